What follows belongs to an exercise in optimizing a design on an open flow for small area, a short achievable clock period and few clock cycles per item; a production flow would make more cautious choices.
Function was checked by simulation only, so behaviour that the tests miss may differ from the original.
The runs stand in the order in which they began. Some may have run side by side, so a run need not build on the results above it, and the first need not be the original design.
Some runs may be left out. An edit can pass the tests and still lose a function that they never use.

**config.mk**
```make
export PLATFORM = sky130hd
export DESIGN_NAME = ss_noise
export DESIGN_NICKNAME = ss_noise
export VERILOG_FILES = /design/flow/design.v
export SDC_FILE = /design/flow/constraint.sdc
export NUM_CORES = 4
export LEC_CHECK = 0
export CAP_MARGIN = 20
export CORE_MARGIN = 2
export CORE_UTILIZATION = 40
export SLEW_MARGIN = 20
```
**constraint.sdc**
```tcl
create_clock -name core_clock -period 7.0 [get_ports {clk}]
set_input_delay 1.4000 -clock core_clock [delete_from_list [all_inputs] [get_ports {clk}]]
set_output_delay 1.4000 -clock core_clock [all_outputs]
set_load 0.01 [all_outputs]
```
**design.v**
```verilog
module aes_sbox (
    input  wire [7:0] a,
    output wire [7:0] y
);
    function [3:0] gf4_mul;
        input [3:0] p;
        input [3:0] q;
        reg [6:0] t;
        begin
            t = ({7{q[0]}} & {3'b0, p}) ^ ({7{q[1]}} & {2'b0, p, 1'b0}) ^
                ({7{q[2]}} & {1'b0, p, 2'b0}) ^ ({7{q[3]}} & {p, 3'b0});
            gf4_mul = t[3:0] ^ {t[6:4], 1'b0} ^ {1'b0, t[6:4]};
        end
    endfunction
    function [3:0] gf4_inv;
        input [3:0] p;
        case (p)
            4'd0: gf4_inv = 4'd0;
            4'd1: gf4_inv = 4'd1;
            4'd2: gf4_inv = 4'd9;
            4'd3: gf4_inv = 4'd14;
            4'd4: gf4_inv = 4'd13;
            4'd5: gf4_inv = 4'd11;
            4'd6: gf4_inv = 4'd7;
            4'd7: gf4_inv = 4'd6;
            4'd8: gf4_inv = 4'd15;
            4'd9: gf4_inv = 4'd2;
            4'd10: gf4_inv = 4'd12;
            4'd11: gf4_inv = 4'd5;
            4'd12: gf4_inv = 4'd10;
            4'd13: gf4_inv = 4'd4;
            4'd14: gf4_inv = 4'd3;
            4'd15: gf4_inv = 4'd8;
            default: gf4_inv = 4'd0;
        endcase
    endfunction
    wire [7:0] c;
    assign c[0] = a[0] ^ a[5] ^ a[7];
    assign c[1] = a[2];
    assign c[2] = a[2] ^ a[3] ^ a[4] ^ a[5] ^ a[6] ^ a[7];
    assign c[3] = a[3] ^ a[4];
    assign c[4] = a[4] ^ a[5] ^ a[6];
    assign c[5] = a[1] ^ a[4] ^ a[6] ^ a[7];
    assign c[6] = a[2] ^ a[3] ^ a[5] ^ a[7];
    assign c[7] = a[5] ^ a[7];
    wire [3:0] h = c[7:4];
    wire [3:0] l = c[3:0];
    wire [3:0] n = gf4_mul(gf4_mul(h, h), 4'd8) ^ gf4_mul(h, l) ^ gf4_mul(l, l);
    wire [3:0] ni = gf4_inv(n);
    wire [7:0] v = {gf4_mul(h, ni), gf4_mul(h ^ l, ni)};
    assign y[0] = ~(v[0] ^ v[2] ^ v[6]);
    assign y[1] = ~(v[0] ^ v[1] ^ v[2] ^ v[3] ^ v[4] ^ v[5]);
    assign y[2] = (v[0] ^ v[3] ^ v[5] ^ v[6]);
    assign y[3] = (v[0] ^ v[2] ^ v[5]);
    assign y[4] = (v[0] ^ v[1] ^ v[3] ^ v[4] ^ v[5]);
    assign y[5] = ~(v[1] ^ v[2] ^ v[3] ^ v[5] ^ v[6] ^ v[7]);
    assign y[6] = ~(v[4] ^ v[6] ^ v[7]);
    assign y[7] = (v[1] ^ v[2]);
endmodule
module aes_round (
    input  wire [127:0] state_in,
    input  wire [127:0] round_key,
    input  wire         last,
    output wire [127:0] state_out
);
    wire [127:0] sub;
    wire [127:0] shifted;
    wire [127:0] mixed;
    genvar i;
    generate
        for (i = 0; i < 16; i = i + 1) begin : g_sbox
            aes_sbox u_sbox (.a(state_in[127-8*i -: 8]), .y(sub[127-8*i -: 8]));
        end
    endgenerate
    generate
        genvar c, r;
        for (c = 0; c < 4; c = c + 1) begin : g_col
            for (r = 0; r < 4; r = r + 1) begin : g_row
                assign shifted[127-8*(4*c+r) -: 8] = sub[127-8*(4*((c+r)%4)+r) -: 8];
            end
        end
    endgenerate
    function [7:0] xtime;
        input [7:0] b;
        xtime = {b[6:0], 1'b0} ^ (b[7] ? 8'h1b : 8'h00);
    endfunction
    function [31:0] mix_column;
        input [31:0] col;
        reg [7:0] a0, a1, a2, a3;
        begin
            a0 = col[31:24];
            a1 = col[23:16];
            a2 = col[15:8];
            a3 = col[7:0];
            mix_column = {xtime(a0) ^ xtime(a1) ^ a1 ^ a2 ^ a3,
                          a0 ^ xtime(a1) ^ xtime(a2) ^ a2 ^ a3,
                          a0 ^ a1 ^ xtime(a2) ^ xtime(a3) ^ a3,
                          xtime(a0) ^ a0 ^ a1 ^ a2 ^ xtime(a3)};
        end
    endfunction
    assign mixed = {mix_column(shifted[127:96]), mix_column(shifted[95:64]),
                    mix_column(shifted[63:32]),  mix_column(shifted[31:0])};
    assign state_out = (last ? shifted : mixed) ^ round_key;
endmodule
module aes256_key_step (
    input  wire [255:0] win_in,
    input  wire         even,       
    input  wire [7:0]   rcon,       
    output wire [255:0] win_out
);
    wire [31:0] w0 = win_in[255:224];
    wire [31:0] w1 = win_in[223:192];
    wire [31:0] w2 = win_in[191:160];
    wire [31:0] w3 = win_in[159:128];
    wire [31:0] w7 = win_in[31:0];
    wire [31:0] rot = even ? {w7[23:0], w7[31:24]} : w7;
    wire [31:0] sub;
    genvar i;
    generate
        for (i = 0; i < 4; i = i + 1) begin : g_sbox
            aes_sbox u_sbox (.a(rot[31-8*i -: 8]), .y(sub[31-8*i -: 8]));
        end
    endgenerate
    wire [31:0] t  = sub ^ (even ? {rcon, 24'h0} : 32'h0);
    wire [31:0] n0 = w0 ^ t;
    wire [31:0] n1 = w1 ^ n0;
    wire [31:0] n2 = w2 ^ n1;
    wire [31:0] n3 = w3 ^ n2;
    assign win_out = {win_in[127:0], n0, n1, n2, n3};
endmodule
module ss_noise (
    input  wire         clk,
    input  wire         rst,
    input  wire         cmd_valid,
    output wire         cmd_ready,
    input  wire [255:0] cmd_key,
    input  wire [23:0]  cmd_step,
    input  wire [23:0]  cmd_ord,
    input  wire [13:0]  cmd_last_blk,
    output wire         out_valid,
    input  wire         out_ready,
    output wire [127:0] out_data,
    output wire         out_last
);
    function [127:0] swap16;
        input [127:0] v;
        integer i;
        begin
            for (i = 0; i < 16; i = i + 1)
                swap16[127-8*i -: 8] = v[8*i +: 8];
        end
    endfunction
    function [255:0] swap32;
        input [255:0] v;
        integer i;
        begin
            for (i = 0; i < 32; i = i + 1)
                swap32[255-8*i -: 8] = v[8*i +: 8];
        end
    endfunction
    function [7:0] rcon_of;
        input [3:0] round;    
        case (round)
            4'd1:    rcon_of = 8'h01;
            4'd3:    rcon_of = 8'h02;
            4'd5:    rcon_of = 8'h04;
            4'd7:    rcon_of = 8'h08;
            4'd9:    rcon_of = 8'h10;
            4'd11:   rcon_of = 8'h20;
            4'd13:   rcon_of = 8'h40;
            default: rcon_of = 8'h00;
        endcase
    endfunction
    reg         busy;
    reg [255:0] key_q;         
    reg [23:0]  step_q;
    reg [23:0]  ord_q;
    reg [13:0]  last_blk_q;
    reg [13:0]  blk_q;
    reg [127:0] state_q;       
    reg [255:0] win_q;         
    reg [3:0]   round_q;       
    reg         out_valid_q;
    reg [127:0] out_data_q;
    reg         out_last_q;
    wire        cmd_fire  = cmd_valid && cmd_ready;
    wire        out_free  = !out_valid_q || out_ready;
    wire        last_rnd  = (round_q == 4'd14);
    wire        emit      = busy && last_rnd && out_free;
    wire        final_blk = (blk_q == last_blk_q);
    wire [255:0] cmd_key_f = swap32(cmd_key);
    wire [127:0] round_out;
    wire [255:0] win_next;
    aes_round u_round (
        .state_in  (state_q),
        .round_key (win_q[127:0]),
        .last      (last_rnd),
        .state_out (round_out)
    );
    aes256_key_step u_key_step (
        .win_in  (win_q),
        .even    (round_q[0]),
        .rcon    (rcon_of(round_q)),
        .win_out (win_next)
    );
    function [127:0] counter_block;
        input [23:0] step;
        input [23:0] ord;
        input [13:0] blk;
        counter_block = swap16({64'h0, step, ord, blk});
    endfunction
    assign cmd_ready = !busy;
    assign out_valid = out_valid_q;
    assign out_data  = out_data_q;
    assign out_last  = out_last_q;
    always @(posedge clk) begin
        if (rst) begin
            busy        <= 1'b0;
            out_valid_q <= 1'b0;
        end else begin
            if (cmd_fire)
                busy <= 1'b1;
            else if (emit && final_blk)
                busy <= 1'b0;
            if (emit)
                out_valid_q <= 1'b1;
            else if (out_ready)
                out_valid_q <= 1'b0;
        end
    end
    always @(posedge clk) begin
        if (cmd_fire) begin
            key_q      <= cmd_key_f;
            step_q     <= cmd_step;
            ord_q      <= cmd_ord;
            last_blk_q <= cmd_last_blk;
            blk_q      <= 14'd0;
            state_q    <= counter_block(cmd_step, cmd_ord, 14'd0) ^ cmd_key_f[255:128];
            win_q      <= cmd_key_f;
            round_q    <= 4'd1;
        end else if (busy) begin
            if (!last_rnd) begin
                state_q <= round_out;
                win_q   <= win_next;
                round_q <= round_q + 4'd1;
            end else if (out_free && !final_blk) begin
                blk_q   <= blk_q + 14'd1;
                state_q <= counter_block(step_q, ord_q, blk_q + 14'd1) ^ key_q[255:128];
                win_q   <= key_q;
                round_q <= 4'd1;
            end
        end
        if (emit) begin
            out_data_q <= swap16(round_out);
            out_last_q <= final_blk;
        end
    end
endmodule
```
**run.sh**
```bash
#!/bin/bash
# synth_recipe.tcl (not shown) runs the flow's synth.tcl, then flattens the netlist and writes it again
# the make line also repeats each setting of config.mk as NAME=value (left out here)
make -C /OpenROAD-flow-scripts/flow DESIGN_CONFIG=/design/flow/config.mk WORK_HOME=/design/flow/orfs CLKGATE_MAP_FILE= SYNTH_SCRIPT=/design/flow/synth_recipe.tcl finish
```
==> results of run 1 <==
==> per-stage QoR <==
step,hold slack (ns),utilization (%)
floorplan,0.4823,-
global placement,0.5309,46.32
detailed placement,0.5447,46.33
CTS,0.5535,48.20
global route,0.5814,49.15
finish,0.5565,49.15
==> area by class of cell <==
cell class,instances,area share (%)
Clock buffer,126,2.806
Timing Repair Buffer,1305,11.69
Inverter,209,0.8281
Multi-Input combinational cell,6378,54.10
Clock inverter,66,0.7366
Tap cell,2542,3.326
Antenna cell,2,0.005233
Sequential cell,851,26.51
==> cells by family (layout without fill, tap and decap cells) <==
| kind of cell | Yosys count | count (layout) | synth area share (%) |
|---|---|---|---|
| xor+xnor | 2374 | 2374 | 33.34 |
| simple gates | 2067 | 2067 | 11.95 |
| compound gates | 1353 | 1353 | 10.60 |
| flops | 851 | 851 | 32.42 |
| buf+inv | 635 | 1706 | 3.260 |
| mux | 326 | 326 | 4.415 |
| fa+ha+maj | 258 | 258 | 4.012 |
| other cells | 0 | 2 | 0 |
==> sequential cells by signal, summed over array words and instances, names as in the netlist, 4 cells and up <==
signal	count
last_blk_q	14
round_q	4
blk_q	14
win_q	256
ord_q	24
state_q	128
out_data_q	128
step_q	24
key_q	256
==> per-layer routing <==
layer  GRT usage, %  vias to the layer above  share of wire (%)
met5              0                        -                  0
met4          15.81                        0                6.5
met3          3.366                      455                5.8
met2          46.58                     2233                 46
met1          36.70                    31150                 41
li1               -                    29360                  -
==> repair_timing <==
action                                  in CTS  in global routing
setup buffers                               11                 82
pin swaps                                    1                 32
endpoints found under the setup margin      40                265
cloned                                       0                  0
resized for setup                           26                202
==> worst max-delay path, stage by stage (launching register included) <==
cell and delay [ns]:
edfxtp_1 0.55, xnor2_1 0.33, xor2_1 0.32, inv_2 0.15
ha_1 0.22, xnor2_1 0.14, xnor2_1 0.20, xnor2_1 0.13
xnor2_2 0.30, inv_1 0.17, ha_1 0.21, mux2_2 0.26
a211o_1 0.32, and2_1 0.17, a221oi_1 0.47, xnor2_1 0.29
xnor3_1 0.48, xnor3_1 0.58, xor2_1 0.35, xor2_1 0.19
buf_4 0.17, xor2_1 0.15, nand2_1 0.07, a21oi_1 0.20
buf_4 0.18
==> how the worst max path moves through the flow <==
stage	start	endpoint	slack (ns)
3_5_place_dp	state_q[29]	state_q[13]	-0.32
3_3_place_gp	state_q[101]	state_q[67]	-0.31
6_report	state_q[116]	state_q[10]	0.22
2_1_floorplan	cmd_valid	state_q[108]	0.05
5_1_grt	state_q[109]	out_data_q[84]	-0.09
4_1_cts	state_q[107]	out_data_q[92]	0.005
==> cells in the mapped netlist (147+ instances only) <==
library cell,n
xnor2_1,1362
nand2_1,865
edfxtp_1,831
xor2_1,614
nor2_1,515
a21oi_1,407
o21ai_0,358
clkbuf_1,287
xnor3_1,284
mux2i_1,262
ha_1,222
inv_1,184
nand3_1,147
==> flow_summary.json, run 1 <==
{
  "clk_pin_slew_ns": 0.06,
  "critPathLaunchType": "register",
  "place_area_mm2": 0.09015,
  "setup_tns_ns": 0,
  "syn2layout_area_growth_pct": 22.28,
  "num-fill-cells": 17860,
  "grt_first_pass_wirelength_um": 416700,
  "netlist_instances": 7864,
  "ios": 453,
  "synth_cell_types": 114,
  "via_per_inst": 5.506,
  "hold-path-endpoint": "blk_q[7]",
  "fin_crit_sh_pct": 96.93,
  "cts_tree": "built",
  "finalHoldViolCount": 0,
  "io_buffers": 452,
  "postSynth.asyncResetShare_pct": 0,
  "synth_area_per_cell_um2": 9.945,
  "final_cell_mix": "xnor2_1, nand2_1, edfxtp_1, buf_4, xor2_1",
  "drive_above_1_share_pct": 16.00,
  "setup-violations-final": 0,
  "dp_hpwl_um": 229300,
  "whs_path_depth": 2,
  "fin_nets": 9392,
  "hold_path_class": "reg -> reg",
  "gr-total-overflow": 0,
  "maxSlewHeadroom_pct": 21.39,
  "hp-start": "blk_q[7]",
  "crit_path_end_kind": "register",
  "path_max_fanout": 8,
  "drc": 0,
  "rows": 162,
  "dp_slack_ns": -0.3213,
  "rrSetupSlack_ns": 0.22,
  "drt_pass1_iterations": 8,
  "antenna_found_initial": 8,
  "stdcell_count": 11480,
  "grt_pass1_vias": 60600,
  "gp_congestion": 0.9904,
  "yosys-top-cells-area": "edfxtp_1, xnor2_1, xnor3_1",
  "fp.dieW_um": 446.2,
  "fin_crit_ns": 6.785,
  "tightest_slew_ns": 1.176,
  "crit_arrival_ns": 7.40,
  "criticalPathCategory": "reg -> reg",
  "layout_commonest_cell": "xnor2_1",
  "layout.area.seq_mm2": 0.02536,
  "core_area_mm2": 0.1946,
  "synth_edf_count": 831,
  "design_area_mm2": 0.09564,
  "synth_seq_area_share_pct": 32.42,
  "yosys_warnings": 3,
  "slew_viol_final": 0,
  "cts.sinks": 851,
  "wl_per_cell_um": 25.51,
  "ctsHoldBuffers": 0,
  "grt_usage_pct": 28.51,
  "finalWorstSetupSlack_ns": 0.2152,
  "cts_buffer_depth": 3,
  "r2r_end": "state_q[10]",
  "r2r_start": "state_q[116]",
  "cp.required_ns": 7.62,
  "grt_max_degree": 169,
  "fmax_mhz": 147.4,
  "htreeDepth": 3,
  "start_util_pct": 40.19,
  "maxCapViolations": 0,
  "worstSkewPairLatency_ns": 0.80,
  "cts_buffers": 103,
  "grt_setup_unrepaired": "true",
  "status": "no timing/DRC/antenna violations",
  "synth_area_mm2": 0.07821,
  "die_h_um": 446.2,
  "drt-total-wl_um": 292800,
  "dp_cells": 11190,
  "root_buffer": "clkbuf_16",
  "synth-seq-cells": 851,
  "fin_skew_ns": 0.05142,
  "reg2reg_depth": 24,
  "drtAntennaViolNets": 0,
  "synth_nets": 8408,
  "vias": 63200,
  "synth_top_area_share_pct": 31.91,
  "synth_top_area_cell": "edfxtp_1",
  "synth_top_flop_cell": "edfxtp_1",
  "drt_iter0_markers": 5599,
  "multi_input_area_mm2": 0.05174,
  "dieArea_mm2": 0.1991
}
Testbench counts, summed over its fixed seeds: cycles 339,014, blocks 24,201.
Power of run 1 is left out: the tool's default activity adds up to more than one toggle a clock period on the data nets, which glitch-free logic cannot reach.
==> run 2: changes to the inputs <==
==> design.v (replaced) <==
module aes_sbox_p1 (
    input  wire [7:0]  a,
    output wire [11:0] m
);
    function [3:0] gf4_mul;
        input [3:0] p;
        input [3:0] q;
        reg [6:0] t;
        begin
            t = ({7{q[0]}} & {3'b0, p}) ^ ({7{q[1]}} & {2'b0, p, 1'b0}) ^
                ({7{q[2]}} & {1'b0, p, 2'b0}) ^ ({7{q[3]}} & {p, 3'b0});
            gf4_mul = t[3:0] ^ {t[6:4], 1'b0} ^ {1'b0, t[6:4]};
        end
    endfunction
    function [3:0] gf4_inv;
        input [3:0] p;
        case (p)
            4'd0: gf4_inv = 4'd0;
            4'd1: gf4_inv = 4'd1;
            4'd2: gf4_inv = 4'd9;
            4'd3: gf4_inv = 4'd14;
            4'd4: gf4_inv = 4'd13;
            4'd5: gf4_inv = 4'd11;
            4'd6: gf4_inv = 4'd7;
            4'd7: gf4_inv = 4'd6;
            4'd8: gf4_inv = 4'd15;
            4'd9: gf4_inv = 4'd2;
            4'd10: gf4_inv = 4'd12;
            4'd11: gf4_inv = 4'd5;
            4'd12: gf4_inv = 4'd10;
            4'd13: gf4_inv = 4'd4;
            4'd14: gf4_inv = 4'd3;
            4'd15: gf4_inv = 4'd8;
            default: gf4_inv = 4'd0;
        endcase
    endfunction
    wire [7:0] c;
    assign c[0] = a[0] ^ a[5] ^ a[7];
    assign c[1] = a[2];
    assign c[2] = a[2] ^ a[3] ^ a[4] ^ a[5] ^ a[6] ^ a[7];
    assign c[3] = a[3] ^ a[4];
    assign c[4] = a[4] ^ a[5] ^ a[6];
    assign c[5] = a[1] ^ a[4] ^ a[6] ^ a[7];
    assign c[6] = a[2] ^ a[3] ^ a[5] ^ a[7];
    assign c[7] = a[5] ^ a[7];
    wire [3:0] h = c[7:4];
    wire [3:0] l = c[3:0];
    wire [3:0] n = gf4_mul(gf4_mul(h, h), 4'd8) ^ gf4_mul(h, l) ^ gf4_mul(l, l);
    assign m = {h, h ^ l, gf4_inv(n)};
endmodule
module aes_sbox_p2 (
    input  wire [11:0] m,
    output wire [7:0]  y
);
    function [3:0] gf4_mul;
        input [3:0] p;
        input [3:0] q;
        reg [6:0] t;
        begin
            t = ({7{q[0]}} & {3'b0, p}) ^ ({7{q[1]}} & {2'b0, p, 1'b0}) ^
                ({7{q[2]}} & {1'b0, p, 2'b0}) ^ ({7{q[3]}} & {p, 3'b0});
            gf4_mul = t[3:0] ^ {t[6:4], 1'b0} ^ {1'b0, t[6:4]};
        end
    endfunction
    wire [3:0] h  = m[11:8];
    wire [3:0] hl = m[7:4];
    wire [3:0] ni = m[3:0];
    wire [7:0] v = {gf4_mul(h, ni), gf4_mul(hl, ni)};
    assign y[0] = ~(v[0] ^ v[2] ^ v[6]);
    assign y[1] = ~(v[0] ^ v[1] ^ v[2] ^ v[3] ^ v[4] ^ v[5]);
    assign y[2] = (v[0] ^ v[3] ^ v[5] ^ v[6]);
    assign y[3] = (v[0] ^ v[2] ^ v[5]);
    assign y[4] = (v[0] ^ v[1] ^ v[3] ^ v[4] ^ v[5]);
    assign y[5] = ~(v[1] ^ v[2] ^ v[3] ^ v[5] ^ v[6] ^ v[7]);
    assign y[6] = ~(v[4] ^ v[6] ^ v[7]);
    assign y[7] = (v[1] ^ v[2]);
endmodule
module aes_round_s1 (
    input  wire [127:0] state_in,
    output wire [191:0] mid
);
    genvar i;
    generate
        for (i = 0; i < 16; i = i + 1) begin : g_sbox
            aes_sbox_p1 u_sbox (.a(state_in[127-8*i -: 8]), .m(mid[191-12*i -: 12]));
        end
    endgenerate
endmodule
module aes_round_s2 (
    input  wire [191:0] mid,
    input  wire [127:0] round_key,
    input  wire         last,
    output wire [127:0] state_out
);
    wire [127:0] sub;
    wire [127:0] shifted;
    wire [127:0] mixed;
    genvar i;
    generate
        for (i = 0; i < 16; i = i + 1) begin : g_sbox
            aes_sbox_p2 u_sbox (.m(mid[191-12*i -: 12]), .y(sub[127-8*i -: 8]));
        end
    endgenerate
    generate
        genvar c, r;
        for (c = 0; c < 4; c = c + 1) begin : g_col
            for (r = 0; r < 4; r = r + 1) begin : g_row
                assign shifted[127-8*(4*c+r) -: 8] = sub[127-8*(4*((c+r)%4)+r) -: 8];
            end
        end
    endgenerate
    function [7:0] xtime;
        input [7:0] b;
        xtime = {b[6:0], 1'b0} ^ (b[7] ? 8'h1b : 8'h00);
    endfunction
    function [31:0] mix_column;
        input [31:0] col;
        reg [7:0] a0, a1, a2, a3;
        begin
            a0 = col[31:24];
            a1 = col[23:16];
            a2 = col[15:8];
            a3 = col[7:0];
            mix_column = {xtime(a0) ^ xtime(a1) ^ a1 ^ a2 ^ a3,
                          a0 ^ xtime(a1) ^ xtime(a2) ^ a2 ^ a3,
                          a0 ^ a1 ^ xtime(a2) ^ xtime(a3) ^ a3,
                          xtime(a0) ^ a0 ^ a1 ^ a2 ^ xtime(a3)};
        end
    endfunction
    assign mixed = {mix_column(shifted[127:96]), mix_column(shifted[95:64]),
                    mix_column(shifted[63:32]),  mix_column(shifted[31:0])};
    assign state_out = (last ? shifted : mixed) ^ round_key;
endmodule
module aes256_key_s1 (
    input  wire [31:0] w7,
    input  wire        even,       
    output wire [47:0] mid
);
    wire [31:0] rot = even ? {w7[23:0], w7[31:24]} : w7;
    genvar i;
    generate
        for (i = 0; i < 4; i = i + 1) begin : g_sbox
            aes_sbox_p1 u_sbox (.a(rot[31-8*i -: 8]), .m(mid[47-12*i -: 12]));
        end
    endgenerate
endmodule
module aes256_key_s2 (
    input  wire [255:0] win_in,
    input  wire [47:0]  mid,
    input  wire [7:0]   rcon,       
    output wire [255:0] win_out
);
    wire [31:0] w0 = win_in[255:224];
    wire [31:0] w1 = win_in[223:192];
    wire [31:0] w2 = win_in[191:160];
    wire [31:0] w3 = win_in[159:128];
    wire [31:0] sub;
    genvar i;
    generate
        for (i = 0; i < 4; i = i + 1) begin : g_sbox
            aes_sbox_p2 u_sbox (.m(mid[47-12*i -: 12]), .y(sub[31-8*i -: 8]));
        end
    endgenerate
    wire [31:0] t  = sub ^ {rcon, 24'h0};
    wire [31:0] n0 = w0 ^ t;
    wire [31:0] n1 = w1 ^ w0 ^ t;
    wire [31:0] n2 = w2 ^ w1 ^ w0 ^ t;
    wire [31:0] n3 = w3 ^ w2 ^ w1 ^ w0 ^ t;
    assign win_out = {win_in[127:0], n0, n1, n2, n3};
endmodule
module ss_noise (
    input  wire         clk,
    input  wire         rst,
    input  wire         cmd_valid,
    output wire         cmd_ready,
    input  wire [255:0] cmd_key,
    input  wire [23:0]  cmd_step,
    input  wire [23:0]  cmd_ord,
    input  wire [13:0]  cmd_last_blk,
    output wire         out_valid,
    input  wire         out_ready,
    output wire [127:0] out_data,
    output wire         out_last
);
    function [127:0] swap16;
        input [127:0] v;
        integer i;
        begin
            for (i = 0; i < 16; i = i + 1)
                swap16[127-8*i -: 8] = v[8*i +: 8];
        end
    endfunction
    function [255:0] swap32;
        input [255:0] v;
        integer i;
        begin
            for (i = 0; i < 32; i = i + 1)
                swap32[255-8*i -: 8] = v[8*i +: 8];
        end
    endfunction
    function [7:0] rcon_of;
        input [4:0] p;
        case (p)
            5'd2:    rcon_of = 8'h01;
            5'd6:    rcon_of = 8'h02;
            5'd10:   rcon_of = 8'h04;
            5'd14:   rcon_of = 8'h08;
            5'd18:   rcon_of = 8'h10;
            5'd22:   rcon_of = 8'h20;
            5'd26:   rcon_of = 8'h40;
            default: rcon_of = 8'h00;
        endcase
    endfunction
    localparam [4:0] PH_LAST = 5'd29;
    reg         idle;           
    reg [255:0] key_q;          
    reg [23:0]  step_q;
    reg [23:0]  ord_q;
    reg [13:0]  last_q;
    reg [4:0]   ph;             
    reg [13:0]  hd;             
    reg         hd_last;        
    reg [13:0]  base;           
    reg [13:0]  lidx;           
    reg         acc0;           
    reg         cin;            
    reg         ld0, ld1;       
    reg         lr0, lr1;       
    reg         wrl, wst;       
    reg         krot;           
    reg [7:0]   rcon_q;         
    reg         osel;           
    reg         chk;            
    reg [127:0] st0, st1;       
    reg [191:0] mid0, mid1;     
    reg [255:0] win;            
    reg [47:0]  kmid;           
    reg         out_valid_q;
    reg [127:0] out_data_q;
    reg         out_last_q;
    wire        cmd_fire = cmd_valid && idle;
    wire        out_free = !out_valid_q || out_ready;
    wire        acc      = !idle && cin && out_free;
    assign cmd_ready = idle;
    assign out_valid = out_valid_q;
    assign out_data  = out_data_q;
    assign out_last  = out_last_q;
    wire [127:0] ctrk = swap16({64'h0, step_q, ord_q, lidx}) ^ key_q[255:128];
    wire [191:0] s1_0, s1_1;
    wire [127:0] s2_0, s2_1;
    wire [47:0]  ks1;
    wire [255:0] ks2;
    aes_round_s1 u_l0_s1 (.state_in(ld0 ? ctrk : st0), .mid(s1_0));
    aes_round_s2 u_l0_s2 (.mid(mid0), .round_key(win[127:0]), .last(lr0), .state_out(s2_0));
    aes_round_s1 u_l1_s1 (.state_in(ld1 ? ctrk : st1), .mid(s1_1));
    aes_round_s2 u_l1_s2 (.mid(mid1), .round_key(win[255:128]), .last(lr1), .state_out(s2_1));
    aes256_key_s1 u_k_s1 (.w7(win[31:0]), .even(krot), .mid(ks1));
    aes256_key_s2 u_k_s2 (.win_in(win), .mid(kmid), .rcon(rcon_q), .win_out(ks2));
    always @(posedge clk) begin
        mid0 <= s1_0;
        st0  <= s2_0;
        mid1 <= s1_1;
        st1  <= s2_1;
        kmid <= ks1;
        if (wrl)
            win <= key_q;
        else if (wst)
            win <= ks2;
    end
    wire [4:0] ph_n = (cmd_fire || ph == PH_LAST) ? 5'd0 : ph + 5'd1;
    always @(posedge clk) begin
        ph     <= ph_n;
        ld0    <= (ph_n == 5'd0) || (ph_n == 5'd1);
        ld1    <= (ph_n == 5'd2) || (ph_n == 5'd3);
        lr0    <= (ph_n == 5'd27) || (ph_n == 5'd28);
        lr1    <= (ph_n == 5'd29) || (ph_n == 5'd0);
        wrl    <= (ph_n == 5'd0);
        wst    <= (ph_n != 5'd0) && !ph_n[0];
        krot   <= (ph_n[1:0] == 2'd1);
        rcon_q <= rcon_of(ph_n);
        osel   <= (ph_n == 5'd0) || (ph_n == 5'd1);
        chk    <= (ph_n == 5'd28);
    end
    wire [13:0] hd_p1 = hd + 14'd1;
    wire [13:0] hd_p3 = hd + 14'd3;
    always @(posedge clk) begin
        if (cmd_fire) begin
            key_q  <= swap32(cmd_key);
            step_q <= cmd_step;
            ord_q  <= cmd_ord;
            last_q <= cmd_last_blk;
        end
    end
    always @(posedge clk) begin
        if (rst) begin
            idle        <= 1'b1;
            out_valid_q <= 1'b0;
            cin         <= 1'b0;
        end else begin
            if (cmd_fire)
                idle <= 1'b0;
            else if (acc && hd_last)
                idle <= 1'b1;
            if (acc)
                out_valid_q <= 1'b1;
            else if (out_ready)
                out_valid_q <= 1'b0;
            if (ph_n == 5'd28)
                cin <= (base == hd);
            else if (ph_n == 5'd29 || ph_n == 5'd0 || ph_n == 5'd1)
                cin <= acc && !cmd_fire;
            else
                cin <= 1'b0;
        end
    end
    always @(posedge clk) begin
        if (cmd_fire) begin
            hd      <= 14'd0;
            hd_last <= (cmd_last_blk == 14'd0);
            base    <= 14'd0;
            lidx    <= 14'd0;
        end else begin
            if (acc) begin
                hd      <= hd_p1;
                hd_last <= (hd_p1 == last_q);
            end
            if (ph == PH_LAST) begin
                if (acc)
                    base <= acc0 ? hd_p3 : hd_p1;
                else
                    base <= hd;
                if (acc)
                    lidx <= acc0 ? hd_p3 : hd_p1;
                else
                    lidx <= hd;
            end else begin
                lidx <= lidx + 14'd1;
            end
        end
        if (chk)
            acc0 <= acc;
    end
    always @(posedge clk) begin
        if (acc) begin
            out_data_q <= swap16(osel ? st1 : st0);
            out_last_q <= hd_last;
        end
    end
endmodule
==> flow_summary.json, run 2 <==
{
  "setup-violations-final": 0,
  "via_per_inst": 5.182,
  "synth_seq_area_share_pct": 32.34,
  "drc": 0,
  "cts.sinks": 1458,
  "ctsHoldBuffers": 0,
  "fmax_mhz": 182.6,
  "cts_buffers": 178,
  "stdcell_count": 14840,
  "criticalPathCategory": "reg -> reg",
  "worstSkewPairLatency_ns": 0.89,
  "fin_crit_sh_pct": 78.22,
  "fp.dieW_um": 533.3,
  "reg_top3": "key_q x256, win x256",
  "synth_top_flop_cell": "dfxtp_1",
  "reg2reg_depth": 14,
  "hold_path_class": "reg -> reg",
  "maxSlewHeadroom_pct": 14.05,
  "whs_path_depth": 0,
  "grt_first_pass_wirelength_um": 525200,
  "num-fill-cells": 26050,
  "grt_setup_unrepaired": "false",
  "crit_arrival_ns": 6.21,
  "gp_congestion": 0.9497,
  "synth_cell_types": 95,
  "synth_nets": 11320,
  "grtUsageMet1_pct": 34.81,
  "grt_pass1_vias": 75040,
  "drtAntennaViolNets": 0,
  "met2_usage_pct": 39.79,
  "gr-total-overflow": 0,
  "grtUsageMet3_pct": 3.142,
  "synthTopCellsByCount": "xnor2_1, nand2_1, xor2_1",
  "antenna_found_initial": 26,
  "drt_pass1_iterations": 6,
  "drive_above_1_share_pct": 10.56,
  "fin_skew_ns": 0.05885,
  "synth_edf_count": 705,
  "holdWs_ns": 0.4488,
  "synth-seq-cells": 1458,
  "synth_top_area_cell": "edfxtp_1",
  "maxCapViolations": 0,
  "fin_crit_ns": 5.475,
  "hold-path-endpoint": "acc0",
  "critPathLaunchType": "register",
  "dp_hpwl_um": 295200,
  "root_buffer": "clkbuf_16",
  "grt_usage_pct": 25.02,
  "final_cell_mix": "xnor2_1, nand2_1, xor2_1",
  "htreeDepth": 4,
  "slew_viol_final": 0,
  "rrSetupSlack_ns": 1.52,
  "status": "no timing/DRC/antenna violations",
  "yosys-top-cells-area": "edfxtp_1, xnor2_1, dfxtp_1",
  "finalHoldViolCount": 0,
  "cp.required_ns": 7.74,
  "synth_area_per_cell_um2": 10.57,
  "cts_resized": 0,
  "dieArea_mm2": 0.2844,
  "rows": 194,
  "cts_setup_buffers": 0,
  "cts_tree": "built",
  "wl_per_cell_um": 24.71,
  "top_usage_layer": "met2",
  "r2r_end": "mid0[12]",
  "core_area_mm2": 0.2791,
  "r2r_start": "osel",
  "hp-start": "chk",
  "fin_nets": 11670,
  "start_util_pct": 40.15,
  "die_h_um": 533.3,
  "syn2layout_area_growth_pct": 12.58,
  "yosys_warnings": 4,
  "netlist_instances": 10600,
  "path_max_fanout": 25,
  "tightest_slew_ns": 1.280,
  "grt_max_degree": 155,
  "postSynth.asyncResetShare_pct": 0,
  "dp_slack_ns": 1.553,
  "layout_commonest_cell": "xnor2_1",
  "synth_area_mm2": 0.1121,
  "finalWorstSetupSlack_ns": 1.525,
  "clk_pin_slew_ns": 0.06,
  "io_buffers": 452,
  "drt-total-wl_um": 366500,
  "ios": 453,
  "drt_iter0_markers": 6830,
  "cts_buffer_depth": 4,
  "vias": 76890,
  "crit_path_end_kind": "register",
  "dp_cells": 14490,
  "synth_top_area_share_pct": 18.89,
  "setup_tns_ns": 0,
  "synth_most_common_cell": "xnor2_1"
}
[run 2: changes by cell type after synthesis, moves of 234 or more]
cell and change:
xnor2_1 +798, nand2_1 +777, dfxtp_1 +733, xor2_1 +527
mux2_2 +341, a21oi_1 -234
[run 2: through the flow]
step                      area, um^2  util [%]
final                         126200     45.20
after global routing          126100     45.19
after CTS                     126100     45.18
after detailed placement      120200     43.08
after global placement        120200     43.07
after floorplan               112100         -
[run 2: worst max path at each step]
stage / start / end / slack (ns)
CTS: osel / mid0[12] / 1.54
global placement: osel / mid0[12] / 1.74
global route: osel / mid0[3] / 1.23
floorplan: cmd_valid / key_q[0] / 0.66
detailed placement: osel / mid0[12] / 1.55
finish: osel / mid0[12] / 1.52
[run 2: layout make-up]
cell class                      count  area, um^2  share of cell area, %
Antenna cell                       12       30.03                0.02380
Sequential cell                  1458       36260                  28.74
Clock buffer                      224        4762                  3.775
Tap cell                         3724        4659                  3.693
Timing Repair Buffer              543        5333                  4.227
Inverter                          382        1448                  1.147
Multi-Input combinational cell   8387       72560                  57.51
Clock inverter                    106        1106                 0.8767
[run 2: worst max-delay path, cell delays in order (launching register included)]
cell,delay (ns)
dfxtp_4,0.48
clkinv_2,0.82
mux2i_2,0.82
xnor2_1,0.26
xor2_1,0.46
ha_1,0.26
xnor2_1,0.16
xnor2_2,0.18
xor2_1,0.20
xnor2_1,0.10
xnor2_1,0.58
inv_1,0.18
ha_1,0.33
inv_1,0.05
mux4_2,0.44
[run 2: kinds of logic after synthesis]
logic type	after synthesis	synth area share, %
AOI/OAI and AO/OA	871	4.746
muxes	902	9.385
and+or+nand+nor	2276	8.321
xor gates and xnor gates	3927	37.66
buffers and inverters	756	2.985
DFF	1458	32.34
adders and majority gates	411	4.565
[run 2: per-layer routing]
| metal | vias to the layer above | wire length, um |
|---|---|---|
| li1 | 35950 | - |
| met1 | 37910 | 162600 |
| met2 | 2558 | 165600 |
| met3 | 466 | 22930 |
| met4 | 8 | 15400 |
| met5 | - | 63 |
Testbench counts for the RTL of run 2, summed over its fixed seeds: cycles 183,567, blocks 24,201.
Power of run 2 is left out for the same reason.
==> run 3: changes to the inputs <==
--- a/design.v
+++ b/design.v
@@ -1,5 +1,18 @@
-module aes_sbox_p1 (
-    input  wire [7:0]  a,
+module aes_sbox_in (
+    input  wire [7:0] a,
+    output wire [7:0] c
+);
+    assign c[0] = a[0] ^ a[5] ^ a[7];
+    assign c[1] = a[2];
+    assign c[2] = a[2] ^ a[3] ^ a[4] ^ a[5] ^ a[6] ^ a[7];
+    assign c[3] = a[3] ^ a[4];
+    assign c[4] = a[4] ^ a[5] ^ a[6];
+    assign c[5] = a[1] ^ a[4] ^ a[6] ^ a[7];
+    assign c[6] = a[2] ^ a[3] ^ a[5] ^ a[7];
+    assign c[7] = a[5] ^ a[7];
+endmodule
+module aes_sbox_p1c (
+    input  wire [7:0]  c,
     output wire [11:0] m
 );
     function [3:0] gf4_mul;
@@ -34,20 +47,19 @@
             default: gf4_inv = 4'd0;
         endcase
     endfunction
-    wire [7:0] c;
-    assign c[0] = a[0] ^ a[5] ^ a[7];
-    assign c[1] = a[2];
-    assign c[2] = a[2] ^ a[3] ^ a[4] ^ a[5] ^ a[6] ^ a[7];
-    assign c[3] = a[3] ^ a[4];
-    assign c[4] = a[4] ^ a[5] ^ a[6];
-    assign c[5] = a[1] ^ a[4] ^ a[6] ^ a[7];
-    assign c[6] = a[2] ^ a[3] ^ a[5] ^ a[7];
-    assign c[7] = a[5] ^ a[7];
     wire [3:0] h = c[7:4];
     wire [3:0] l = c[3:0];
     wire [3:0] n = gf4_mul(gf4_mul(h, h), 4'd8) ^ gf4_mul(h, l) ^ gf4_mul(l, l);
     assign m = {h, h ^ l, gf4_inv(n)};
 endmodule
+module aes_sbox_p1 (
+    input  wire [7:0]  a,
+    output wire [11:0] m
+);
+    wire [7:0] c;
+    aes_sbox_in  u_in (.a(a), .c(c));
+    aes_sbox_p1c u_p1 (.c(c), .m(m));
+endmodule
 module aes_sbox_p2 (
     input  wire [11:0] m,
     output wire [7:0]  y
@@ -75,14 +87,25 @@
     assign y[6] = ~(v[4] ^ v[6] ^ v[7]);
     assign y[7] = (v[1] ^ v[2]);
 endmodule
-module aes_round_s1 (
+module aes_round_in (
     input  wire [127:0] state_in,
+    output wire [127:0] mapped
+);
+    genvar i;
+    generate
+        for (i = 0; i < 16; i = i + 1) begin : g_sbox
+            aes_sbox_in u_in (.a(state_in[127-8*i -: 8]), .c(mapped[127-8*i -: 8]));
+        end
+    endgenerate
+endmodule
+module aes_round_s1 (
+    input  wire [127:0] mapped,
     output wire [191:0] mid
 );
     genvar i;
     generate
         for (i = 0; i < 16; i = i + 1) begin : g_sbox
-            aes_sbox_p1 u_sbox (.a(state_in[127-8*i -: 8]), .m(mid[191-12*i -: 12]));
+            aes_sbox_p1c u_sbox (.c(mapped[127-8*i -: 8]), .m(mid[191-12*i -: 12]));
         end
     endgenerate
 endmodule
@@ -211,7 +234,12 @@
             default: rcon_of = 8'h00;
         endcase
     endfunction
-    localparam [4:0] PH_LAST = 5'd29;
+    localparam integer NL = 4;                 
+    localparam [4:0] PH_LAST = 5'd27;
+    function [4:0] ph_res;
+        input integer j;
+        ph_res = j % 28;
+    endfunction
     reg         idle;           
     reg [255:0] key_q;          
     reg [23:0]  step_q;
@@ -222,18 +250,17 @@
     reg         hd_last;        
     reg [13:0]  base;           
     reg [13:0]  lidx;           
-    reg         acc0;           
     reg         cin;            
-    reg         ld0, ld1;       
-    reg         lr0, lr1;       
+    reg [NL-1:0] ld;            
+    reg [NL-1:0] lr;            
+    reg [NL-1:0] osel;          
     reg         wrl, wst;       
     reg         krot;           
     reg [7:0]   rcon_q;         
-    reg         osel;           
-    reg         chk;            
-    reg [127:0] st0, st1;       
-    reg [191:0] mid0, mid1;     
+    reg [127:0] st  [0:NL-1];   
+    reg [191:0] mid [0:NL-1];   
     reg [255:0] win;            
+    reg [127:0] rkd [0:NL-1];   
     reg [47:0]  kmid;           
     reg         out_valid_q;
     reg [127:0] out_data_q;
@@ -246,21 +273,51 @@
     assign out_data  = out_data_q;
     assign out_last  = out_last_q;
     wire [127:0] ctrk = swap16({64'h0, step_q, ord_q, lidx}) ^ key_q[255:128];
-    wire [191:0] s1_0, s1_1;
-    wire [127:0] s2_0, s2_1;
+    wire [127:0] ctrk_m;        
+    aes_round_in u_ctr_in (.state_in(ctrk), .mapped(ctrk_m));
     wire [47:0]  ks1;
     wire [255:0] ks2;
-    aes_round_s1 u_l0_s1 (.state_in(ld0 ? ctrk : st0), .mid(s1_0));
-    aes_round_s2 u_l0_s2 (.mid(mid0), .round_key(win[127:0]), .last(lr0), .state_out(s2_0));
-    aes_round_s1 u_l1_s1 (.state_in(ld1 ? ctrk : st1), .mid(s1_1));
-    aes_round_s2 u_l1_s2 (.mid(mid1), .round_key(win[255:128]), .last(lr1), .state_out(s2_1));
+    wire [127:0] res [0:NL];    
+    genvar k;
+    generate
+        for (k = 0; k < NL; k = k + 1) begin : g_lane
+            wire [191:0] s1;
+            wire [127:0] s2;
+            wire [127:0] rk = (k == 0) ? win[127:0] : rkd[k];
+            wire [127:0] st_m;
+            aes_round_in u_in (.state_in(st[k]), .mapped(st_m));
+            aes_round_s1 u_s1 (.mapped(ld[k] ? ctrk_m : st_m), .mid(s1));
+            aes_round_s2 u_s2 (.mid(mid[k]), .round_key(rk), .last(lr[k]), .state_out(s2));
+            always @(posedge clk) begin
+                mid[k] <= s1;
+                st[k]  <= s2;
+            end
+            if (k >= 1) begin : g_rkd
+                always @(posedge clk)
+                    if (wrl || wst)
+                        rkd[k] <= (k == 1) ? win[127:0] : rkd[k-1];
+            end
+        end
+    endgenerate
+    function [127:0] pick;
+        input [NL-1:0] sel;
+        input [128*NL-1:0] v;
+        integer i;
+        begin
+            pick = 128'h0;
+            for (i = 0; i < NL; i = i + 1)
+                pick = pick | ({128{sel[i]}} & v[128*i +: 128]);
+        end
+    endfunction
+    wire [128*NL-1:0] st_flat;
+    generate
+        for (k = 0; k < NL; k = k + 1) begin : g_flat
+            assign st_flat[128*k +: 128] = st[k];
+        end
+    endgenerate
     aes256_key_s1 u_k_s1 (.w7(win[31:0]), .even(krot), .mid(ks1));
     aes256_key_s2 u_k_s2 (.win_in(win), .mid(kmid), .rcon(rcon_q), .win_out(ks2));
     always @(posedge clk) begin
-        mid0 <= s1_0;
-        st0  <= s2_0;
-        mid1 <= s1_1;
-        st1  <= s2_1;
         kmid <= ks1;
         if (wrl)
             win <= key_q;
@@ -268,21 +325,32 @@
             win <= ks2;
     end
     wire [4:0] ph_n = (cmd_fire || ph == PH_LAST) ? 5'd0 : ph + 5'd1;
+    integer j;
     always @(posedge clk) begin
         ph     <= ph_n;
-        ld0    <= (ph_n == 5'd0) || (ph_n == 5'd1);
-        ld1    <= (ph_n == 5'd2) || (ph_n == 5'd3);
-        lr0    <= (ph_n == 5'd27) || (ph_n == 5'd28);
-        lr1    <= (ph_n == 5'd29) || (ph_n == 5'd0);
+        for (j = 0; j < NL; j = j + 1) begin
+            ld[j]   <= (ph_n == 2*j) || (ph_n == 2*j + 1);
+            lr[j]   <= (ph_n == ph_res(2*j + 27)) || (ph_n == ph_res(2*j));
+            osel[j] <= (ph_n == ph_res(2*j)) || (ph_n == ph_res(2*j + 1));
+        end
         wrl    <= (ph_n == 5'd0);
         wst    <= (ph_n != 5'd0) && !ph_n[0];
         krot   <= (ph_n[1:0] == 2'd1);
         rcon_q <= rcon_of(ph_n);
-        osel   <= (ph_n == 5'd0) || (ph_n == 5'd1);
-        chk    <= (ph_n == 5'd28);
     end
+    function in_tail;
+        input [4:0] p;
+        integer i;
+        begin
+            in_tail = 1'b0;
+            for (i = 1; i < 2*NL; i = i + 1)
+                if (p == ph_res(i))
+                    in_tail = 1'b1;
+        end
+    endfunction
     wire [13:0] hd_p1 = hd + 14'd1;
-    wire [13:0] hd_p3 = hd + 14'd3;
+    wire [13:0] base_pn = base + 2*NL;
+    wire        base_ok = (base == hd);
     always @(posedge clk) begin
         if (cmd_fire) begin
             key_q  <= swap32(cmd_key);
@@ -305,9 +373,11 @@
                 out_valid_q <= 1'b1;
             else if (out_ready)
                 out_valid_q <= 1'b0;
-            if (ph_n == 5'd28)
-                cin <= (base == hd);
-            else if (ph_n == 5'd29 || ph_n == 5'd0 || ph_n == 5'd1)
+            if (cmd_fire)
+                cin <= 1'b0;
+            else if (ph == PH_LAST)
+                cin <= base_ok;
+            else if (in_tail(ph_n))
                 cin <= acc && !cmd_fire;
             else
                 cin <= 1'b0;
@@ -325,24 +395,16 @@
                 hd_last <= (hd_p1 == last_q);
             end
             if (ph == PH_LAST) begin
-                if (acc)
-                    base <= acc0 ? hd_p3 : hd_p1;
-                else
-                    base <= hd;
-                if (acc)
-                    lidx <= acc0 ? hd_p3 : hd_p1;
-                else
-                    lidx <= hd;
+                base <= base_ok ? base_pn : hd;
+                lidx <= base_ok ? base_pn : hd;
             end else begin
                 lidx <= lidx + 14'd1;
             end
         end
-        if (chk)
-            acc0 <= acc;
     end
     always @(posedge clk) begin
         if (acc) begin
-            out_data_q <= swap16(osel ? st1 : st0);
+            out_data_q <= swap16(pick(osel, st_flat));
             out_last_q <= hd_last;
         end
     end
--- a/config.mk
+++ b/config.mk
@@ -8,4 +8,5 @@
 export CAP_MARGIN = 20
 export CORE_MARGIN = 2
 export CORE_UTILIZATION = 40
+export SETUP_SLACK_MARGIN = 3.3
 export SLEW_MARGIN = 20
==> flow_summary.json, run 3 <==
{
  "worstPathCellList": "xor3_4, xnor3_2, buf_12, xnor2_4, a21o_1, inv_2, ha_4, xnor2_4, xnor2_2, buf_4, xnor2_4, buf_6, ha_4, mux4_2",
  "fp.dieW_um": 695.6,
  "tightest_slew_ns": 1.374,
  "dp_cells": 25280,
  "synth_edf_count": 1088,
  "crit_arrival_ns": 4.90,
  "fin_crit_ns": 4.031,
  "final_cell_mix": "xnor2_1, nand2_1, xor2_1",
  "synth_top_flop_cell": "dfxtp_1",
  "synth_cell_types": 83,
  "r2r_start": "key_q[199]",
  "gp_congestion": 1.009,
  "path_max_fanout": 5,
  "start_util_pct": 40.08,
  "fin_crit_sh_pct": 57.59,
  "synth_seq_area_share_pct": 31.68,
  "reg_top3": "mid x768, st x512, rkd x384",
  "grt_pass1_vias": 134100,
  "largest_reg_flops": 768,
  "fmax_mhz": 248.1,
  "cts.sinks": 2484,
  "synth_most_common_cell": "xnor2_1",
  "vias": 142200,
  "dp_slack_ns": 1.601,
  "top_register": "mid",
  "htreeDepth": 5,
  "drive_above_1_share_pct": 23.42,
  "die_h_um": 695.6,
  "io_buffers": 452,
  "drt_iter0_markers": 14180,
  "cpMostUsedCell": "xnor2_4",
  "fin_skew_ns": 0.06007,
  "setup-violations-final": 0,
  "gr-total-overflow": 0,
  "post-route-util_pct": 50.79,
  "via_per_inst": 5.258,
  "grt_first_pass_wirelength_um": 971600,
  "synth_area_per_cell_um2": 10.13,
  "crit_start": "key_q[199]",
  "ios": 453,
  "dp_hpwl_um": 540400,
  "stdcell_count": 27050,
  "synth_area_mm2": 0.1913,
  "dieArea_mm2": 0.4839,
  "slew_viol_final": 0,
  "yosys-top-cells-area": "xnor2_1, edfxtp_1, dfxtp_1",
  "netlist_instances": 18890,
  "crit_path_end_kind": "register",
  "cts_tree": "built",
  "maxSlewHeadroom_pct": 8.422,
  "drtAntennaViolNets": 0,
  "fin_nets": 21480,
  "drc": 0,
  "hold_path_class": "reg -> reg",
  "core_area_mm2": 0.4773,
  "grt_usage_pct": 27.68,
  "yosys_warnings": 10,
  "synth_nets": 20000,
  "drt_pass1_iterations": 8,
  "cts_buffers": 302,
  "wl_per_cell_um": 26.24,
  "grt_max_degree": 135,
  "slowest_stage": "xor3_4",
  "synth_top_area_share_pct": 20.90,
  "synthTopCellsByCount": "xnor2_1, nand2_1, xor2_1",
  "finalWorstSetupSlack_ns": 2.969,
  "drt-total-wl_um": 709700,
  "cts_buffer_depth": 4,
  "synth_top_area_cell": "xnor2_1",
  "worstSkewPairLatency_ns": 1.01,
  "layout_commonest_cell": "xnor2_1",
  "synth-seq-cells": 2484,
  "slowest_delay_ns": 0.71,
  "grt_setup_unrepaired": "true",
  "setup_tns_ns": 0,
  "hp-start": "rkd[3][29]",
  "cp.required_ns": 7.87,
  "root_buffer": "clkbuf_16",
  "finalHoldViolCount": 0,
  "postSynth.asyncResetShare_pct": 0,
  "criticalPathCategory": "reg -> reg",
  "maxCapViolations": 0,
  "rows": 254,
  "critPathLaunchType": "register",
  "status": "no timing/DRC/antenna violations",
  "clk_pin_slew_ns": 0.06,
  "syn2layout_area_growth_pct": 26.71,
  "antenna_found_initial": 67
}
-- run 3: cell count changes after synthesis, moves of 176 or more --
cell,before,now
nand2_1,1642,3224
ha_1,400,788
inv_1,365,541
edfxtp_1,705,1088
xnor2_1,2160,4565
dfxtp_1,753,1396
mux2i_1,404,609
xor2_1,1141,2033
a22oi_1,37,310
o21ai_0,310,514
xnor3_1,339,604
nor2_1,303,675
-- run 3: cell families (layout without fill, tap and decap cells) --
| logic type | Yosys count | in the layout | share of synthesized area (%) |
|---|---|---|---|
| other cells | 0 | 25 | 0 |
| compound gates | 1588 | 1588 | 5.020 |
| flops | 2484 | 2484 | 31.68 |
| fa+ha+maj | 788 | 788 | 5.153 |
| mux | 1023 | 1023 | 6.074 |
| xor+xnor | 7485 | 7485 | 40.45 |
| simple gates | 4337 | 4337 | 9.133 |
| buf+inv | 1180 | 2920 | 2.487 |
-- run 3: area by class of cell --
class	instances	area, um^2
repair buffers	1813	17320
repair inverters	3	33.78
well taps	6400	8008
fillers	42200	234900
flip-flops and latches	2484	60940
clock inverters	151	1574
multi-input cells	15220	143800
inverters	548	2188
diodes	25	62.56
clock buffers	405	8519
-- run 3: worst max-delay path: cells and delay by family, from the launching register on --
family | cells | cell delay (ns)
compound gates | 1 | 0.20
fa+ha+maj | 2 | 0.35
buf+inv | 4 | 0.56
mux | 1 | 0.46
xor+xnor | 6 | 1.83
flops | 1 | 0.48
-- run 3: repair_timing --
action | CTS | global route
setup buffers | 577 | 589
pin swaps | 392 | 655
endpoints found under the setup margin | 718 | 657
gates resized for setup | 1842 | 1516
hold buffers | 0 | 0
gates cloned | 13 | 14
-- run 3: final timing paths --
| check | end | slack, ns | depth (start not counted) |
|---|---|---|---|
| setup / recovery | mid[1][96] | 2.97 | 14 |
| hold / removal | st[3][29] | 0.41 | 1 |
| setup reg to reg | mid[1][96] | 2.97 | 14 |
| hold reg to reg | st[3][29] | 0.41 | 1 |
-- run 3: routing by layer --
layer	part of all wire (%)	track usage [%]	wire [um]
met5	0.022	0	154
met1	40	36.58	285000
met2	45	43.42	316200
met3	8.5	4.747	60440
met4	6.7	14.36	47900
-- run 3: per-stage QoR --
| step | hold WS, ns | cell area, um^2 |
|---|---|---|
| floorplan | 0.4244 | 191600 |
| global placement | 0.4307 | 203000 |
| detailed placement | 0.4328 | 203100 |
| CTS | 0.4074 | 229000 |
| global route | 0.4218 | 242400 |
| finish | 0.4072 | 242400 |
Testbench counts for the RTL of run 3, summed over its fixed seeds: cycles 87,677, blocks 24,201.
Power of run 3 is left out for the same reason.
==> run 4: changes to the inputs <==
==> flow/run.sh (new file) <==
#!/bin/bash
# Own layout flow: the standard layout, with a synthesis that differs from
# the standard one only in technology mapping: the adder extraction
# (extract_fa) is skipped and ABC runs the script in flow/abc.script instead of
# ORFS's speed script. Registers, their names and cell types are untouched
# (flip-flops are mapped before ABC). Each tool's output goes to a log here.
set -euo pipefail
W=$PWD
SCRIPTS=$FLOW_HOME/scripts

# the synthesis script: ORFS's synth.tcl with the two changes above
python3 - "$SCRIPTS/synth.tcl" "$W/synth_own.tcl" "$W/flow/abc.script" <<'PY'
import sys
src, dst, abc = sys.argv[1:4]
s = open(src).read()
a = "  extract_fa {*}[dont_use_extract_fa_args]"
b = "  log_cmd abc {*}$abc_args"
assert s.count(a) == 1 and s.count(b) == 1
s = s.replace(a, "  # extract_fa skipped by the own flow")
s = s.replace(b, "  lset abc_args 1 {%s}\n%s" % (abc, b))
open(dst, "w").write(s)
PY
# The standard flow's synthesis wrapper, sourcing that script instead of ORFS's
sed "s#source \$::env(SCRIPTS_DIR)/synth.tcl#source $W/synth_own.tcl#" synth_recipe.tcl > "$W/synth_top.tcl"
grep -q "source $W/synth_own.tcl" "$W/synth_top.tcl"

make -C "$FLOW_HOME" DESIGN_CONFIG="$W/config.mk" WORK_HOME="$W/orfs" CLKGATE_MAP_FILE= \
    SYNTH_SCRIPT="$W/synth_top.tcl" synth > "$W/synth.log" 2>&1

# the rest of the layout as the standard flow makes it
bash standard.sh > "$W/layout.log" 2>&1
==> flow/abc.script (new file) <==
strash
&get -n
&fraig -x
&put
scorr
dc2
dretime
strash
&get -n
&dch -f
&nf
&put
==> standard.sh (new file) <==
#!/bin/bash
# synth_recipe.tcl (not shown) runs the flow's synth.tcl, then flattens the netlist and writes it again
# the make line also repeats each setting of config.mk as NAME=value (left out here)
make -C /OpenROAD-flow-scripts/flow DESIGN_CONFIG=/design/flow/config.mk WORK_HOME=/design/flow/orfs CLKGATE_MAP_FILE= SYNTH_SCRIPT=/design/flow/synth_recipe.tcl "${@:-finish}"
removed: run.sh
==> flow_summary.json, run 4 <==
{
  "status": "no timing/DRC/antenna violations",
  "synth_seq_area_share_pct": 35.00,
  "fin_crit_sh_pct": 53.51,
  "rrSetupSlack_ns": 3.25,
  "cts_tree": "built",
  "synth_edf_count": 1088,
  "dp_cells": 24130,
  "cp.required_ns": 7.78,
  "crit_arrival_ns": 4.53,
  "dieArea_mm2": 0.4383,
  "yosys-top-cells-area": "xnor2_1, edfxtp_1, dfxtp_1",
  "synth_area_per_cell_um2": 9.748,
  "worstSkewPairLatency_ns": 0.97,
  "maxSlewHeadroom_pct": 19.46,
  "die_h_um": 662.0,
  "cts.sinks": 2484,
  "netlist_instances": 17770,
  "synthTopCellsByCount": "xnor2_1, nand2_1, xor2_1",
  "start_util_pct": 40.19,
  "maxCapViolations": 0,
  "criticalPathCategory": "reg -> reg",
  "setup_tns_ns": 0,
  "grt_max_degree": 182,
  "synth_area_mm2": 0.1732,
  "synth_nets": 18090,
  "syn2layout_area_growth_pct": 21.24,
  "layout_commonest_cell": "xnor2_1",
  "setup-violations-final": 0,
  "slowest_stage": "dfxtp_1",
  "synth_top_area_cell": "xnor2_1",
  "path_buf_inv": 1,
  "ctsHoldBuffers": 0,
  "cpMostUsedCell": "xor2_1",
  "tightest_slew_ns": 1.185,
  "rows": 241,
  "wl_met3_um": 47400,
  "post-route-util_pct": 48.73,
  "root_buffer": "clkbuf_16",
  "path_delay_family": "XOR/XNOR gates",
  "yosys_warnings": 10,
  "drt_pass1_iterations": 10,
  "r2r_start": "mid[1][159]",
  "core_area_mm2": 0.4309,
  "slowest_delay_ns": 0.52,
  "gr-total-overflow": 0,
  "drive_above_1_share_pct": 12.26,
  "hold-path-endpoint": "st[3][13]",
  "io_buffers": 452,
  "wl_per_cell_um": 24.88,
  "stdcell_count": 25040,
  "fp.dieW_um": 662.0,
  "gp_congestion": 1.001,
  "reg_top3": "mid x768, st x512, rkd x384",
  "via_per_inst": 5.169,
  "grt_setup_unrepaired": "true",
  "synth-seq-cells": 2484,
  "ios": 453,
  "synth_top_flop_cell": "dfxtp_1",
  "dp_hpwl_um": 492600,
  "fin_skew_ns": 0.08152,
  "dr_wl_met2_um": 276200,
  "reg2reg_depth": 12,
  "drt_iter0_markers": 13580,
  "critPathLaunchType": "register",
  "drtAntennaViolNets": 0,
  "postSynth.asyncResetShare_pct": 0,
  "antenna_found_initial": 47,
  "grt_pass1_vias": 121800,
  "vias": 129400,
  "finalHoldViolCount": 0,
  "worstPathCellList": "nand2_1, xnor3_1, xnor3_1, xor2_1, xnor2_2, xnor2_2, buf_12, xor2_1, xor2_1, xnor2_1, o21ai_1, xor2_1",
  "path_max_fanout": 9,
  "drc": 0,
  "clk_pin_slew_ns": 0.06,
  "fmax_mhz": 267.0,
  "top_register": "mid",
  "r2r_end": "st[1][43]",
  "htreeDepth": 5,
  "hp-start": "rkd[3][13]",
  "fin_nets": 19370,
  "drt-total-wl_um": 623000,
  "synth_cell_types": 54,
  "final_cell_mix": "xnor2_1, nand2_1, xor2_1",
  "synth_most_common_cell": "xnor2_1",
  "cts_buffer_depth": 4,
  "hold_path_class": "reg -> reg",
  "m1WireLength_um": 254100,
  "top_layer_used": "met5",
  "cts_buffers": 298,
  "synth_top_area_share_pct": 23.73,
  "crit_path_end_kind": "register",
  "grt_first_pass_wirelength_um": 868500,
  "slew_viol_final": 0,
  "grt_usage_pct": 27.35,
  "largest_reg_flops": 768,
  "whs_path_depth": 1,
  "fin_crit_ns": 3.746
}
[run 4: changes by cell type after synthesis, moves of 192 or more]
cell      before   now
ha_1         788     0
inv_1        541     0
nand2_1     3224  3679
clkbuf_1     347     0
mux2_2       334     0
mux2i_1      609   278
o21ai_0      514   794
xor2_1      2033  2307
a22oi_1      310    67
nor2_1       675   918
clkinv_1       4   227
mux2_1         0   192
[run 4: metal layers]
layer	GRT usage (%)	vias to the layer above
li1	-	61030
met1	35.94	62580
met2	42.70	4775
met3	3.901	1016
met4	16.40	8
met5	0	-
[run 4: what timing repair did]
item | in CTS | in global routing
endpoints found under the setup margin | 703 | 661
gates cloned | 0 | 2
setup buffers | 108 | 217
pin swaps | 66 | 138
gates resized for setup | 947 | 753
[run 4: cell families after synthesis]
logic type                count (synthesis)  synth area share (%)
muxes                                   470                 2.855
and+or+nand+nor                        5230                 12.27
buffers and inverters                   227                0.4920
DFF                                    2484                 35.00
xor gates and xnor gates               7612                 43.43
AOI/OAI and AO/OA                      1744                 5.957
[run 4: worst max-delay path by stage]
| stage | from | to | slack, ns | cells past startpoint |
|---|---|---|---|---|
| 3_3_place_gp | mid[1][75] | st[1][77] | 2.40 | 11 |
| 2_1_floorplan | wrl | rkd[1][0] | -3.79 | 1 |
| 3_5_place_dp | mid[2][123] | st[2][101] | 2.40 | 11 |
| 5_1_grt | key_q[132] | mid[1][0] | 3.11 | 11 |
| 6_report | mid[1][159] | st[1][43] | 3.25 | 12 |
| 4_1_cts | mid[0][3] | st[0][106] | 3.05 | 10 |
[run 4: area by class of cell]
type                            instances  area, um^2
Antenna cell                           30       75.07
Clock buffer                          385        8310
Clock inverter                        164        1948
Fill cell                           39540      220900
Inverter                              227       939.7
Multi-Input combinational cell      15060      121400
Sequential cell                      2484       60790
Tap cell                             5710        7144
Timing Repair Buffer                  980        9353
[run 4: metrics by stage]
| stage | setup WS, ns | area (um^2) | hold WS [ns] |
|---|---|---|---|
| 6_report | 3.254 | 210000 | 0.4080 |
| 5_1_grt | 3.114 | 209900 | 0.4237 |
| 4_1_cts | 3.053 | 203800 | 0.4155 |
| 3_5_place_dp | 2.398 | 187200 | 0.4322 |
| 3_3_place_gp | 2.405 | 187200 | 0.4313 |
| 2_1_floorplan | -3.793 | 173700 | 0.4267 |
[run 4: worst reg2reg max path, delay by kind of cell, from the launching register on]
family	cells	cell delay (ns)
and+or+nand+nor	1	0.10
buffers and inverters	1	0.16
AOI/OAI and AO/OA	1	0.42
xor gates and xnor gates	9	2.41
DFF	1	0.52
Power of run 4 is left out for the same reason.
==> run 5: changes to the inputs <==
--- a/config.mk
+++ b/config.mk
@@ -7,6 +7,6 @@
 export LEC_CHECK = 0
 export CAP_MARGIN = 20
 export CORE_MARGIN = 2
-export CORE_UTILIZATION = 40
-export SETUP_SLACK_MARGIN = 3.3
+export CORE_UTILIZATION = 35
+export SETUP_SLACK_MARGIN = 3.5
 export SLEW_MARGIN = 20
==> flow_summary.json, run 5 <==
{
  "multi_input_area_mm2": 0.1271,
  "synth_top_area_share_pct": 23.73,
  "maxSlewHeadroom_pct": 19.13,
  "grt_max_degree": 147,
  "path_buf_inv": 3,
  "path_max_fanout": 4,
  "slowest_delay_ns": 0.52,
  "crit_path_end_kind": "register",
  "die_h_um": 707.4,
  "setup_tns_ns": 0,
  "synthTopCellsByCount": "xnor2_1, nand2_1, xor2_1",
  "yosys_warnings": 10,
  "dp_hpwl_um": 506800,
  "synth_top_area_cell": "xnor2_1",
  "wl_per_cell_um": 24.86,
  "tightest_slew_ns": 1.209,
  "rows": 258,
  "cts.sinks": 2484,
  "core_area_mm2": 0.4933,
  "crit_arrival_ns": 4.48,
  "fmax_mhz": 276.1,
  "synth_area_mm2": 0.1732,
  "slew_viol_final": 0,
  "root_buffer": "clkbuf_16",
  "synth_edf_count": 1088,
  "layout.area.seq_mm2": 0.06095,
  "worstPathCellList": "xor2_2, buf_6, xnor3_2, xnor3_2, buf_6, mux2i_4, nor2_2, xnor2_2, xnor2_2, xnor3_2, buf_6, nor3_4, a21oi_2, xor2_1",
  "start_util_pct": 35.11,
  "gp_congestion": 0.9957,
  "syn2layout_area_growth_pct": 27.03,
  "hold-path-endpoint": "st[3][50]",
  "vias": 132300,
  "r2r_end": "mid[0][180]",
  "r2r_start": "key_q[253]",
  "finalHoldViolCount": 0,
  "critPathLaunchType": "register",
  "worstSkewPairLatency_ns": 1.02,
  "cp.required_ns": 7.86,
  "num-fill-cells": 46350,
  "synth_area_per_cell_um2": 9.748,
  "reg_top3": "mid x768, st x512, rkd x384",
  "layout_commonest_cell": "xnor2_1",
  "stdcell_count": 26170,
  "status": "no timing/DRC/antenna violations",
  "crit_start": "key_q[253]",
  "hp-start": "rkd[3][50]",
  "drc": 0,
  "via_per_inst": 5.055,
  "fin_nets": 19720,
  "synth_top_flop_cell": "dfxtp_1",
  "reg2reg_depth": 14,
  "hold_path_class": "reg -> reg",
  "whs_path_depth": 1,
  "synth_cell_types": 54,
  "fin_crit_ns": 3.622,
  "drive_above_1_share_pct": 17.90,
  "fp.dieW_um": 707.4,
  "largest_reg_flops": 768,
  "drtAntennaViolNets": 0,
  "clk_pin_slew_ns": 0.06,
  "path_delay_family": "XOR/XNOR gates",
  "synth_nets": 18090,
  "fin_crit_sh_pct": 51.74,
  "synth-seq-cells": 2484,
  "top_register": "mid",
  "drt_iter0_markers": 13900,
  "postSynth.asyncResetShare_pct": 0,
  "rrSetupSlack_ns": 3.38,
  "maxCapViolations": 0,
  "dp_cells": 24920,
  "synth_seq_area_share_pct": 35.00,
  "final_cell_mix": "xnor2_1, nand2_1, xor2_1",
  "ios": 453,
  "yosys-top-cells-area": "xnor2_1, edfxtp_1, dfxtp_1",
  "grt_pass1_vias": 124500,
  "finalWorstSetupSlack_ns": 3.378,
  "setup-violations-final": 0,
  "htreeDepth": 5,
  "netlist_instances": 17770,
  "slowest_stage": "xnor3_2",
  "cts_buffers": 295,
  "cts_buffer_depth": 4,
  "cts_tree": "built",
  "grt_first_pass_wirelength_um": 900400,
  "grt_setup_unrepaired": "true",
  "drt-total-wl_um": 650500,
  "gr-total-overflow": 0,
  "grt_usage_pct": 24.78,
  "dp_slack_ns": 2.235,
  "fin_skew_ns": 0.08925,
  "drt_pass1_iterations": 9,
  "dieArea_mm2": 0.5005,
  "io_buffers": 452,
  "synth_most_common_cell": "xnor2_1",
  "antenna_found_initial": 49,
  "criticalPathCategory": "reg -> reg"
}
==> run 5: worst max-delay path by stage <==
stage               slack, ns     endpoint  depth (start not counted)
finish                   3.38  mid[0][180]                         14
global route             3.24  mid[0][180]                         14
CTS                      3.29  mid[0][145]                         11
detailed placement       2.23    st[1][69]                         11
global placement         2.22    st[1][69]                         11
floorplan               -3.79    rkd[1][0]                          1
==> run 5: kinds of logic after synthesis <==
kind of cell / synth area share [%]
AOI/OAI and AO/OA: 5.957
buffers and inverters: 0.4920
DFF: 35.00
and+or+nand+nor: 12.27
muxes: 2.855
xor gates and xnor gates: 43.43
==> run 5: metrics by stage <==
step	hold WS (ns)	utilization (%)	instance area (um^2)
floorplan	0.4267	-	173700
global placement	0.4301	38.17	188300
detailed placement	0.4329	38.18	188300
CTS	0.4063	42.70	210600
global route	0.4285	44.60	220000
finish	0.4131	44.60	220000
==> run 5: repair_timing <==
item                       4_1_cts  5_1_grt
resized for setup             1668     1161
setup buffers                  321      350
setup endpoints to repair      803      800
hold buffers                     0        0
cloned                           2        3
pin swaps                      240      385
==> run 5: per-layer routing <==
| metal | share of wire (%) | wire length (um) | up-vias | track usage (%) |
|---|---|---|---|---|
| li1 | - | - | 61670 | - |
| met3 | 7.7 | 50170 | 1104 | 4.010 |
| met1 | 41 | 264900 | 64560 | 32.61 |
| met5 | 0.076 | 493 | - | 0 |
| met4 | 7.2 | 47120 | 22 | 14.75 |
| met2 | 44 | 287900 | 4898 | 38.33 |
==> run 5: worst register-to-register path: stages (launching register included) <==
cell	delay, ns
edfxtp_1	0.45
xor2_2	0.19
buf_6	0.18
xnor3_2	0.53
xnor3_2	0.29
buf_6	0.14
mux2i_4	0.25
nor2_2	0.08
xnor2_2	0.16
xnor2_2	0.25
xnor3_2	0.44
buf_6	0.15
nor3_4	0.19
a21oi_2	0.06
xor2_1	0.15
==> run 5: area by class of cell <==
type / count / share of cell area, %
multi-input cells: 15060 / 57.77
flip-flops and latches: 2484 / 27.70
repair buffers: 1332 / 5.771
clock buffers: 392 / 3.816
well taps: 6500 / 3.697
clock inverters: 151 / 0.7803
inverters: 227 / 0.4396
diodes: 23 / 0.02616
Power of run 5 is left out for the same reason.
==> run 6: changes to the inputs <==
--- a/config.mk
+++ b/config.mk
@@ -10,3 +10,4 @@
 export CORE_UTILIZATION = 35
 export SETUP_SLACK_MARGIN = 3.5
 export SLEW_MARGIN = 20
+export TNS_END_PERCENT = 10
==> flow_summary.json, run 6 <==
{
  "post-route-util_pct": 43.07,
  "synth_edf_count": 1088,
  "hold-path-endpoint": "st[3][20]",
  "die_h_um": 707.4,
  "grt_max_degree": 212,
  "wl_per_cell_um": 24.76,
  "synth_area_per_cell_um2": 9.748,
  "yosys.area_share.adder_pct": 0,
  "reg2reg_depth": 11,
  "htreeDepth": 5,
  "synth_seq_area_share_pct": 35.00,
  "fin_skew_ns": 0.06097,
  "drive_above_1_share_pct": 13.51,
  "vias": 130900,
  "cts_buffers": 294,
  "critPathLaunchType": "register",
  "synth_cell_types": 54,
  "fmax_mhz": 270.6,
  "top_usage_layer": "met2",
  "grtUsageMet1_pct": 32.05,
  "drc": 0,
  "hold_path_class": "reg -> reg",
  "netlist_instances": 17770,
  "grt_pass1_vias": 123100,
  "synth_top_flop_cell": "dfxtp_1",
  "synth_comb_area_leader": "XOR/XNOR gates",
  "root_buffer": "clkbuf_16",
  "cp.required_ns": 7.83,
  "num-fill-cells": 47000,
  "maxSlewHeadroom_pct": 15.24,
  "setup-violations-final": 0,
  "synth_most_common_cell": "xnor2_1",
  "synth-seq-cells": 2484,
  "start_util_pct": 35.11,
  "antenna_found_initial": 61,
  "r2r_end": "mid[1][0]",
  "tightest_slew_ns": 1.263,
  "top_register": "mid",
  "yosys-top-cells-area": "xnor2_1, edfxtp_1, dfxtp_1",
  "grt_usage_pct": 24.42,
  "met2_usage_pct": 37.96,
  "drt_pass1_iterations": 12,
  "yosys_warnings": 10,
  "crit_path_end_kind": "register",
  "cts.sinks": 2484,
  "cts_tree": "built",
  "slew_viol_final": 0,
  "synth-compound-area-share_pct": 5.957,
  "clk_pin_slew_ns": 0.06,
  "yosys.area_share.simple_pct": 12.27,
  "gr-total-overflow": 0,
  "layout_commonest_cell": "xnor2_1",
  "whs_path_depth": 1,
  "synth_mux_area_share_pct": 2.855,
  "path_max_fanout": 101,
  "criticalPathCategory": "reg -> reg",
  "dp_hpwl_um": 504300,
  "synth_area_mm2": 0.1732,
  "synth_top_area_cell": "xnor2_1",
  "maxCapViolations": 0,
  "syn2layout_area_growth_pct": 22.65,
  "synth_top_area_share_pct": 23.73,
  "drtAntennaViolNets": 0,
  "status": "no timing/DRC/antenna violations",
  "hp-start": "rkd[3][20]",
  "cts_buffer_depth": 4,
  "io_buffers": 452,
  "reg_top3": "mid x768, st x512, rkd x384",
  "grtUsageMet3_pct": 3.464,
  "r2r_start": "osel[1]",
  "drt_iter0_markers": 14310,
  "fp.dieW_um": 707.4,
  "synthTopCellsByCount": "xnor2_1, nand2_1, xor2_1",
  "finalHoldViolCount": 0,
  "crit_arrival_ns": 4.53,
  "via_per_inst": 5.048,
  "core_area_mm2": 0.4933,
  "synth-xor-area-share_pct": 43.43,
  "ios": 453,
  "ctsHoldBuffers": 0,
  "dieArea_mm2": 0.5005,
  "rrSetupSlack_ns": 3.30,
  "gp_congestion": 0.9975,
  "drt-total-wl_um": 642200,
  "synth_nets": 18090,
  "worstSkewPairLatency_ns": 0.97,
  "fin_crit_ns": 3.695,
  "fin_crit_sh_pct": 52.79,
  "largest_reg_flops": 768,
  "fin_nets": 19450,
  "grt_first_pass_wirelength_um": 886700,
  "postSynth.asyncResetShare_pct": 0,
  "final_cell_mix": "xnor2_1, nand2_1, xor2_1",
  "grt_setup_unrepaired": "true",
  "rows": 258
}
run 6: changes by cell type in the layout (fill, tap and decap cells not counted), sizes merged, moves of 4 or more:
cell and delta:
inv +4, buf -272, diode +41, clkinv +8
clkbuf -9
run 6: metal layers:
metal	wire, um	vias up	share of wire, %
met2	283600	5188	44
met5	269	-	0.042
met3	50080	1076	7.8
met1	260900	63440	41
met4	47310	20	7.4
li1	-	61190	-
run 6: worst max-delay path, cell delays in order, from the launching register on:
cell and delay (ns):
dfxtp_4 0.63, buf_16 0.42, mux2i_2 0.71, clkinv_1 0.27, a21o_1 0.22, a21oi_1 0.12, a31oi_1 0.07, xnor2_1 0.15
xnor2_1 0.29, nand2b_1 0.22, nand2_1 0.10, xor2_1 0.18
run 6: final cells by class:
class | count | area, um^2 | share of cell area [%]
Multi-Input combinational cell | 15060 | 122300 | 57.58
Clock inverter | 161 | 1808 | 0.8511
Inverter | 227 | 939.7 | 0.4424
Antenna cell | 64 | 160.2 | 0.07539
Tap cell | 6500 | 8133 | 3.829
Clock buffer | 382 | 8152 | 3.837
Sequential cell | 2484 | 60880 | 28.66
Timing Repair Buffer | 1060 | 10040 | 4.725
run 6: what timing repair did:
item                                     CTS  global route
gates cloned                               1             3
endpoints found under the hold margin      0             0
setup buffers                            200           222
endpoints found under the setup margin   802           816
pin swaps                                122           185
gates resized for setup                 1076           994
run 6: worst max-delay path by stage:
stage / startpoint / end / cells after the start
after CTS: mid[3][27] / st[3][61] / 11
after floorplan: wrl / rkd[1][0] / 1
after global routing: win[12] / kmid[13] / 11
final: osel[1] / mid[1][0] / 11
after detailed placement: krot / kmid[36] / 12
after global placement: krot / kmid[36] / 12
run 6: cells by family after synthesis:
logic type / count (synthesis)
buf+inv: 227
xor+xnor: 7612
flops: 2484
compound gates: 1744
mux: 470
simple gates: 5230
run 6: stage by stage:
stage / area, um^2 / cells / worst slack (ns) / hold slack (ns) / setup TNS [ns]
final: 212400 / 25930 / 3.305 / 0.4157 / 0
after floorplan: 173200 / 17770 / -3.793 / 0.4267 / -2590.27
after global placement: 187500 / 24900 / 2.364 / 0.4299 / 0
after CTS: 205100 / 25640 / 3.241 / 0.4136 / 0
after global routing: 212400 / 25910 / 3.254 / 0.4337 / 0
after detailed placement: 187600 / 24900 / 2.378 / 0.4345 / 0
Power of run 6 is left out for the same reason.
==> run 7: changes to the inputs <==
--- a/design.v
+++ b/design.v
@@ -255,6 +255,7 @@
     reg [NL-1:0] lr;            
     reg [NL-1:0] osel;          
     reg         wrl, wst;       
+    reg         wfs;            
     reg         krot;           
     reg [7:0]   rcon_q;         
     reg [127:0] st  [0:NL-1];   
@@ -283,7 +284,8 @@
         for (k = 0; k < NL; k = k + 1) begin : g_lane
             wire [191:0] s1;
             wire [127:0] s2;
-            wire [127:0] rk = (k == 0) ? win[127:0] : rkd[k];
+            wire [127:0] rk = (k == 0) ? win[127:0] :
+                              (k == 1) ? win[255:128] : rkd[k];
             wire [127:0] st_m;
             aes_round_in u_in (.state_in(st[k]), .mapped(st_m));
             aes_round_s1 u_s1 (.mapped(ld[k] ? ctrk_m : st_m), .mid(s1));
@@ -292,10 +294,10 @@
                 mid[k] <= s1;
                 st[k]  <= s2;
             end
-            if (k >= 1) begin : g_rkd
+            if (k >= 2) begin : g_rkd
                 always @(posedge clk)
                     if (wrl || wst)
-                        rkd[k] <= (k == 1) ? win[127:0] : rkd[k-1];
+                        rkd[k] <= (k == 2) ? win[255:128] : rkd[k-1];
             end
         end
     endgenerate
@@ -316,11 +318,12 @@
         end
     endgenerate
     aes256_key_s1 u_k_s1 (.w7(win[31:0]), .even(krot), .mid(ks1));
-    aes256_key_s2 u_k_s2 (.win_in(win), .mid(kmid), .rcon(rcon_q), .win_out(ks2));
+    aes256_key_s2 u_k_s2 (.win_in({wfs ? key_q[255:128] : win[255:128], win[127:0]}),
+                          .mid(kmid), .rcon(rcon_q), .win_out(ks2));
     always @(posedge clk) begin
         kmid <= ks1;
         if (wrl)
-            win <= key_q;
+            win <= {win[127:0], key_q[127:0]};
         else if (wst)
             win <= ks2;
     end
@@ -335,6 +338,7 @@
         end
         wrl    <= (ph_n == 5'd0);
         wst    <= (ph_n != 5'd0) && !ph_n[0];
+        wfs    <= (ph_n == 5'd2);
         krot   <= (ph_n[1:0] == 2'd1);
         rcon_q <= rcon_of(ph_n);
     end
==> flow_summary.json, run 7 <==
{
  "status": "no timing/DRC/antenna violations",
  "criticalPathCategory": "reg -> reg",
  "grtUsageMet1_pct": 33.60,
  "drc": 0,
  "synth-xor-area-share_pct": 44.53,
  "via_per_inst": 5.100,
  "netlist_instances": 17610,
  "dieArea_mm2": 0.4887,
  "crit_arrival_ns": 4.54,
  "crit_path_end_kind": "register",
  "clk_pin_slew_ns": 0.07,
  "grt_first_pass_wirelength_um": 898600,
  "fp.dieW_um": 699.1,
  "synth_nets": 17930,
  "synth_top_area_share_pct": 23.91,
  "synth_edf_count": 960,
  "yosys_warnings": 10,
  "synth_mux_area_share_pct": 2.975,
  "dp_slack_ns": 2.075,
  "fmax_mhz": 259.0,
  "cp.required_ns": 7.68,
  "grt_setup_unrepaired": "true",
  "top_register": "mid",
  "maxSlewHeadroom_pct": 17.56,
  "finalHoldViolCount": 0,
  "drive_above_1_share_pct": 13.72,
  "worstSkewPairLatency_ns": 1.01,
  "ios": 453,
  "num-fill-cells": 45940,
  "die_h_um": 699.1,
  "final_cell_mix": "xnor2_1, nand2_1, xor2_1",
  "fin_nets": 19350,
  "drtAntennaViolNets": 0,
  "antenna_found_initial": 43,
  "worstPathCellList": "buf_4, mux2i_2, xor2_1, xnor2_1, nor2_2, o21ai_0",
  "r2r_end": "win[44]",
  "tightest_slew_ns": 1.228,
  "grt_usage_pct": 25.45,
  "syn2layout_area_growth_pct": 23.61,
  "start_util_pct": 35.10,
  "grt_max_degree": 154,
  "fin_skew_ns": 0.06621,
  "synth-compound-area-share_pct": 5.924,
  "cts_tree": "built",
  "crit_start": "rcon_q[0]",
  "gr-total-overflow": 0,
  "cts_buffer_depth": 4,
  "slowest_delay_ns": 0.74,
  "cp-endpoint": "win[44]",
  "hold_path_class": "reg -> reg",
  "synthTopCellsByCount": "xnor2_1, nand2_1, xor2_1",
  "dp_hpwl_um": 516900,
  "vias": 131300,
  "cts_buffers": 293,
  "synth_most_common_cell": "xnor2_1",
  "drt-total-wl_um": 659300,
  "synth_area_per_cell_um2": 9.604,
  "finalWorstSetupSlack_ns": 3.139,
  "core_area_mm2": 0.4818,
  "holdWs_ns": 0.4257,
  "synth-seq-cells": 2356,
  "grtUsageMet3_pct": 4.511,
  "drt_pass1_iterations": 8,
  "synth_cell_types": 55,
  "setup_tns_ns": 0,
  "r2r_start": "rcon_q[0]",
  "path_buf_inv": 1,
  "cts.sinks": 2356,
  "yosys.area_share.adder_pct": 0,
  "io_buffers": 452,
  "rows": 255,
  "met2_usage_pct": 38.40,
  "drt_iter0_markers": 15730,
  "yosys.area_share.simple_pct": 12.52,
  "root_buffer": "clkbuf_16",
  "worst-path-stages": 6,
  "fin_crit_sh_pct": 55.16,
  "reg_top3": "mid x768, st x512",
  "synth_top_flop_cell": "dfxtp_1",
  "critPathLaunchType": "register",
  "slowest_stage": "mux2i_2",
  "slew_viol_final": 0,
  "reg2reg_depth": 6,
  "path_delay_family": "multiplexers",
  "layout_commonest_cell": "xnor2_1",
  "ctsHoldBuffers": 0,
  "synth_comb_area_leader": "XOR/XNOR gates",
  "top_usage_layer": "met2",
  "maxCapViolations": 0,
  "synth_area_mm2": 0.1691,
  "setup-violations-final": 0,
  "synth_seq_area_share_pct": 33.58,
  "gp_congestion": 1.024,
  "synth_top_area_cell": "xnor2_1",
  "largest_reg_flops": 768,
  "yosys-top-cells-area": "xnor2_1, edfxtp_1, dfxtp_1",
  "fin_crit_ns": 3.861,
  "grt_pass1_vias": 122100,
  "wl_per_cell_um": 25.60,
  "htreeDepth": 5,
  "postSynth.asyncResetShare_pct": 0,
  "rrSetupSlack_ns": 3.14,
  "path_max_fanout": 21
}
## run 7: cell type report
cell class | instances | area (um^2) | share of cell area [%]
antenna | 58 | 145.1 | 0.06944
clock buffer | 384 | 8279 | 3.961
clock inverter | 155 | 1724 | 0.8249
inverter | 216 | 935.9 | 0.4478
multi-input combinational | 15030 | 122300 | 58.50
sequential | 2356 | 56970 | 27.26
tap | 6425 | 8039 | 3.846
timing repair buffer | 1120 | 10630 | 5.083
timing repair inverter | 2 | 22.52 | 0.01077
## run 7: logic make-up after synthesis
group / count (synthesis)
compound gates: 1711
flops: 2356
mux: 492
xor+xnor: 7604
simple gates: 5227
buf+inv: 216
## run 7: worst min path at each step
stage               start          to  cells past startpoint
2_1_floorplan     hd_last  out_last_q                      0
3_3_place_gp   rkd[3][96]   st[3][96]                      1
3_5_place_dp   rkd[3][95]   st[3][95]                      1
4_1_cts        rkd[3][39]   st[3][39]                      1
5_1_grt         rkd[3][3]    st[3][3]                      1
6_report       rkd[3][39]   st[3][39]                      1
## run 7: per-layer routing
metal,up-vias,part of all wire [%]
li1,60670,-
met4,4,8.0
met5,-,0.0041
met3,1105,8.8
met2,5705,43
met1,63830,41
## run 7: metrics by stage
step,area (um^2),util (%),cells
4_1_cts,200400,41.60,25390
3_3_place_gp,183600,38.11,24700
3_5_place_dp,183700,38.12,24700
5_1_grt,209000,43.37,25730
6_report,209000,43.39,25750
2_1_floorplan,169100,-,17610
## run 7: repair_timing
item	4_1_cts	5_1_grt
setup buffers	156	292
setup endpoints to repair	814	801
resized for setup	964	1049
cloned	0	7
pin swaps	118	164
Testbench counts for the RTL of run 7, summed over its fixed seeds: cycles 87,677, blocks 24,201.
Power of run 7 is left out for the same reason.
==> run 8: changes to the inputs <==
--- a/design.v
+++ b/design.v
@@ -234,7 +234,7 @@
             default: rcon_of = 8'h00;
         endcase
     endfunction
-    localparam integer NL = 4;                 
+    localparam integer NL = 6;                 
     localparam [4:0] PH_LAST = 5'd27;
     function [4:0] ph_res;
         input integer j;
==> flow_summary.json, run 8 <==
{
  "status": "no timing/DRC/antenna violations",
  "maxSlewHeadroom_pct": 7.133,
  "r2r_start": "mid[1][14]",
  "finalWorstSetupSlack_ns": 3.267,
  "dp_hpwl_um": 793700,
  "drt-total-wl_um": 998000,
  "drt_pass1_iterations": 15,
  "fp.dieW_um": 831.2,
  "finalHoldViolCount": 0,
  "fin_crit_ns": 3.733,
  "synth-seq-cells": 3256,
  "reg_top3": "mid x1152, st x768, rkd x512",
  "dieArea_mm2": 0.6908,
  "cp.required_ns": 7.98,
  "slew_viol_final": 0,
  "synth_seq_area_share_pct": 32.30,
  "crit_path_end_kind": "register",
  "synth_top_area_cell": "xnor2_1",
  "tightest_slew_ns": 1.366,
  "antenna_found_initial": 93,
  "synth_area_per_cell_um2": 9.461,
  "grt_first_pass_wirelength_um": 1349000,
  "r2r_end": "st[1][77]",
  "synth_most_common_cell": "xnor2_1",
  "postSynth.asyncResetShare_pct": 0,
  "drtAntennaViolNets": 0,
  "drc": 0,
  "dp_slack_ns": 2.099,
  "via_per_inst": 5.195,
  "fmax_mhz": 267.9,
  "setup_tns_ns": 0,
  "wl_per_cell_um": 27.21,
  "maxCapViolations": 0,
  "core_area_mm2": 0.6813,
  "gr-total-overflow": 0,
  "crit_start": "mid[1][14]",
  "die_h_um": 831.2,
  "criticalPathCategory": "reg -> reg",
  "root_buffer": "clkbuf_16",
  "cts_buffer_depth": 4,
  "layout_commonest_cell": "xnor2_1",
  "io_buffers": 452,
  "largest_reg_flops": 1152,
  "holdWs_ns": 0.3970,
  "whs_path_depth": 1,
  "fin_skew_ns": 0.1098,
  "synth_area_mm2": 0.2395,
  "crit_arrival_ns": 4.72,
  "slowest_delay_ns": 0.45,
  "yosys-top-cells-area": "xnor2_1, dfxtp_1, edfxtp_1",
  "cts_buffers": 385,
  "grt_usage_pct": 27.28,
  "fin_nets": 27550,
  "ios": 453,
  "syn2layout_area_growth_pct": 23.51,
  "reg2reg_depth": 11,
  "clk_pin_slew_ns": 0.07,
  "worstSkewPairLatency_ns": 1.10,
  "rows": 303,
  "vias": 190600,
  "drt_iter0_markers": 23510,
  "cts_tree": "built",
  "yosys_warnings": 10,
  "synth_edf_count": 1216,
  "start_util_pct": 35.15,
  "worstPathCellList": "nand2_1, xor3_1, xnor3_2, xnor3_2, xnor2_2, buf_4, xor2_4, xnor2_1, xor2_2, o21ai_0, xnor2_1",
  "netlist_instances": 25310,
  "cts.sinks": 3256,
  "synthTopCellsByCount": "xnor2_1, nand2_1, xor2_1",
  "gp_congestion": 1.043,
  "synth_cell_types": 57,
  "fin_crit_sh_pct": 53.33,
  "hold_path_class": "reg -> reg",
  "final_cell_mix": "xnor2_1, nand2_1, xor2_1",
  "top_register": "mid",
  "setup-violations-final": 0,
  "htreeDepth": 5,
  "path_max_fanout": 9,
  "grt_setup_unrepaired": "true",
  "drive_above_1_share_pct": 14.60,
  "slowest_stage": "xnor3_2",
  "cp-endpoint": "st[1][77]",
  "synth_top_flop_cell": "dfxtp_1",
  "rrSetupSlack_ns": 3.27,
  "grt_max_degree": 200,
  "grt_pass1_vias": 178400,
  "synth_top_area_share_pct": 25.10,
  "critPathLaunchType": "register",
  "synth_nets": 25630
}
[run 8: changes by cell type after synthesis, moves of 55 or more]
cell	before	now
mux2i_1	408	472
nand2b_1	134	209
o21ai_0	823	1198
dfxtp_1	1396	2040
nor2b_1	186	241
xnor2_1	4616	6864
xor2_1	2366	3404
edfxtp_1	960	1216
a21oi_1	448	689
a222oi_1	128	256
nor2_1	927	1468
nand2_1	3698	5151
xnor3_1	514	731
clkinv_1	216	327
[run 8: worst min-delay path by stage]
stage                      end         from
finish              st[5][111]  rkd[5][111]
global route         st[5][12]   rkd[5][12]
CTS                 st[5][111]  rkd[5][111]
detailed placement   st[5][80]   rkd[5][80]
global placement     st[5][18]   rkd[5][18]
floorplan           out_last_q      hd_last
[run 8: timing repair]
| item | CTS | global route |
|---|---|---|
| setup buffers | 284 | 389 |
| endpoints found under the setup margin | 1279 | 1305 |
| gates cloned | 5 | 4 |
| hold buffers | 0 | 0 |
| pin swaps | 162 | 280 |
| resized for setup | 1473 | 1553 |
[run 8: critical path: cells and delay by family, from the launching register on]
family	cells	cell delay [ns]
DFF	1	0.41
buffers and inverters	1	0.23
and+or+nand+nor	1	0.09
xor gates and xnor gates	8	2.69
AOI/OAI and AO/OA	1	0.18
[run 8: per-layer routing]
layer / part of all wire, % / wire [um] / global-route usage (%) / vias to the layer above
met5: 0.017 / 166 / 0 / -
met3: 9.2 / 91990 / 4.867 / 2078
met4: 9.6 / 96250 / 21.04 / 22
met1: 39 / 385900 / 34.81 / 92570
li1: - / - / - / 86970
met2: 42 / 423700 / 40.95 / 8951
[run 8: cell type report]
| type | instances | area [um^2] |
|---|---|---|
| repair inverters | 1 | 11.26 |
| fillers | 64350 | 385500 |
| clock buffers | 517 | 11090 |
| diodes | 124 | 310.3 |
| inverters | 327 | 1335 |
| flip-flops and latches | 3256 | 77750 |
| clock inverters | 210 | 2486 |
| well taps | 8997 | 11260 |
| multi-input cells | 21730 | 177000 |
| repair buffers | 1525 | 14540 |
[run 8: kinds of logic (layout without fill, tap and decap cells)]
group / Yosys count / in the layout / share of synthesized area [%]
AOI/OAI and AO/OA: 2576 / 2576 / 6.375
xor gates and xnor gates: 11150 / 11150 / 45.88
adders and majority gates: 1 / 1 / 0.004180
buffers and inverters: 327 / 2580 / 0.5126
DFF: 3256 / 3256 / 32.30
muxes: 552 / 552 / 2.349
other: 0 / 124 / 0
and+or+nand+nor: 7454 / 7454 / 12.58
[run 8: through the flow]
step	cell area (um^2)	cells	utilization, %
global route	295700	36660	43.41
CTS	283600	36170	41.63
finish	295800	36690	43.42
detailed placement	259000	35150	38.02
floorplan	239500	25310	-
global placement	258900	35150	38.00
Testbench counts for the RTL of run 8, summed over its fixed seeds: cycles 61,121, blocks 24,201.
Power of run 8 is left out for the same reason.

## afterwards: timing with drivers on the ports
No port has a modelled driver above. Below, the same layouts with a new extraction and two added sets of constraints. Step 1 (the two cells are an assumption about what drives the block):
set clk [get_ports {clk}]
set_driving_cell -lib_cell sky130_fd_sc_hd__clkbuf_16 $clk
set_driving_cell -lib_cell sky130_fd_sc_hd__buf_2 [delete_from_list [all_inputs] $clk]
Step 2 also shifts input and output timing later by t, the mid clock arrival at the registers, as if the neighbouring blocks saw the same clock. a / b / c = ideal / step 1 / step 2; a / b = the first two.
run	t, ns	slack for setup (ns)	cell pins on the clock port's net
run 1	0.864	0.215 / 0.215 / 0.215	1
run 2	0.965	1.525 / 1.525 / 1.525	1
run 3	1.085	2.969 / 2.969 / 2.562	1
run 4	1.052	3.254 / 3.254 / 2.618	1
run 5	1.111	3.378 / 3.378 / 2.662	1
run 6	1.079	3.305 / 3.305 / 2.644	1
run 7	1.106	3.139 / 3.139 / 2.381	1
run 8	1.185	3.267 / 3.267 / 2.269	1
After both steps setup and hold are still met in every run listed. For run 8, which loses most, drivers alone change the setup slack by 0.000 ns; drivers and shift together by -0.998 ns.
